What follows belongs to an exercise in optimizing a design on an open flow for small area and a short achievable clock period; a production flow would make more cautious choices.
RTL that was checked went through simulation tests only; none was proved equivalent to the original.
Runs are listed by start time; runs that overlapped did not see each other's results, and the first one shown may already differ from the original design.
The series may have gaps, and a smaller design here may also do less where the tests do not look.
No functional check of the RTL was part of runs 1 to 5, 7, 9 and 11 to 14.
Power and IR drop assume default switching activity.

==> config.mk <==
export PLATFORM = sky130hd
export DESIGN_NAME = dfc_codec
export DESIGN_NICKNAME = dfc_codec
export VERILOG_FILES = /design/flow/design.v
export SDC_FILE = /design/flow/constraint.sdc
export NUM_CORES = 4
export LEC_CHECK = 0
export CAP_MARGIN = 20
export CORE_AREA = 5 5 635 635
export DIE_AREA = 0 0 640 640
export PLACE_DENSITY = 0.5
export SLEW_MARGIN = 20
==> constraint.sdc <==
create_clock -name core_clock -period 10.0 [get_ports {clk}]
set_input_delay 2.0000 -clock core_clock [delete_from_list [all_inputs] [get_ports {clk}]]
set_output_delay 2.0000 -clock core_clock [all_outputs]
set_load 0.01 [all_outputs]
==> design.v <==
function [63:0] gf_x;
  input [63:0] a;
  begin
    gf_x = {a[62:0], 1'b0} ^ (a[63] ? 64'h1B : 64'h0);
  end
endfunction
function [63:0] gf_mul;
  input [63:0] a;
  input [63:0] b;
  integer i;
  reg [63:0] r, t;
  begin
    r = 64'h0;
    t = a;
    for (i = 0; i < 64; i = i + 1) begin
      if (b[i]) r = r ^ t;
      t = gf_x(t);
    end
    gf_mul = r;
  end
endfunction
module dfc_encoder (
  input  wire         clk,
  input  wire         rst,
  input  wire         in_valid,
  input  wire [511:0] in_data,
  input  wire [1:0]   in_dir,
  input  wire         in_poison,
  output reg          out_valid,
  output reg  [127:0] out_cb
);
function [63:0] gf_x;
  input [63:0] a;
  begin
    gf_x = {a[62:0], 1'b0} ^ (a[63] ? 64'h1B : 64'h0);
  end
endfunction
function [63:0] gf_mul;
  input [63:0] a;
  input [63:0] b;
  integer i;
  reg [63:0] r, t;
  begin
    r = 64'h0;
    t = a;
    for (i = 0; i < 64; i = i + 1) begin
      if (b[i]) r = r ^ t;
      t = gf_x(t);
    end
    gf_mul = r;
  end
endfunction
  localparam [63:0] INV89 = 64'h42FF_FFFF_FFFF_FFF9;
  reg         v_q;
  reg [511:0] data_q;
  reg [1:0]   dir_q;
  reg         poison_q;
  always @(posedge clk) begin
    if (rst) v_q <= 1'b0;
    else     v_q <= in_valid;
    data_q   <= in_data;
    dir_q    <= in_dir;
    poison_q <= in_poison;
  end
  reg [63:0] w [0:7];
  integer d, b;
  always @* begin
    for (d = 0; d < 8; d = d + 1)
      for (b = 0; b < 16; b = b + 1)
        w[d][4*b +: 4] = data_q[32*b + 4*d +: 4];
  end
  reg [63:0] sum_a;    
  reg [63:0] sum_b;    
  reg [63:0] tgt;      
  reg [63:0] w8, w9;
  integer i;
  always @* begin
    sum_a = 64'h0;
    sum_b = 64'h0;
    for (i = 0; i < 8; i = i + 1) begin
      sum_a = sum_a ^ w[i];
      sum_b = sum_b ^ gf_mul(w[i], 64'h1 << i);
    end
    tgt = 64'h0;
    tgt[32] = dir_q[0];
    tgt[33] = dir_q[1];
    tgt[40] = poison_q;
    w9 = gf_mul(tgt ^ sum_b ^ gf_mul(sum_a, 64'h1 << 8), INV89);
    w8 = sum_a ^ w9;
  end
  reg [127:0] cb;
  integer k;
  always @* begin
    for (k = 0; k < 16; k = k + 1)
      cb[8*k +: 8] = {w9[4*k +: 4], w8[4*k +: 4]};
  end
  always @(posedge clk) begin
    if (rst) out_valid <= 1'b0;
    else     out_valid <= v_q;
    out_cb <= cb;
  end
endmodule
module dfc_decoder (
  input  wire         clk,
  input  wire         rst,
  input  wire         in_valid,
  input  wire [639:0] in_word,
  input  wire         in_mark_valid,
  input  wire [3:0]   in_mark_dev,
  output reg          out_valid,
  output reg  [511:0] out_data,
  output reg  [1:0]   out_dir,
  output reg          out_poison,
  output reg  [1:0]   out_status,
  output reg  [3:0]   out_dev
);
function [63:0] gf_x;
  input [63:0] a;
  begin
    gf_x = {a[62:0], 1'b0} ^ (a[63] ? 64'h1B : 64'h0);
  end
endfunction
function [63:0] gf_mul;
  input [63:0] a;
  input [63:0] b;
  integer i;
  reg [63:0] r, t;
  begin
    r = 64'h0;
    t = a;
    for (i = 0; i < 64; i = i + 1) begin
      if (b[i]) r = r ^ t;
      t = gf_x(t);
    end
    gf_mul = r;
  end
endfunction
  localparam [1:0] ST_CLEAN     = 2'd0;
  localparam [1:0] ST_CORRECTED = 2'd1;
  localparam [1:0] ST_UNCORR    = 2'd2;
  localparam [63:0] TAGS = (64'h1 << 32) | (64'h1 << 33) | (64'h1 << 40);
  reg         v_q;
  reg [639:0] word_q;
  reg         mark_v_q;
  reg [3:0]   mark_dev_q;
  always @(posedge clk) begin
    if (rst) v_q <= 1'b0;
    else     v_q <= in_valid;
    word_q     <= in_word;
    mark_v_q   <= in_mark_valid;
    mark_dev_q <= in_mark_dev;
  end
  reg [63:0] w [0:9];
  integer d, b;
  always @* begin
    for (d = 0; d < 10; d = d + 1)
      for (b = 0; b < 16; b = b + 1)
        w[d][4*b +: 4] = word_q[40*b + 4*d +: 4];
  end
  reg [63:0] s0, s1;
  integer i;
  always @* begin
    s0 = 64'h0;
    s1 = 64'h0;
    for (i = 0; i < 10; i = i + 1) begin
      s0 = s0 ^ w[i];
      s1 = s1 ^ gf_mul(w[i], 64'h1 << i);
    end
  end
  reg [63:0] t [0:9];      
  reg [9:0]  dev_fit;
  reg        clean_fit;
  reg [3:0]  nfits;
  integer j;
  always @* begin
    clean_fit = (s0 == 64'h0) && ((s1 & ~TAGS) == 64'h0);
    nfits = {3'b000, clean_fit};
    for (j = 0; j < 10; j = j + 1) begin
      t[j] = s1 ^ gf_mul(s0, 64'h1 << j);
      dev_fit[j] = (s0 != 64'h0) && ((t[j] & ~TAGS) == 64'h0)
                   && (!mark_v_q || mark_dev_q == j[3:0]);
      nfits = nfits + dev_fit[j];
    end
  end
  reg [511:0] data;
  reg [1:0]   dir, status;
  reg         poison;
  reg [3:0]   dev;
  reg [63:0]  tag;
  reg [63:0]  wc [0:7];
  integer k, m, n;
  always @* begin
    tag = s1;
    dev = 4'd0;
    for (k = 0; k < 10; k = k + 1)
      if (dev_fit[k]) begin
        tag = t[k];
        dev = k[3:0];
      end
    for (m = 0; m < 8; m = m + 1)
      wc[m] = (dev_fit[m]) ? (w[m] ^ s0) : w[m];
    for (m = 0; m < 8; m = m + 1)
      for (n = 0; n < 16; n = n + 1)
        data[32*n + 4*m +: 4] = wc[m][4*n +: 4];
    if (nfits == 4'd1) begin
      status = clean_fit ? ST_CLEAN : ST_CORRECTED;
      dir    = tag[33:32];
      poison = tag[40];
    end else begin
      status = ST_UNCORR;
      data   = 512'h0;
      dir    = 2'b11;
      poison = 1'b1;
      dev    = 4'd0;
    end
  end
  always @(posedge clk) begin
    if (rst) out_valid <= 1'b0;
    else     out_valid <= v_q;
    out_data   <= data;
    out_dir    <= dir;
    out_poison <= poison;
    out_status <= status;
    out_dev    <= dev;
  end
endmodule
module dfc_codec (
  input  wire         clk,
  input  wire         rst,
  input  wire         wr_valid,
  input  wire [511:0] wr_data,
  input  wire [1:0]   wr_dir,
  input  wire         wr_poison,
  output wire         wr_out_valid,
  output wire [127:0] wr_cb,
  input  wire         rd_valid,
  input  wire [639:0] rd_word,
  input  wire         rd_mark_valid,
  input  wire [3:0]   rd_mark_dev,
  output wire         rd_out_valid,
  output wire [511:0] rd_data,
  output wire [1:0]   rd_dir,
  output wire         rd_poison,
  output wire [1:0]   rd_status,
  output wire [3:0]   rd_dev
);
  dfc_encoder u_enc (
    .clk(clk), .rst(rst),
    .in_valid(wr_valid), .in_data(wr_data), .in_dir(wr_dir), .in_poison(wr_poison),
    .out_valid(wr_out_valid), .out_cb(wr_cb)
  );
  dfc_decoder u_dec (
    .clk(clk), .rst(rst),
    .in_valid(rd_valid), .in_word(rd_word),
    .in_mark_valid(rd_mark_valid), .in_mark_dev(rd_mark_dev),
    .out_valid(rd_out_valid), .out_data(rd_data), .out_dir(rd_dir),
    .out_poison(rd_poison), .out_status(rd_status), .out_dev(rd_dev)
  );
endmodule
==> run.sh <==
#!/bin/bash
# synth_recipe.tcl (not shown) runs the flow's synth.tcl, then flattens the netlist and writes it again
# the make line also repeats each setting of config.mk as NAME=value (left out here)
make -C /OpenROAD-flow-scripts/flow DESIGN_CONFIG=/design/flow/config.mk WORK_HOME=/design/flow/orfs CLKGATE_MAP_FILE= SYNTH_SCRIPT=/design/flow/synth_recipe.tcl finish
==> summary.txt, run 1 <==
Yosys
  – Synthesis-stage register bit count: 1813
  – Number of synthesized flops with an enable pin: 0
  – Main flop type after synthesis: dfxtp_1
  – Synth warnings: 6
  – Post-synthesis sequential area ratio: 0.4237
  – Post-Syn Area per Cell: 11.03 um2
  – Post-Syn Instances: 7768
  – Synthesized Nets: 8947
  – Mapped Area: 85650 um2
  – Netlist cell types: 70
  – Ys async rst share: 0

Min path
  – WHS Endpoint: u_dec.out_data[401]
  – Worst hold path type: register to register
  – Worst hold start: u_dec.word_q[497]
  – Worst hold path depth: 2

Cells and area
  – Non-filler cells, final: 15300
  – Area added between synthesis and finish: 39.94%
  – Most common cell after layout, fill and taps aside: xnor2_1
  – # fillers: 40950
  – Share of cells above drive strength 1: 0.08610
  – Nets@finish: 10940
  – Most frequent cells in the layout: xnor2_1 (2679), clkdlybuf4s50_1 (1814), dfxtp_1 (1813)

Die
  – Boundary pin count: 1815
  – CORE AREA: 395700 um2
  – DIE AREA: 409600 um2
  – Die Y: 640 um
  – Core Rows: 231
  – Die width: 640 um
  – Initial cell density of the core: 0.2165

Routing
  – WL/cell: 35.06 um
  – Via count: 65510
  – Routed WL: 536500 um
  – Drt pass-1 iters: 6
  – Drt via density: 4.281
  – DRT antenna net count: 0
  – Initial DRC count: 5924
  – Residual DRC count: 0

Timing
  – Worst Skew: 0.1603 ns
  – Max Slew Vio Count: 0
  – RSZ-0062 raised after global routing: no
  – Final setup fails: 0
  – Final period utilization: 0.9024
  – TNS Setup: 0 ns
  – Endpoints failing hold: 0
  – Relative slew margins: 0.1689
  – Post-route setup slack: 0.9763 ns
  – Final Critical Period: 9.024 ns
  – Achievable frequency: 110.8 MHz
  – Worst-Margin Slew: 1.235 ns

Placed design
  – Post-placement setup slack: 1.178 ns
  – Hpwl dp: 443600 um
  – Input/output buffers: 1814
  – Placed insts: 14780
  – Final GP Congestion: 1.020

Clock tree
  – Clock Tree Root: clkbuf_16
  – Worst-Skew Late Latency: 0.99 ns
  – Post-CTS Resized: 0
  – H-tree depth: 4
  – Setup bufs post-CTS: 0
  – Worst-path clk slew: 0.07 ns
  – Total CTS buffers: 216
  – Hold-fix buffers, CTS: 0
  – Clock Sinks: 1813
  – Clock buffer depth: 4
  – Clock tree from TritonCTS: done

Global route
  – Initial antenna violation count: 182
  – Pin count of the biggest net entering global routing: 145
  – GR Overflow Total: 0
  – Wire length of the first global-routing pass: 679400 um
  – Vias in the first global route: 66160
  – All-Layer GR Usage: 0.2505

Critical path
  – Worst r2r src: u_dec.word_q[583]
  – CP required: 10.70 ns
  – R2R cell count: 27
  – Worst Path Arrival: 9.73 ns
  – CP Class: register to register
  – Crit path capture type: register
  – Worst setup SP type: register
  – Worst R2R Setup Slack: 0.98 ns
  – Critical path peak fanout: 144
  – Worst r2r dst: u_dec.out_data[424]

Status
  – Status: no timing/DRC/antenna violations

Run
  – Max Cap Viol: 0
[state kept, by name (all words and copies together) (netlist names)]
| register | cells |
|---|---|
| u_dec.word_q | 640 |
| u_dec.out_data | 512 |
| u_enc.data_q | 512 |
| u_enc.out_cb | 128 |
| u_dec.mark_dev_q | 4 |
| u_dec.out_dev | 4 |
| u_dec.out_dir | 2 |
| u_dec.out_status | 2 |
| u_enc.dir_q | 2 |
| u_dec.mark_v_q | 1 |
| u_dec.out_poison | 1 |
| u_dec.out_valid | 1 |
| u_dec.v_q | 1 |
| u_enc.out_valid | 1 |
| u_enc.poison_q | 1 |
| u_enc.v_q | 1 |
[area by class of cell]
cell class	count	area (um2)	share of cell area
Multi-Input combinational cell	5629	49120	0.4098
Sequential cell	1813	36290	0.3028
Timing Repair Buffer	2044	19920	0.1662
Tap cell	5242	6559	0.05472
Clock buffer	306	6349	0.05296
Clock inverter	93	1104	0.009207
Antenna cell	119	297.8	0.002484
Inverter	57	219.0	0.001827
[layer usage]
layer / routed length, um / global-route usage / up-vias
li1: - / - / 28640
met1: 191500 / 0.2706 / 32130
met2: 268500 / 0.4451 / 3595
met3: 37970 / 0.05634 / 1103
met4: 38300 / 0.1511 / 42
met5: 264 / 0 / -
[critical path: stages (launching register included)]
cell	delay [ns]
dfxtp_1	0.46
xor2_1	0.17
xnor3_1	0.41
xor2_1	0.17
buf_4	0.21
inv_1	0.59
ha_1	0.27
nand4_1	0.18
nor4_1	0.37
nand4_1	0.18
nor4_1	0.30
buf_4	0.22
nand4b_1	0.17
nor4_1	0.70
ha_1	0.35
inv_1	0.11
fa_1	0.45
fa_1	0.54
fa_1	0.42
inv_1	0.07
ha_1	0.17
inv_1	0.07
fa_1	0.37
nor2b_1	0.14
a31oi_1	0.15
or3_4	0.57
buf_12	0.56
nor2_1	0.12
[cells in the mapped netlist (all sizes together), types with 3 or more instances]
library cell     n  share of area
nand3           20         0.0012
nand2b          18         0.0013
ha               9         0.0013
xnor2         2878           0.30
fa               6         0.0014
o21bai           3        0.00026
mux2i            3        0.00035
and3             5        0.00037
a221oi           9        0.00092
dfxtp         1813           0.42
nand2          307          0.013
nor2b           45         0.0033
o211ai           5        0.00044
nor2           666          0.029
buf             60         0.0030
nor4            99         0.0072
nand4           83         0.0061
a32oi            3        0.00031
o22ai           12        0.00088
o221ai           4        0.00041
o31ai            3        0.00026
a22oi            5        0.00044
a21oi           67         0.0039
a311oi           3        0.00031
xnor3          267          0.070
a211oi          11        0.00096
and2            18         0.0013
xor2           848          0.090
nor3            21         0.0012
xor3            16         0.0045
o2111ai          7        0.00072
inv             55         0.0024
o2bb2ai          3        0.00031
o21ai           65         0.0038
or3             59         0.0043
nand4b           4        0.00041
a21o             3        0.00026
or4             10        0.00088
o311ai           3        0.00031
clkbuf         209         0.0092
a2111oi         19         0.0019
[how the worst max path moves through the flow]
stage | from | to | slack [ns] | cells after the start
after floorplan | u_dec.word_q[581] | u_dec.out_data[490] | 2.56 | 30
after global placement | u_dec.word_q[583] | u_dec.out_data[390] | 1.26 | 27
after detailed placement | u_dec.word_q[583] | u_dec.out_data[393] | 1.18 | 27
after CTS | u_dec.word_q[583] | u_dec.out_data[424] | 1.08 | 27
after global routing | u_dec.word_q[583] | u_dec.out_data[403] | 0.76 | 27
final | u_dec.word_q[583] | u_dec.out_data[424] | 0.98 | 27
[cells by family (layout without fill, tap and decap cells)]
logic type      Yosys count  in the layout  synth area share
buf+inv                 326           2500           0.01467
other cells               0            119                 0
simple gates           1363           1363           0.07105
mux                       3              3         0.0003506
compound gates          239            239           0.01795
flops                  1813           1813            0.4237
xor+xnor               4009           4009            0.4695
fa+ha+maj                15             15          0.002717
[through the flow]
step / instance area [um2] / util / hold slack [ns]
floorplan: 85650 / - / 0.4138
global placement: 112100 / 0.2832 / 0.4230
detailed placement: 112100 / 0.2833 / 0.4390
CTS: 119500 / 0.3021 / 0.4366
global route: 119800 / 0.3028 / 0.4623
finish: 119900 / 0.3029 / 0.4190
Power of run 1 is not shown: default switching activity piles up to over one toggle a cycle in this logic, so the estimate is an artifact.
==> run 2: changes to the inputs <==
==> design.v (replaced) <==
function [63:0] gf_x;
  input [63:0] a;
  begin
    gf_x = {a[62:0], 1'b0} ^ (a[63] ? 64'h1B : 64'h0);
  end
endfunction
function [63:0] gf_xinv;
  input [63:0] a;
  begin
    gf_xinv = {a[0], a[63:1]} ^ (a[0] ? 64'hD : 64'h0);
  end
endfunction
function [63:0] gf_xk;
  input [63:0] a;
  input integer k;
  integer i;
  reg [63:0] t;
  begin
    t = a;
    for (i = 0; i < k; i = i + 1) t = gf_x(t);
    gf_xk = t;
  end
endfunction
function [63:0] gf_xinvk;
  input [63:0] a;
  input integer k;
  integer i;
  reg [63:0] t;
  begin
    t = a;
    for (i = 0; i < k; i = i + 1) t = gf_xinv(t);
    gf_xinvk = t;
  end
endfunction
module dfc_encoder (
  input  wire         clk,
  input  wire         rst,
  input  wire         in_valid,
  input  wire [511:0] in_data,
  input  wire [1:0]   in_dir,
  input  wire         in_poison,
  output reg          out_valid,
  output reg  [127:0] out_cb    
);
function [63:0] gf_x;
  input [63:0] a;
  begin
    gf_x = {a[62:0], 1'b0} ^ (a[63] ? 64'h1B : 64'h0);
  end
endfunction
function [63:0] gf_xinv;
  input [63:0] a;
  begin
    gf_xinv = {a[0], a[63:1]} ^ (a[0] ? 64'hD : 64'h0);
  end
endfunction
function [63:0] gf_xk;
  input [63:0] a;
  input integer k;
  integer i;
  reg [63:0] t;
  begin
    t = a;
    for (i = 0; i < k; i = i + 1) t = gf_x(t);
    gf_xk = t;
  end
endfunction
function [63:0] gf_xinvk;
  input [63:0] a;
  input integer k;
  integer i;
  reg [63:0] t;
  begin
    t = a;
    for (i = 0; i < k; i = i + 1) t = gf_xinv(t);
    gf_xinvk = t;
  end
endfunction
  reg [63:0] w [0:7];
  integer d, b;
  always @* begin
    for (d = 0; d < 8; d = d + 1)
      for (b = 0; b < 16; b = b + 1)
        w[d][4*b +: 4] = in_data[32*b + 4*d +: 4];
  end
  localparam integer LV = 2;    
  reg [63:0] tgt, x, y, v;
  reg [63:0] sk [0:6];
  integer l, i;
  always @* begin
    tgt = 64'h0;
    tgt[32] = in_dir[0];
    tgt[33] = in_dir[1];
    tgt[40] = in_poison;
    x = ((w[0] ^ w[1]) ^ (w[2] ^ w[3])) ^ ((w[4] ^ w[5]) ^ (w[6] ^ w[7]));
    y = ((gf_xinvk(w[0], 8) ^ gf_xinvk(w[1], 7)) ^ (gf_xinvk(w[2], 6) ^ gf_xinvk(w[3], 5)))
      ^ ((gf_xinvk(w[4], 4) ^ gf_xinvk(w[5], 3)) ^ (gf_xinvk(w[6], 2) ^ gf_xinvk(w[7], 1)))
      ^ gf_xinvk(tgt, 8);
    v = x ^ y;
    sk[0] = v;
    for (l = 0; l < LV; l = l + 1) begin
      sk[l+1] = sk[l];
      for (i = 0; i < 64; i = i + 1)
        if ((i >> l) & 1)
          sk[l+1][i] = sk[l][i] ^ sk[l][((i >> l) << l) - 1];
    end
  end
  reg [63:0] x_q, h_q;
  always @(posedge clk) begin
    if (rst) out_valid <= 1'b0;
    else     out_valid <= in_valid;
    x_q <= x;
    h_q <= sk[LV];
  end
  reg [63:0] pk [0:6];
  reg [63:0] p, z, w8, w9;
  always @* begin
    pk[LV] = h_q;
    for (l = LV; l < 6; l = l + 1) begin
      pk[l+1] = pk[l];
      for (i = 0; i < 64; i = i + 1)
        if ((i >> l) & 1)
          pk[l+1][i] = pk[l][i] ^ pk[l][((i >> l) << l) - 1];
    end
    p = pk[6];
    z = p;
    z[0] = p[63] ^ h_q[0];
    z[3] = p[63] ^ p[3];
    w9 = z;
    w8 = x_q ^ w9;
    for (i = 0; i < 16; i = i + 1)
      out_cb[8*i +: 8] = {w9[4*i +: 4], w8[4*i +: 4]};
  end
endmodule
module dfc_decoder (
  input  wire         clk,
  input  wire         rst,
  input  wire         in_valid,
  input  wire [639:0] in_word,
  input  wire         in_mark_valid,
  input  wire [3:0]   in_mark_dev,
  output reg          out_valid,
  output reg  [511:0] out_data,
  output reg  [1:0]   out_dir,
  output reg          out_poison,
  output reg  [1:0]   out_status,
  output reg  [3:0]   out_dev
);
function [63:0] gf_x;
  input [63:0] a;
  begin
    gf_x = {a[62:0], 1'b0} ^ (a[63] ? 64'h1B : 64'h0);
  end
endfunction
function [63:0] gf_xinv;
  input [63:0] a;
  begin
    gf_xinv = {a[0], a[63:1]} ^ (a[0] ? 64'hD : 64'h0);
  end
endfunction
function [63:0] gf_xk;
  input [63:0] a;
  input integer k;
  integer i;
  reg [63:0] t;
  begin
    t = a;
    for (i = 0; i < k; i = i + 1) t = gf_x(t);
    gf_xk = t;
  end
endfunction
function [63:0] gf_xinvk;
  input [63:0] a;
  input integer k;
  integer i;
  reg [63:0] t;
  begin
    t = a;
    for (i = 0; i < k; i = i + 1) t = gf_xinv(t);
    gf_xinvk = t;
  end
endfunction
  localparam [63:0] TAGS = (64'h1 << 32) | (64'h1 << 33) | (64'h1 << 40);
  reg [63:0] w [0:9];
  integer d, b;
  always @* begin
    for (d = 0; d < 10; d = d + 1)
      for (b = 0; b < 16; b = b + 1)
        w[d][4*b +: 4] = in_word[40*b + 4*d +: 4];
  end
  reg [63:0] s0, s1;
  always @* begin
    s0 = ((w[0] ^ w[1]) ^ (w[2] ^ w[3])) ^ ((w[4] ^ w[5]) ^ (w[6] ^ w[7])) ^ (w[8] ^ w[9]);
    s1 = ((w[0] ^ gf_xk(w[1], 1)) ^ (gf_xk(w[2], 2) ^ gf_xk(w[3], 3)))
       ^ ((gf_xk(w[4], 4) ^ gf_xk(w[5], 5)) ^ (gf_xk(w[6], 6) ^ gf_xk(w[7], 7)))
       ^ (gf_xk(w[8], 8) ^ gf_xk(w[9], 9));
  end
  reg [9:0]  dev_fit;
  reg        s0_nz, clean_fit;
  integer j;
  always @* begin
    s0_nz = |s0;
    clean_fit = !s0_nz && ((s1 & ~TAGS) == 64'h0);
    for (j = 0; j < 10; j = j + 1)
      dev_fit[j] = s0_nz && (((s1 ^ gf_xk(s0, j)) & ~TAGS) == 64'h0)
                   && (!in_mark_valid || in_mark_dev == j[3:0]);
  end
  reg [511:0] wd_q;       
  reg [63:0]  s0_q;
  reg [2:0]   s1t_q;      
  reg [9:0]   fit_q;
  reg         clean_q;
  integer m, n;
  always @(posedge clk) begin
    if (rst) out_valid <= 1'b0;
    else     out_valid <= in_valid;
    for (m = 0; m < 8; m = m + 1)
      for (n = 0; n < 64; n = n + 1)
        wd_q[32*(n/4) + 4*m + (n%4)] <= w[m][n];
    s0_q    <= s0;
    s1t_q   <= {s1[40], s1[33], s1[32]};
    fit_q   <= dev_fit;
    clean_q <= clean_fit;
  end
  reg        any_fit, multi_fit, ok;
  reg [2:0]  tag;
  reg [3:0]  dev;
  integer k;
  always @* begin
    any_fit   = |fit_q;
    multi_fit = 1'b0;
    for (k = 0; k < 10; k = k + 1)
      multi_fit = multi_fit | (fit_q[k] & |(fit_q & ~(10'h3FF << k)));
    ok = clean_q | (any_fit & !multi_fit);
    tag = s1t_q;
    for (k = 0; k < 10; k = k + 1)
      tag = tag ^ ({s0_q[40-k], s0_q[33-k], s0_q[32-k]} & {3{fit_q[k]}});
    dev = 4'd0;
    for (k = 0; k < 10; k = k + 1)
      if (fit_q[k]) dev = dev | k[3:0];
    out_dev = dev & {4{ok}};
    for (m = 0; m < 8; m = m + 1)
      for (n = 0; n < 64; n = n + 1)
        out_data[32*(n/4) + 4*m + (n%4)] = ok & (wd_q[32*(n/4) + 4*m + (n%4)] ^ (fit_q[m] & s0_q[n]));
    out_status = {!ok, ok & !clean_q};
    out_dir    = tag[1:0] | {2{!ok}};
    out_poison = tag[2] | !ok;
  end
endmodule
module dfc_codec (
  input  wire         clk,
  input  wire         rst,
  input  wire         wr_valid,
  input  wire [511:0] wr_data,
  input  wire [1:0]   wr_dir,
  input  wire         wr_poison,
  output wire         wr_out_valid,
  output wire [127:0] wr_cb,
  input  wire         rd_valid,
  input  wire [639:0] rd_word,
  input  wire         rd_mark_valid,
  input  wire [3:0]   rd_mark_dev,
  output wire         rd_out_valid,
  output wire [511:0] rd_data,
  output wire [1:0]   rd_dir,
  output wire         rd_poison,
  output wire [1:0]   rd_status,
  output wire [3:0]   rd_dev
);
  dfc_encoder u_enc (
    .clk(clk), .rst(rst),
    .in_valid(wr_valid), .in_data(wr_data), .in_dir(wr_dir), .in_poison(wr_poison),
    .out_valid(wr_out_valid), .out_cb(wr_cb)
  );
  dfc_decoder u_dec (
    .clk(clk), .rst(rst),
    .in_valid(rd_valid), .in_word(rd_word),
    .in_mark_valid(rd_mark_valid), .in_mark_dev(rd_mark_dev),
    .out_valid(rd_out_valid), .out_data(rd_data), .out_dir(rd_dir),
    .out_poison(rd_poison), .out_status(rd_status), .out_dev(rd_dev)
  );
endmodule
==> flow/run.sh (new file) <==
#!/bin/bash
# The standard layout, with the port buffers that buffer_ports inserts made
# sky130_fd_sc_hd__buf_1 instead of the tool's default choice.
set -euo pipefail
echo 'export BUFFER_PORTS_ARGS = -buffer_cell sky130_fd_sc_hd__buf_1' >> config.mk
bash standard.sh > standard.log 2>&1
==> standard.sh (new file) <==
#!/bin/bash
# synth_recipe.tcl (not shown) runs the flow's synth.tcl, then flattens the netlist and writes it again
# the make line also repeats each setting of config.mk as NAME=value (left out here)
make -C /OpenROAD-flow-scripts/flow DESIGN_CONFIG=/design/flow/config.mk WORK_HOME=/design/flow/orfs CLKGATE_MAP_FILE= SYNTH_SCRIPT=/design/flow/synth_recipe.tcl "${@:-finish}"
--- a/config.mk
+++ b/config.mk
@@ -8,5 +8,6 @@
 export CAP_MARGIN = 20
-export CORE_AREA = 5 5 635 635
-export DIE_AREA = 0 0 640 640
+export CORE_AREA = 5 5 395 395
+export DIE_AREA = 0 0 400 400
 export PLACE_DENSITY = 0.5
 export SLEW_MARGIN = 20
+export BUFFER_PORTS_ARGS = -buffer_cell sky130_fd_sc_hd__buf_1
removed: run.sh
==> run 2 against run 1 <==
Against the previous run: area after synthesis is 37% lower; synthesized cell count is 25% lower; the run now fails in 3_2_place_iop.
==> summary.txt, run 2 <==
Yosys
  – Leading area contributor after synthesis: xnor2_1
  – Synthesis-stage register bit count: 720 (-60%)
  – Top area cells in the synthesized netlist: xnor2_1 (36%), dfxtp_1 (27%), xor2_1 (16%), xnor3_1 (6.3%), nor2_1 (3.7%)
  – Mapped Area: 53620 um2 (-37%)
  – Main flop type after synthesis: dfxtp_1
  – Count leader, synth: xnor2_1
  – Ys async rst share: 0 (unchanged)
  – Post-synthesis sequential area ratio: 0.2688 (-0.1549)
  – Number of synthesized flops with an enable pin: 0 (unchanged)
  – Synth cell count leaders: xnor2_1 (2219), xor2_1 (949), dfxtp_1 (720)
  – Proportion of netlist area held by the largest area contributor: 0.3624 (-0.06129)
  – Post-Syn Area per Cell: 9.212 um2 (-16%)
  – Post-Syn Instances: 5821 (-25%)
  – Synthesized Nets: 6986 (-22%)
  – Netlist cell types: 51 (-27%)
  – Synth warnings: 6 (unchanged)

Die
  – Die Y: 400 um (-38%)
  – Initial cell density of the core: 0.3538 (+0.1374)
  – Die width: 400 um (-38%)
  – Core Rows: 143 (-38%)

Status
  – Status: aborted with a tool error
  – Error: [ERROR PPL-0024] Number of IO pins (1815) exceeds maximum number of available positions (1446). Increase the die perimeter from 1600.00um to 2468.40um.
  – Exit stage: 3_2_place_iop
[run 2: changes by cell type after synthesis, sizes merged, moves of 54 or more]
cell,delta
dfxtp,-1093
xnor2,-648
nand2,+224
nor2,-132
xnor3,-116
xor2,+106
a21oi,-62
o21ai,-54
[run 2: cell families after synthesis]
| logic type | share of synthesized area |
|---|---|
| adder cells (fa/ha/maj) | 0.0002333 |
| flip-flops | 0.2688 |
| multiplexers | 0.0009567 |
| XOR/XNOR | 0.5886 |
| buffers and inverters | 0.02275 |
| AND/OR/NAND/NOR | 0.1119 |
| AO/OA/AOI/OAI | 0.006767 |
==> run 3: changes to the inputs <==
==> flow/run.sh (replaced) <==
#!/bin/bash
# The standard layout, with two changes to how it is made:
#  - the port buffers that buffer_ports inserts are sky130_fd_sc_hd__buf_1
#    instead of the tool's default choice;
#  - the pins may sit one routing track apart (the default is two), so that
#    the 1815 ports fit on a smaller die.
set -euo pipefail
cat >> config.mk <<'EOC'
export BUFFER_PORTS_ARGS = -buffer_cell sky130_fd_sc_hd__buf_1
export PLACE_PINS_ARGS = -min_distance 1 -min_distance_in_tracks
EOC
bash standard.sh > standard.log 2>&1
--- a/config.mk
+++ b/config.mk
@@ -8,6 +8,7 @@
 export CAP_MARGIN = 20
-export CORE_AREA = 5 5 395 395
-export DIE_AREA = 0 0 400 400
-export PLACE_DENSITY = 0.5
+export CORE_AREA = 5 5 415 415
+export DIE_AREA = 0 0 420 420
+export PLACE_DENSITY = 0.6
 export SLEW_MARGIN = 20
 export BUFFER_PORTS_ARGS = -buffer_cell sky130_fd_sc_hd__buf_1
+export PLACE_PINS_ARGS = -min_distance 1 -min_distance_in_tracks
==> run 3 against run 2 <==
Against the previous run: the run fails in 5_1_grt; area after synthesis is the same; synthesized cell count did not move.
==> summary.txt, run 3 <==
Status
  – Status: aborted with a tool error
  – Exit stage: 5_1_grt
  – Error: [ERROR GRT-0116] Global routing finished with congestion. Check the congestion regions in the DRC Viewer.

Yosys
  – Post-synthesis sequential area ratio: 0.2688 (unchanged)
  – Synthesis-stage register bit count: 720 (unchanged)
  – Main flop type after synthesis: dfxtp_1
  – Mapped Area: 53620 um2 (unchanged)
  – Ys async rst share: 0 (unchanged)
  – Proportion of netlist area held by the largest area contributor: 0.3624 (unchanged)
  – Count leader, synth: xnor2_1
  – Synth warnings: 6 (unchanged)
  – Synthesized Nets: 6986 (unchanged)
  – Number of synthesized flops with an enable pin: 0 (unchanged)
  – Post-Syn Instances: 5821 (unchanged)
  – Post-Syn Area per Cell: 9.212 um2 (unchanged)
  – Synth cell count leaders: xnor2_1 (2219), xor2_1 (949), dfxtp_1 (720)
  – Leading area contributor after synthesis: xnor2_1
  – Netlist cell types: 51 (unchanged)
  – Top area cells in the synthesized netlist: xnor2_1 (36%), dfxtp_1 (27%), xor2_1 (16%), xnor3_1 (6.3%), nor2_1 (3.7%)

Die
  – Boundary pin count: 1815
  – Core Rows: 150 (+4.9%)
  – Die Y: 420 um (+5.0%)
  – Initial cell density of the core: 0.3207 (-0.03317)
  – Die width: 420 um (+5.0%)

Global route
  – All-Layer GR Usage: 0.3343
  – Wire length of the first global-routing pass: 415200 um
  – Pin count of the biggest net entering global routing: 172
  – Vias in the first global route: 53560
  – GR Overflow Total: 32

Placed design
  – Input/output buffers: 1814
  – Final GP Congestion: 1.112
  – Hpwl dp: 242300 um

Clock tree
  – H-tree depth: 3
  – Setup bufs post-CTS: 0
  – Total CTS buffers: 93
  – Hold-fix buffers, CTS: 0
  – Post-CTS Resized: 0
  – Clock Sinks: 720
  – Clock Tree Root: clkbuf_16
  – Clock buffer depth: 3
## run 3: cell counts after synthesis
Identical to the previous run, type by type.
## run 3: metrics by stage
stage | std cells | area, um2 | hold slack [ns] | setup WS, ns
3_5_place_dp | 9673 | 63750 | 2.184 | 3.795
4_1_cts | 9841 | 66960 | 1.347 | 3.037
2_1_floorplan | 5821 | 53620 | 2.028 | 4.822
3_3_place_gp | 9672 | 63720 | 2.174 | 3.862
## run 3: how the worst max path moves through the flow
stage / to / slack [ns] / depth (start not counted)
floorplan: wr_cb[120] / 4.82 / 10
global placement: u_dec.fit_q[8] / 3.86 / 12
detailed placement: u_dec.fit_q[8] / 3.79 / 12
CTS: rd_data[45] / 3.04 / 12
## run 3: kinds of logic after synthesis
kind of cell	after synthesis	share of synthesized area
multiplexers	5	0.0009567
XOR/XNOR	3338	0.5886
flip-flops	720	0.2688
AND/OR/NAND/NOR	1389	0.1119
adder cells (fa/ha/maj)	1	0.0002333
buffers and inverters	319	0.02275
AO/OA/AOI/OAI	49	0.006767
## run 3: metal layers
metal / GRT usage / overflow
met5: 0.03306 / 0
met4: 0.2529 / 8
met3: 0.1456 / 0
met2: 0.4999 / 24
met1: 0.3723 / 0
==> run 4: changes to the inputs <==
==> flow/run.sh (replaced) <==
#!/bin/bash
# The standard layout, with two changes to how it is made:
#  - the port buffers that buffer_ports inserts are sky130_fd_sc_hd__buf_1
#    instead of the tool's default choice;


set -euo pipefail
cat >> config.mk <<'EOC'
export BUFFER_PORTS_ARGS = -buffer_cell sky130_fd_sc_hd__buf_1
EOC
bash standard.sh > standard.log 2>&1
--- a/config.mk
+++ b/config.mk
@@ -8,4 +8,4 @@
 export CAP_MARGIN = 20
-export CORE_AREA = 5 5 415 415
-export DIE_AREA = 0 0 420 420
+export CORE_AREA = 5 5 635 635
+export DIE_AREA = 0 0 640 640
 export PLACE_DENSITY = 0.6
@@ -13,2 +13 @@
 export BUFFER_PORTS_ARGS = -buffer_cell sky130_fd_sc_hd__buf_1
-export PLACE_PINS_ARGS = -min_distance 1 -min_distance_in_tracks
==> run 4 against run 3 <==
Against the previous run: the run now finishes clean; synthesized cell count stayed put; area after synthesis stayed put.
==> summary.txt, run 4 <==
Cells and area
  – Sequential cell area: 14450 um2
  – Most common cell after layout, fill and taps aside: xnor2_1
  – Register name with the most flops: u_dec.wd_q
  – Multi-input gate area: 39050 um2
  – Share of cells above drive strength 1: 0.06389
  – Largest register FFs: 512
  – Nets@finish: 8785
  – Area added between synthesis and finish: 34.00%
  – # fillers: 44630
  – Most frequent cells in the layout: xnor2_1 (2105), buf_1 (1809), xor2_1 (947)
  – Non-filler cells, final: 13000

Critical path
  – Crit path max-delay family: XOR/XNOR gates
  – Crit path largest cell delay: 0.63 ns
  – CP bufs+invs: 3
  – Crit path capture type: primary output
  – Worst Path Arrival: 5.17 ns
  – CP Class: register to primary output
  – Critical path's slowest cell: dfxtp_1
  – Critical path peak fanout: 8
  – Worst Setup SP: u_enc.h_q[3]
  – Worst setup SP type: register
  – CP required: 8.00 ns
  – Most common cell on crit path: xor2_4
  – Cells along the critical path: xor3_4, xor2_4, inv_2, xnor2_4, xor2_4, buf_4, xnor2_2, xor2_1, xnor2_1, buf_1

Yosys
  – Mapped Area: 53620 um2 (unchanged)
  – Ys async rst share: 0 (unchanged)
  – Count leader, synth: xnor2_1
  – Synth warnings: 6 (unchanged)
  – Compound-cell area share of the yosys netlist: 0.006767 (unchanged)
  – Main combinational cell family by area after synthesis: XOR/XNOR gates
  – Top area cells in the synthesized netlist: xnor2_1 (36%), dfxtp_1 (27%), xor2_1 (16%), xnor3_1 (6.3%), nor2_1 (3.7%)
  – Post-Syn Area per Cell: 9.212 um2 (unchanged)
  – Synth cell count leaders: xnor2_1 (2219), xor2_1 (949), dfxtp_1 (720)
  – XOR/XNOR Fraction of Synth Area: 0.5886 (unchanged)
  – Number of synthesized flops with an enable pin: 0 (unchanged)
  – Netlist cell types: 51 (unchanged)
  – Post-synthesis sequential area ratio: 0.2688 (unchanged)
  – Adder-Cell Fraction of Synth Area: 0.0002333 (unchanged)
  – Synthesized Nets: 6986 (unchanged)
  – Mux share of post-synthesis cell area: 0.0009567 (unchanged)
  – Proportion of netlist area held by the largest area contributor: 0.3624 (unchanged)
  – Main flop type after synthesis: dfxtp_1
  – Simple-Gate Fraction of Synth Area: 0.1119 (unchanged)
  – Synthesis-stage register bit count: 720 (unchanged)
  – Leading area contributor after synthesis: xnor2_1
  – Post-Syn Instances: 5821 (unchanged)

Power
  – Logic pwr share: 0.704
  – Pwr Density: 380.9 nW/um2
  – Clock share of power: 0.141
  – Worst vdd ir: 0.5581 mV
  – Switching Fraction: 0.5538
  – Net Switching: 15.16 mW
  – Seq pwr share: 0.155
  – Internal cell power: 12.21 mW
  – Leak pwr: 23.39 nW

Clock tree
  – Clock Tree Root: clkbuf_16
  – H-tree depth: 3 (unchanged)
  – Clock tree from TritonCTS: done
  – Setup bufs post-CTS: 0 (unchanged)
  – Clock buffer depth: 4 (+1)
  – Worst-path clk slew: 0.06 ns
  – Post-CTS Resized: 0 (unchanged)
  – Clock Sinks: 720 (unchanged)
  – Hold-fix buffers, CTS: 0 (unchanged)
  – Total CTS buffers: 105 (+13%)

Routing
  – DRT antenna net count: 0
  – WL/cell: 30.63 um
  – Drt pass-1 iters: 5
  – Initial DRC count: 4470
  – Drt via density: 3.784
  – Via count: 49190
  – Routed WL: 398200 um
  – Residual DRC count: 0

Placed design
  – Input/output buffers: 1814 (unchanged)
  – Placed insts: 12760 (+32%)
  – Hpwl dp: 339000 um (+40%)
  – Post-placement setup slack: 3.493 ns (-0.3017 ns)
  – Final GP Congestion: 0.9871 (-11%)

Die
  – Core Rows: 231 (+54%)
  – Die width: 640 um (+52%)
  – CORE AREA: 395700 um2
  – Initial cell density of the core: 0.1355 (-0.1851)
  – DIE AREA: 409600 um2
  – Die Y: 640 um (+52%)
  – Boundary pin count: 1815 (unchanged)

Timing
  – TNS Setup: 0 ns
  – Post-route setup slack: 2.828 ns
  – RSZ-0062 raised after global routing: no
  – Worst Hold Margin: 1.343 ns
  – Endpoints failing hold: 0
  – Final Critical Period: 7.172 ns
  – Relative slew margins: 0.1695
  – Max Slew Vio Count: 0
  – Final period utilization: 0.7172
  – Worst-Margin Slew: 1.237 ns
  – Achievable frequency: 139.4 MHz
  – Final setup fails: 0

Global route
  – Initial antenna violation count: 154
  – All-Layer GR Usage: 0.1849
  – Vias in the first global route: 49100
  – Wire length of the first global-routing pass: 500700 um
  – GR Overflow Total: 0
  – Pin count of the biggest net entering global routing: 129

Min path
  – WHS Endpoint: u_dec.wd_q[123]
  – Worst hold path depth: 1
  – Worst hold path type: input port to register
  – Worst hold start: rd_word[147]

Status
  – Status: no timing/DRC/antenna violations

Run
  – Max Cap Viol: 0
## run 4: logic make-up after synthesis
family                   Yosys count
multiplexers                       5
buffers and inverters            319
AND/OR/NAND/NOR                 1389
adder cells (fa/ha/maj)            1
AO/OA/AOI/OAI                     49
XOR/XNOR                        3338
flip-flops                       720
## run 4: worst max path at each step
stage | end | cells after the start | slack, ns
finish | wr_cb[101] | 10 | 2.83
global route | wr_cb[102] | 10 | 2.47
CTS | wr_cb[102] | 10 | 2.62
detailed placement | u_dec.fit_q[8] | 12 | 3.49
global placement | rd_data[65] | 11 | 3.20
floorplan | wr_cb[120] | 10 | 4.82
## run 4: cell type report
class                           instances  share of cell area
Multi-Input combinational cell       4782              0.5435
Clock inverter                         45            0.006600
Tap cell                             5242             0.09128
Clock buffer                          143             0.04052
Timing Repair Buffer                 1985              0.1136
Antenna cell                           59            0.002055
Sequential cell                       720              0.2010
Inverter                               26            0.001358
## run 4: power groups by stage
stage          clock, mW  combinational [mW]  sequential [mW]
2_1_floorplan          0                11.1             3.66
3_3_place_gp           0                19.5             4.32
3_5_place_dp           0                19.4             4.32
4_1_cts             4.02                19.5             4.27
5_1_grt             4.10                20.3             4.30
6_report            3.87                19.3             4.24
## run 4: metal layers
| layer | part of all wire | track usage |
|---|---|---|
| met1 | 0.37 | 0.2058 |
| met2 | 0.50 | 0.3304 |
| met3 | 0.079 | 0.04999 |
| met4 | 0.050 | 0.07710 |
| met5 | 0.0012 | 0 |
## run 4: stage by stage
stage            util  area [um2]  power, mW
6_report       0.1816       71850      27.37
5_1_grt        0.1813       71760      28.69
4_1_cts        0.1812       71700      27.80
3_5_place_dp   0.1726       68310      23.70
3_3_place_gp   0.1725       68250      23.81
2_1_floorplan       -       53620      14.75
==> run 5: changes to the inputs <==
--- a/flow/run.sh
+++ b/flow/run.sh
@@ -4,4 +4,4 @@
 #    instead of the tool's default choice;
-
-
+#  - the pins may sit one routing track apart (the default is two), so that
+#    the 1815 ports fit on a smaller die.
 set -euo pipefail
@@ -9,2 +9,3 @@
 export BUFFER_PORTS_ARGS = -buffer_cell sky130_fd_sc_hd__buf_1
+export PLACE_PINS_ARGS = -min_distance 1 -min_distance_in_tracks
 EOC
--- a/config.mk
+++ b/config.mk
@@ -8,4 +8,4 @@
 export CAP_MARGIN = 20
-export CORE_AREA = 5 5 635 635
-export DIE_AREA = 0 0 640 640
+export CORE_AREA = 5 5 495 495
+export DIE_AREA = 0 0 500 500
 export PLACE_DENSITY = 0.6
@@ -13 +13,2 @@
 export BUFFER_PORTS_ARGS = -buffer_cell sky130_fd_sc_hd__buf_1
+export PLACE_PINS_ARGS = -min_distance 1 -min_distance_in_tracks
==> run 5 against run 4 <==
Against the previous run: via count fell by 0.62%; cell area fell by 4.4%; clock-buffer cell count fell by 11; global-route usage rose by 3.6 points; critical path depth rose by 1; utilization rose by 11 points; critical path type unchanged; maximum frequency fell by 0.47%; setup slack got worse by 0.034 ns; first-iteration DRC count rose by 2.1%; cell count fell by 16%; worst hold slack improved by 0.066 ns.
==> summary.txt, run 5 <==
Status
  – Status: no timing/DRC/antenna violations

Global route
  – Vias in the first global route: 48730 (-0.76%)
  – Pin count of the biggest net entering global routing: 182 (+41%)
  – Wire length of the first global-routing pass: 387900 um (-23%)
  – GR Overflow Total: 0 (unchanged)
  – All-Layer GR Usage: 0.2212 (+0.03631)
  – Initial antenna violation count: 133 (-14%)

Routing
  – Residual DRC count: 0 (unchanged)
  – Initial DRC count: 4564 (+2.1%)
  – WL/cell: 26.73 um (-13%)
  – DRT antenna net count: 0 (unchanged)
  – Routed WL: 292400 um (-27%)
  – Via count: 48890 (-0.62%)
  – Drt via density: 4.468 (+18%)
  – Drt pass-1 iters: 8 (+3)

Yosys
  – Synth warnings: 6 (unchanged)
  – Synthesized Nets: 6986 (unchanged)
  – Post-synthesis sequential area ratio: 0.2688 (unchanged)
  – Ys async rst share: 0 (unchanged)
  – Top area cells in the synthesized netlist: xnor2_1 (36%), dfxtp_1 (27%), xor2_1 (16%), xnor3_1 (6.3%), nor2_1 (3.7%)
  – Main flop type after synthesis: dfxtp_1
  – Post-Syn Instances: 5821 (unchanged)
  – Synth cell count leaders: xnor2_1 (2219), xor2_1 (949), dfxtp_1 (720)
  – Number of synthesized flops with an enable pin: 0 (unchanged)
  – Leading area contributor after synthesis: xnor2_1
  – Post-Syn Area per Cell: 9.212 um2 (unchanged)
  – Proportion of netlist area held by the largest area contributor: 0.3624 (unchanged)
  – Count leader, synth: xnor2_1
  – Synthesis-stage register bit count: 720 (unchanged)
  – Netlist cell types: 51 (unchanged)
  – Mapped Area: 53620 um2 (unchanged)

Cells and area
  – Fin area: 68660 um2 (-4.4%)
  – # fillers: 25850 (-42%)
  – Most frequent cells in the layout: xnor2_1 (2112), buf_1 (1814), xor2_1 (947)
  – Most common cell after layout, fill and taps aside: xnor2_1
  – Largest register FFs: 512 (unchanged)
  – Area added between synthesis and finish: 28.05%
  – Register name with the most flops: u_dec.wd_q
  – Nets@finish: 8736 (-0.56%)
  – Share of cells above drive strength 1: 0.05493 (-0.008957)

Timing
  – Relative slew margins: 0.08396 (-0.08554)
  – RSZ-0062 raised after global routing: no
  – Max Slew Vio Count: 0 (unchanged)
  – TNS Setup: 0 ns (unchanged)
  – Final period utilization: 0.7206 (+0.003389)
  – Worst-Margin Slew: 1.362 ns (+0.1246 ns)
  – Final setup fails: 0 (unchanged)
  – Endpoints failing hold: 0 (unchanged)
  – Final Critical Period: 7.206 ns (+0.03389 ns)
  – Achievable frequency: 138.8 MHz (-0.47%)

Clock tree
  – Clock buffer depth: 3 (-1)
  – Clock tree from TritonCTS: done
  – Total CTS buffers: 94 (-10%)
  – H-tree depth: 3 (unchanged)
  – Clock Sinks: 720 (unchanged)
  – Hold-fix buffers, CTS: 0 (unchanged)
  – Post-CTS Resized: 0 (unchanged)
  – Worst-path clk slew: 0.06 ns (about the same)
  – Setup bufs post-CTS: 0 (unchanged)
  – Clock Tree Root: clkbuf_16

Critical path
  – Worst Path Arrival: 5.21 ns (+0.04 ns)
  – Crit path capture type: primary output
  – Worst setup SP type: register
  – Critical path peak fanout: 8 (unchanged)
  – CP Class: register to primary output
  – Worst Setup SP: u_enc.h_q[3]
  – CP required: 8.00 ns (about the same)

Die
  – Boundary pin count: 1815 (unchanged)
  – DIE AREA: 250000 um2 (-39%)
  – Die width: 500 um (-22%)
  – Initial cell density of the core: 0.2248 (+0.08929)
  – CORE AREA: 238500 um2 (-40%)
  – Die Y: 500 um (-22%)
  – Core Rows: 179 (-23%)

Placed design
  – Final GP Congestion: 1.017 (+3.0%)
  – Input/output buffers: 1814 (unchanged)
  – Hpwl dp: 234700 um (-31%)
  – Post-DP Area: 65240 um2 (-4.5%)

Power
  – Clock share of power: 0.141 (about the same)
  – Leak pwr: 23.00 nW (-1.7%)
  – Seq pwr share: 0.167 (+0.012)
  – Pwr Density: 359.9 nW/um2 (-5.5%)
  – Net Switching: 12.71 mW (-16%)
  – Internal cell power: 12.00 mW (-1.8%)
  – Logic pwr share: 0.692 (-0.012)
  – Switching Fraction: 0.5144 (-0.03933)
  – Worst vdd ir: 0.5856 mV (+4.9%)

Run
  – Max Cap Viol: 0 (unchanged)

Min path
  – Worst hold path type: input port to register
  – Worst hold start: rd_word[250]
run 5: power groups by stage:
stage	combinational (mW)	clock, mW	sequential [mW]
after floorplan	11.1	0	3.66
after global placement	16.9	0	4.17
after detailed placement	16.9	0	4.17
after CTS	17.0	3.58	4.11
after global routing	18.0	3.69	4.17
final	17.1	3.49	4.12
run 5: worst paths after layout:
path         endpoint  slack [ns]  cells past startpoint
min   u_dec.wd_q[202]        1.41                      1
max         wr_cb[98]        2.79                     11
run 5: cell type report:
type                            count  area, um2  share of cell area
Antenna cell                      128      320.3            0.004665
Clock buffer                      132       2656             0.03869
Clock inverter                     39      445.4            0.006487
Inverter                           26      97.59            0.001421
Multi-Input combinational cell   4782      38880              0.5662
Sequential cell                   720      14440              0.2104
Tap cell                         3167       3963             0.05771
Timing Repair Buffer             1947       7858              0.1144
run 5: cells by family after synthesis:
family          share of synthesized area
buf+inv                           0.02275
mux                             0.0009567
xor+xnor                           0.5886
fa+ha+maj                       0.0002333
flops                              0.2688
simple gates                       0.1119
compound gates                   0.006767
run 5: metrics by stage:
step | util | hold WS [ns] | setup slack (ns) | instances | power (mW)
2_1_floorplan | - | 2.028 | 4.822 | 5821 | 14.75
3_3_place_gp | 0.2735 | 2.177 | 3.485 | 10640 | 21.10
3_5_place_dp | 0.2735 | 2.180 | 3.457 | 10640 | 21.10
4_1_cts | 0.2865 | 1.324 | 2.600 | 10810 | 24.71
5_1_grt | 0.2876 | 1.345 | 2.469 | 10910 | 25.88
6_report | 0.2879 | 1.410 | 2.794 | 10940 | 24.71
run 5: worst max-delay path: stages, from the launching register on:
cell     delay, ns
dfxtp_1       0.74
xor3_4        0.61
xor2_4        0.25
buf_4         0.23
inv_2         0.09
xnor2_4       0.57
xor2_4        0.33
xnor2_2       0.45
xor2_1        0.54
xnor2_1       0.24
xor2_1        0.17
buf_1         0.18
run 5: per-layer routing:
metal	vias up	wire [um]	GRT usage
met3	1076	27400	0.06587
met4	12	25110	0.1646
met5	-	183	0.004187
li1	21720	-	-
met2	3189	126800	0.3389
met1	22890	113000	0.2613
==> run 6: changes to the inputs <==
--- a/design.v
+++ b/design.v
@@ -42,3 +42,3 @@
   output reg          out_valid,
-  output reg  [127:0] out_cb    
+  output reg  [127:0] out_cb
 );
@@ -85,4 +85,3 @@
   end
-  localparam integer LV = 2;    
-  reg [63:0] tgt, x, y, v;
+  reg [63:0] tgt, x, y, v, p, z, w8, w9;
   reg [63:0] sk [0:6];
@@ -100,3 +99,3 @@
     sk[0] = v;
-    for (l = 0; l < LV; l = l + 1) begin
+    for (l = 0; l < 6; l = l + 1) begin
       sk[l+1] = sk[l];
@@ -106,4 +105,15 @@
     end
-  end
-  reg [63:0] x_q, h_q;
+    p = sk[6];
+    z = p;
+    z[0] = p[63] ^ v[0];
+    z[3] = p[63] ^ p[3];
+    w9 = z;
+    w8 = x ^ w9;
+  end
+  reg [127:0] cb;
+  integer k;
+  always @* begin
+    for (k = 0; k < 16; k = k + 1)
+      cb[8*k +: 8] = {w9[4*k +: 4], w8[4*k +: 4]};
+  end
   always @(posedge clk) begin
@@ -111,23 +121,3 @@
     else     out_valid <= in_valid;
-    x_q <= x;
-    h_q <= sk[LV];
-  end
-  reg [63:0] pk [0:6];
-  reg [63:0] p, z, w8, w9;
-  always @* begin
-    pk[LV] = h_q;
-    for (l = LV; l < 6; l = l + 1) begin
-      pk[l+1] = pk[l];
-      for (i = 0; i < 64; i = i + 1)
-        if ((i >> l) & 1)
-          pk[l+1][i] = pk[l][i] ^ pk[l][((i >> l) << l) - 1];
-    end
-    p = pk[6];
-    z = p;
-    z[0] = p[63] ^ h_q[0];
-    z[3] = p[63] ^ p[3];
-    w9 = z;
-    w8 = x_q ^ w9;
-    for (i = 0; i < 16; i = i + 1)
-      out_cb[8*i +: 8] = {w9[4*i +: 4], w8[4*i +: 4]};
+    out_cb <= cb;
   end
@@ -198,3 +188,6 @@
   reg [9:0]  dev_fit;
-  reg        s0_nz, clean_fit;
+  reg        s0_nz, clean_fit, any_fit, multi_fit, ok;
+  reg [2:0]  tag;
+  reg [3:0]  dev;
+  reg [7:0]  fix;
   integer j;
@@ -206,2 +199,14 @@
                    && (!in_mark_valid || in_mark_dev == j[3:0]);
+    any_fit   = |dev_fit;
+    multi_fit = 1'b0;
+    for (j = 0; j < 10; j = j + 1)
+      multi_fit = multi_fit | (dev_fit[j] & |(dev_fit & ~(10'h3FF << j)));
+    ok = clean_fit | (any_fit & !multi_fit);
+    tag = {s1[40], s1[33], s1[32]};
+    for (j = 0; j < 10; j = j + 1)
+      tag = tag ^ ({s0[40-j], s0[33-j], s0[32-j]} & {3{dev_fit[j]}});
+    dev = 4'd0;
+    for (j = 0; j < 10; j = j + 1)
+      if (dev_fit[j]) dev = dev | j[3:0];
+    fix = dev_fit[7:0] & {8{ok}};
   end
@@ -209,5 +214,4 @@
   reg [63:0]  s0_q;
-  reg [2:0]   s1t_q;      
-  reg [9:0]   fit_q;
-  reg         clean_q;
+  reg [7:0]   fix_q;      
+  reg         ok_q;
   integer m, n;
@@ -219,30 +223,14 @@
         wd_q[32*(n/4) + 4*m + (n%4)] <= w[m][n];
-    s0_q    <= s0;
-    s1t_q   <= {s1[40], s1[33], s1[32]};
-    fit_q   <= dev_fit;
-    clean_q <= clean_fit;
-  end
-  reg        any_fit, multi_fit, ok;
-  reg [2:0]  tag;
-  reg [3:0]  dev;
-  integer k;
-  always @* begin
-    any_fit   = |fit_q;
-    multi_fit = 1'b0;
-    for (k = 0; k < 10; k = k + 1)
-      multi_fit = multi_fit | (fit_q[k] & |(fit_q & ~(10'h3FF << k)));
-    ok = clean_q | (any_fit & !multi_fit);
-    tag = s1t_q;
-    for (k = 0; k < 10; k = k + 1)
-      tag = tag ^ ({s0_q[40-k], s0_q[33-k], s0_q[32-k]} & {3{fit_q[k]}});
-    dev = 4'd0;
-    for (k = 0; k < 10; k = k + 1)
-      if (fit_q[k]) dev = dev | k[3:0];
-    out_dev = dev & {4{ok}};
+    s0_q       <= s0;
+    fix_q      <= fix;
+    ok_q       <= ok;
+    out_dev    <= dev & {4{ok}};
+    out_status <= {!ok, ok & !clean_fit};
+    out_dir    <= tag[1:0] | {2{!ok}};
+    out_poison <= tag[2] | !ok;
+  end
+  always @* begin
     for (m = 0; m < 8; m = m + 1)
       for (n = 0; n < 64; n = n + 1)
-        out_data[32*(n/4) + 4*m + (n%4)] = ok & (wd_q[32*(n/4) + 4*m + (n%4)] ^ (fit_q[m] & s0_q[n]));
-    out_status = {!ok, ok & !clean_q};
-    out_dir    = tag[1:0] | {2{!ok}};
-    out_poison = tag[2] | !ok;
+        out_data[32*(n/4) + 4*m + (n%4)] = (ok_q & wd_q[32*(n/4) + 4*m + (n%4)]) ^ (fix_q[m] & s0_q[n]);
   end
==> flow/run.sh (replaced) <==
#!/bin/bash
# The standard layout, with two changes to how it is made:
#  - the port buffers that buffer_ports inserts are sky130_fd_sc_hd__buf_1
#    instead of the tool's default choice;


set -euo pipefail
cat >> config.mk <<'EOC'
export BUFFER_PORTS_ARGS = -buffer_cell sky130_fd_sc_hd__buf_1
EOC
bash standard.sh > standard.log 2>&1
--- a/config.mk
+++ b/config.mk
@@ -8,4 +8,4 @@
 export CAP_MARGIN = 20
-export CORE_AREA = 5 5 495 495
-export DIE_AREA = 0 0 500 500
+export CORE_AREA = 5 5 635 635
+export DIE_AREA = 0 0 640 640
 export PLACE_DENSITY = 0.6
@@ -13,2 +13 @@
 export BUFFER_PORTS_ARGS = -buffer_cell sky130_fd_sc_hd__buf_1
-export PLACE_PINS_ARGS = -min_distance 1 -min_distance_in_tracks
==> run 6 against run 5 <==
Against the previous run: clock-buffer cell count is 3 higher; cell area is 6.3% higher; setup slack worse by 0.72 ns; die area is 64% higher; still clean on timing, DRC and antenna; first-iteration DRC count is 10% higher; wire length is 61% higher; maximum frequency is 9.1% lower; cell count is 20% higher; highest routed layer unchanged; via count is 4.5% higher; worst hold slack worse by 0.13 ns; area after synthesis is 0.94% higher.
==> summary.txt, run 6 <==
Die
  – Die width: 640 um (+28%)
  – Boundary pin count: 1815 (unchanged)
  – Core Rows: 231 (+29%)
  – CORE AREA: 395700 um2 (+66%)
  – Initial cell density of the core: 0.1368 (-0.08802)
  – Die Y: 640 um (+28%)
  – DIE AREA: 409600 um2 (+64%)

Yosys
  – Synth cell count leaders: xnor2_1 (2165), nand2_1 (1072), xor2_1 (901)
  – Synthesized Nets: 7048 (+0.89%)
  – Synth warnings: 5 (-1)
  – Leading area contributor after synthesis: xnor2_1
  – Proportion of netlist area held by the largest area contributor: 0.3503 (-0.01211)
  – Top area cells in the synthesized netlist: xnor2_1 (35%), dfxtp_1 (27%), xor2_1 (15%), nand2_1 (7.4%), xnor3_1 (7.2%)
  – Post-Syn Instances: 5880 (+1.0%)
  – Number of synthesized flops with an enable pin: 0 (unchanged)
  – Post-Syn Area per Cell: 9.205 um2 (about the same)
  – Mapped Area: 54120 um2 (+0.94%)
  – Main flop type after synthesis: dfxtp_1
  – Ys async rst share: 0 (unchanged)
  – Count leader, synth: xnor2_1
  – Netlist cell types: 59 (+16%)
  – Post-synthesis sequential area ratio: 0.2678 (-0.001019)
  – Synthesis-stage register bit count: 724 (+0.56%)

Cells and area
  – Share of cells above drive strength 1: 0.07036 (+0.01542)
  – Layout Utilization: 0.1845 (-0.1033)
  – Multi-input gate area: 39560 um2 (+1.8%)
  – # fillers: 44600 (+73%)
  – Top flop regs: u_dec.wd_q: 512 flops, u_enc.out_cb: 128 flops, u_dec.s0_q: 64 flops
  – Register name with the most flops: u_dec.wd_q
  – Most frequent cells in the layout: xnor2_1 (2037), buf_1 (1811), nand2_1 (1072)
  – Largest register FFs: 512 (unchanged)
  – Nets@finish: 8877 (+1.6%)
  – Most common cell after layout, fill and taps aside: xnor2_1
  – Sequential cell area: 14530 um2 (+0.58%)
  – Area added between synthesis and finish: 34.90%

Global route
  – Wire length of the first global-routing pass: 575400 um (+48%)
  – Pin count of the biggest net entering global routing: 189 (+3.8%)
  – GR Overflow Total: 0 (unchanged)
  – Vias in the first global route: 50110 (+2.8%)
  – Initial antenna violation count: 223 (+68%)
  – All-Layer GR Usage: 0.2193 (-0.001908)

Timing
  – Max Slew Vio Count: 0 (unchanged)
  – Relative slew margins: 0.09709 (+0.01313)
  – Final Critical Period: 7.929 ns (+0.7236 ns)
  – RSZ-0062 raised after global routing: no
  – Final period utilization: 0.7929 (+0.07236)
  – Achievable frequency: 126.1 MHz (-9.1%)
  – Endpoints failing hold: 0 (unchanged)
  – Worst-Margin Slew: 1.342 ns (-0.01951 ns)
  – Final setup fails: 0 (unchanged)

Clock tree
  – Clock buffer depth: 4 (+1)
  – Clock Tree Root: clkbuf_16
  – Clock Sinks: 724 (+0.56%)
  – Total CTS buffers: 107 (+14%)
  – Setup bufs post-CTS: 0 (unchanged)
  – Post-CTS Resized: 0 (unchanged)
  – Clock tree from TritonCTS: done
  – Worst-path clk slew: 0.06 ns (about the same)
  – Hold-fix buffers, CTS: 0 (unchanged)
  – H-tree depth: 3 (unchanged)

Critical path
  – Worst Setup SP: rd_word[639]
  – CP Class: input port to register
  – CP required: 10.83 ns (+2.83 ns)
  – Worst Path Arrival: 8.76 ns (+3.55 ns)
  – Critical path peak fanout: 14 (+6)
  – Crit path capture type: register
  – Worst setup SP type: input port

Status
  – Status: no timing/DRC/antenna violations

Routing
  – Via count: 51090 (+4.5%)
  – Drt via density: 3.892 (-13%)
  – Drt pass-1 iters: 6 (-2)
  – WL/cell: 35.89 um (+34%)
  – Routed WL: 471100 um (+61%)
  – DRT antenna net count: 0 (unchanged)
  – Initial DRC count: 5025 (+10%)
  – Residual DRC count: 0 (unchanged)

Min path
  – Worst hold path depth: 1 (unchanged)
  – WHS Endpoint: u_dec.wd_q[41]
  – Worst hold path type: input port to register
  – Worst hold start: rd_word[49]

Run
  – Max Cap Viol: 0 (unchanged)

Placed design
  – Hpwl dp: 408500 um (+74%)
  – Final GP Congestion: 0.9975 (-1.9%)
  – Input/output buffers: 1814 (unchanged)
## run 6: changes by cell type after synthesis, moves of 9 or more
cell,delta
nand2_1,+541
or4_1,+11
xnor3_1,+23
nor2b_1,-9
nand4_1,-32
o22ai_1,+18
clkinv_1,+9
xnor2_1,-54
nor2_1,-490
xor2_1,-48
nand2b_1,-9
a21oi_1,+11
o21ai_0,+10
inv_1,+34
## run 6: how the worst max path moves through the flow
| stage | to | slack [ns] | depth (start not counted) |
|---|---|---|---|
| 2_1_floorplan | u_dec.fix_q[6] | 3.34 | 19 |
| 3_3_place_gp | u_dec.out_poison | -0.0008 | 17 |
| 3_5_place_dp | u_dec.out_dir[1] | 1.46 | 17 |
| 4_1_cts | u_dec.out_dir[0] | 2.43 | 17 |
| 5_1_grt | u_dec.out_dir[0] | 2.09 | 17 |
| 6_report | u_dec.out_dir[0] | 2.07 | 17 |
## run 6: layout make-up
class | instances | area share
multi-input cells | 4798 | 0.5418
flip-flops and latches | 724 | 0.1990
repair buffers | 2009 | 0.1144
well taps | 5242 | 0.08983
clock buffers | 135 | 0.04061
clock inverters | 54 | 0.007557
inverters | 69 | 0.003547
diodes | 95 | 0.003256
## run 6: per-layer routing
layer  vias up  GRT usage  part of all wire  wire, um
met4        76     0.1108             0.062     29410
met5         -          0            0.0011       519
met2      3086     0.3999              0.51    240000
met3       850    0.05367             0.075     35520
met1     24960     0.2338              0.35    165600
li1      22120          -                 -         -
## run 6: kinds of logic after synthesis
logic type,Yosys count,share of synthesized area
muxes,1,0.0001849
adders and majority gates,4,0.0009247
buffers and inverters,358,0.02490
and+or+nand+nor,1407,0.1113
AOI/OAI and AO/OA,119,0.01542
DFF,724,0.2678
xor gates and xnor gates,3267,0.5795
## run 6: metrics by stage
| stage | instance area, um2 | cells | TNS [ns] | hold WS [ns] | setup WS [ns] |
|---|---|---|---|---|---|
| 2_1_floorplan | 54120 | 5880 | 0 | 2.028 | 3.341 |
| 3_3_place_gp | 69100 | 12840 | -0.0008349 | 2.183 | -0.0008349 |
| 3_5_place_dp | 69230 | 12840 | 0 | 2.187 | 1.459 |
| 4_1_cts | 72750 | 13030 | 0 | 1.176 | 2.432 |
| 5_1_grt | 72890 | 13080 | 0 | 1.213 | 2.086 |
| 6_report | 73020 | 13130 | 0 | 1.276 | 2.071 |
## run 6: worst max-delay path, cell delays in order
cell and delay [ns]:
buf_1 0.29, xnor2_1 0.19, xnor3_1 0.49, xnor2_1 0.77, inv_1 0.16, ha_1 0.43, xor3_1 0.57, xor2_1 0.18
or2_2 0.31, a2111oi_0 0.90, nand4_1 0.62, nand2_1 0.34, nor4_1 0.09, o41ai_1 0.41, a221o_1 0.54, inv_1 0.23
o21ai_0 0.21
Power of run 6 is not shown: the default activity estimate is doubtful for this run.
==> run 7: changes to the inputs <==
==> design.v: back to that of run 2 <==
--- a/config.mk
+++ b/config.mk
@@ -11,2 +11,3 @@
 export PLACE_DENSITY = 0.6
+export SETUP_SLACK_MARGIN = 5
 export SLEW_MARGIN = 20
==> run 7 against run 6 <==
Against the previous run: critical path depth fell by 4; utilization increased by 3.6 points; flip-flop and latch count is 4 lower; non-clock buffer count is 319 higher; setup slack improved by 2.0 ns; critical endpoint is now wr_cb[73]; area after synthesis fell by 0.93%; via count increased by 2.8%; still clean on timing, DRC and antenna; cell count increased by 2.0%; sequential share of layout area shrank 3.3 points.
==> summary.txt, run 7 <==
Routing
  – Residual DRC count: 0 (unchanged)
  – Routed WL: 447600 um (-5.0%)
  – Met3 Wirelength: 40670 um (+15%)
  – Met2 WL: 222200 um (-7.4%)
  – Top routing layer used: met5
  – Initial DRC count: 4776 (-5.0%)
  – M1 WL: 152700 um (-7.8%)
  – Via count: 52510 (+2.8%)
  – Drt via density: 3.922 (+0.75%)
  – WL/cell: 33.42 um (-6.9%)
  – Drt pass-1 iters: 15 (+9)
  – DRT antenna net count: 0 (unchanged)

Yosys
  – Netlist cell types: 51 (-14%)
  – Number of synthesized flops with an enable pin: 0 (unchanged)
  – Synth cell count leaders: xnor2_1 (2219), xor2_1 (949), dfxtp_1 (720)
  – Main flop type after synthesis: dfxtp_1
  – Adder-Cell Fraction of Synth Area: 0.0002333 (-0.0006913)
  – Post-synthesis sequential area ratio: 0.2688 (+0.001019)
  – Compound-cell area share of the yosys netlist: 0.006767 (-0.008652)
  – Main combinational cell family by area after synthesis: XOR/XNOR gates
  – Count leader, synth: xnor2_1
  – Post-Syn Instances: 5821 (-1.0%)
  – Mapped Area: 53620 um2 (-0.93%)
  – Top area cells in the synthesized netlist: xnor2_1 (36%), dfxtp_1 (27%), xor2_1 (16%), xnor3_1 (6.3%), nor2_1 (3.7%)
  – XOR/XNOR Fraction of Synth Area: 0.5886 (+0.009099)
  – Proportion of netlist area held by the largest area contributor: 0.3624 (+0.01211)
  – Synthesis-stage register bit count: 720 (-0.55%)
  – Simple-Gate Fraction of Synth Area: 0.1119 (+0.0006005)
  – Synth warnings: 6 (+1)
  – Mux share of post-synthesis cell area: 0.0009567 (+0.0007718)
  – Ys async rst share: 0 (unchanged)
  – Post-Syn Area per Cell: 9.212 um2 (about the same)
  – Leading area contributor after synthesis: xnor2_1
  – Synthesized Nets: 6986 (-0.88%)

Min path
  – Worst hold start: rd_word[621]
  – Worst hold path depth: 1 (unchanged)
  – Worst hold path type: input port to register
  – WHS Endpoint: u_dec.wd_q[501]

Cells and area
  – Largest register FFs: 512 (unchanged)
  – Area added between synthesis and finish: 62.77%
  – Most common cell after layout, fill and taps aside: xnor2_1
  – Nets@finish: 9128 (+2.8%)
  – Register name with the most flops: u_dec.wd_q
  – Share of cells above drive strength 1: 0.2569 (+0.1866)
  – Most frequent cells in the layout: xnor2_1 (2051), buf_1 (1206), xor2_1 (917)

Clock tree
  – Clock buffer depth: 4 (unchanged)
  – Clock Tree Root: clkbuf_16
  – Worst-path clk slew: 0.06 ns (about the same)
  – Hold-fix buffers, CTS: 0 (unchanged)
  – Clock Sinks: 720 (-0.55%)
  – H-tree depth: 3 (unchanged)
  – Clock tree from TritonCTS: done
  – Total CTS buffers: 105 (-1.9%)

Global route
  – GR Overflow Total: 0 (unchanged)
  – Pin count of the biggest net entering global routing: 36 (-81%)
  – All-Layer GR Usage: 0.2066 (-0.01268)
  – Initial antenna violation count: 251 (+13%)
  – Vias in the first global route: 52160 (+4.1%)
  – Wire length of the first global-routing pass: 554400 um (-3.6%)

Timing
  – Endpoints failing hold: 0 (unchanged)
  – Worst-Margin Slew: 1.173 ns (-0.1691 ns)
  – Final Critical Period: 5.880 ns (-2.049 ns)
  – Final setup fails: 0 (unchanged)
  – Achievable frequency: 170.1 MHz (+35%)
  – Final period utilization: 0.5880 (-0.2049)
  – TNS Setup: 0 ns (unchanged)
  – Relative slew margins: 0.2109 (+0.1138)
  – RSZ-0062 raised after global routing: yes
  – Post-route setup slack: 4.120 ns (+2.049 ns)
  – Worst Hold Margin: 1.272 ns (-0.004420 ns)
  – Max Slew Vio Count: 0 (unchanged)

Run
  – Max Cap Viol: 0 (unchanged)

Die
  – DIE AREA: 409600 um2 (unchanged)
  – Die Y: 640 um (unchanged)
  – Core Rows: 231 (unchanged)
  – Die width: 640 um (unchanged)
  – CORE AREA: 395700 um2 (unchanged)
  – Initial cell density of the core: 0.1355 (-0.001271)
  – Boundary pin count: 1815 (unchanged)

Critical path
  – Critical path's slowest cell: xor3_4
  – Crit path max-delay family: XOR/XNOR gates
  – CP bufs+invs: 6 (+3)
  – Cells along the critical path: xor3_4, xor2_4, inv_2, xnor2_4, buf_6, xor2_4, buf_12, buf_4, buf_8, xor2_4, xnor2_2, xor2_1, buf_4
  – CP required: 8.00 ns (-2.83 ns)
  – Most common cell on crit path: xor2_4
  – CP Class: register to primary output
  – Crit path largest cell delay: 0.54 ns (-0.36 ns)
  – Worst Path Arrival: 3.88 ns (-4.88 ns)
  – Critical path peak fanout: 5 (-9)
  – Worst setup SP type: register
  – Crit path capture type: primary output

Placed design
  – Post-placement setup slack: 3.305 ns (+1.845 ns)
  – Hpwl dp: 355300 um (-13%)
  – Input/output buffers: 1814 (unchanged)
  – Final GP Congestion: 0.9838 (-1.4%)

Power
  – Leak pwr: 30.29 nW
  – Pwr Density: 377.1 nW/um2
  – Worst vdd ir: 1.501 mV

Status
  – Status: no timing/DRC/antenna violations
run 7: routing by layer:
layer,global-route usage,up-vias
li1,-,22510
met1,0.2131,25550
met3,0.07020,1076
met5,0,-
met4,0.1073,146
met2,0.3694,3226
run 7: cell families (layout without fill, tap and decap cells):
logic type	after synthesis	in the layout
AO/OA/AOI/OAI	49	49
flip-flops	720	720
adder cells (fa/ha/maj)	1	1
AND/OR/NAND/NOR	1389	1389
XOR/XNOR	3338	3338
multiplexers	5	5
other	0	104
buffers and inverters	319	2543
run 7: worst max-delay path by stage:
stage | from | to | slack [ns] | depth (start not counted)
global route | u_enc.h_q[11] | wr_cb[73] | 3.97 | 13
finish | u_enc.h_q[11] | wr_cb[73] | 4.12 | 13
global placement | rd_word[78] | u_dec.clean_q | 3.27 | 11
CTS | u_enc.h_q[11] | wr_cb[97] | 4.10 | 13
floorplan | u_enc.h_q[11] | wr_cb[120] | 4.82 | 9
detailed placement | rd_word[78] | u_dec.clean_q | 3.30 | 11
run 7: final cells by class:
class                   count  area, um2
well taps                5242       6559
repair buffers           2328      18430
clock inverters            62      706.9
flip-flops and latches    720      14460
multi-input cells        4782      43900
fillers                 42580     308400
diodes                    104      260.3
clock buffers             127       2863
inverters                  26      97.59
run 7: timing repair:
item	4_1_cts	5_1_grt
endpoints found under the setup margin	634	608
setup buffers	165	93
resized for setup	2223	527
pin swaps	475	128
cloned	91	0
run 7: through the flow:
step | instance area, um2 | std cells | utilization | total power [mW]
after detailed placement | 68410 | 12750 | 0.1729 | 23.32
after CTS | 83880 | 13190 | 0.2120 | 31.37
after global placement | 68360 | 12750 | 0.1728 | 23.51
after floorplan | 53740 | 5821 | - | 15.05
final | 87280 | 13390 | 0.2206 | 32.92
after global routing | 87120 | 13330 | 0.2202 | 34.23
run 7: power by group:
group | internal, mW | total [mW] | switching (mW)
clock | 2.31 | 4.03 | 1.72
sequential | 3.44 | 4.41 | 0.972
combinational | 11.0 | 24.5 | 13.5
total | 16.7 | 32.9 | 16.2
==> run 8: changes to the inputs <==
==> design.v: back to that of run 6 <==
==> run 8 against run 7 <==
Against the previous run: global-route usage is 1.5 points higher; die area stayed put; first-iteration DRC count rose by 7.3%; maximum frequency up 0.17%; sequential share of layout area is 1.3 points higher; non-clock buffer count down 18; worst hold slack got worse by 0.019 ns; flip-flop and latch count increased by 4; largest cell class unchanged.
==> summary.txt, run 8 <==
Status
  – Status: no timing/DRC/antenna violations

Die
  – Die Y: 640 um (unchanged)
  – CORE AREA: 395700 um2 (unchanged)
  – Boundary pin count: 1815 (unchanged)
  – Initial cell density of the core: 0.1368 (+0.001271)
  – DIE AREA: 409600 um2 (unchanged)
  – Core Rows: 231 (unchanged)
  – Die width: 640 um (unchanged)

Routing
  – Via count: 52490 (-0.046%)
  – Initial DRC count: 5124 (+7.3%)
  – Drt via density: 3.905 (-0.43%)
  – Residual DRC count: 0 (unchanged)
  – Routed WL: 476200 um (+6.4%)
  – DRT antenna net count: 0 (unchanged)
  – WL/cell: 35.43 um (+6.0%)
  – Drt pass-1 iters: 6 (-9)

Timing
  – TNS Setup: 0 ns (unchanged)
  – Achievable frequency: 170.4 MHz (+0.17%)
  – RSZ-0062 raised after global routing: yes
  – Worst-Margin Slew: 1.145 ns (-0.02772 ns)
  – Endpoints failing hold: 0 (unchanged)
  – Relative slew margins: 0.2355 (+0.02465)
  – Final Critical Period: 5.870 ns (-0.009960 ns)
  – Final period utilization: 0.5870 (-0.0009960)
  – Final setup fails: 0 (unchanged)
  – Post-route setup slack: 4.130 ns (+0.009960 ns)
  – Max Slew Vio Count: 0 (unchanged)

Global route
  – Pin count of the biggest net entering global routing: 81 (+130%)
  – Wire length of the first global-routing pass: 584000 um (+5.3%)
  – GR Overflow Total: 0 (unchanged)
  – Initial antenna violation count: 228 (-9.2%)
  – All-Layer GR Usage: 0.2219 (+0.01530)
  – Vias in the first global route: 51670 (-0.95%)

Critical path
  – CP required: 10.81 ns (+2.81 ns)
  – Worst setup SP type: input port
  – Critical path peak fanout: 8 (+3)
  – Crit path capture type: register
  – Worst Path Arrival: 6.68 ns (+2.80 ns)
  – CP Class: input port to register

Yosys
  – Proportion of netlist area held by the largest area contributor: 0.3503 (-0.01211)
  – Netlist cell types: 59 (+16%)
  – Synth warnings: 5 (-1)
  – Synth cell count leaders: xnor2_1 (2165), nand2_1 (1072), xor2_1 (901)
  – Number of synthesized flops with an enable pin: 0 (unchanged)
  – Synthesized Nets: 7048 (+0.89%)
  – Leading area contributor after synthesis: xnor2_1
  – Post-Syn Area per Cell: 9.205 um2 (about the same)
  – Post-synthesis sequential area ratio: 0.2678 (-0.001019)
  – Mapped Area: 54120 um2 (+0.94%)
  – Post-Syn Instances: 5880 (+1.0%)
  – Ys async rst share: 0 (unchanged)
  – Main flop type after synthesis: dfxtp_1
  – Top area cells in the synthesized netlist: xnor2_1 (35%), dfxtp_1 (27%), xor2_1 (15%), nand2_1 (7.4%), xnor3_1 (7.2%)
  – Synthesis-stage register bit count: 724 (+0.56%)
  – Count leader, synth: xnor2_1

Clock tree
  – Clock tree from TritonCTS: done
  – Clock Tree Root: clkbuf_16
  – Worst-path clk slew: 0.06 ns (about the same)
  – Hold-fix buffers, CTS: 0 (unchanged)
  – H-tree depth: 3 (unchanged)
  – Clock Sinks: 724 (+0.56%)
  – Total CTS buffers: 111 (+5.7%)
  – Clock buffer depth: 4 (unchanged)

Placed design
  – Post-placement setup slack: 1.686 ns (-1.618 ns)
  – Final GP Congestion: 1.022 (+3.9%)
  – Hpwl dp: 404600 um (+14%)
  – Input/output buffers: 1814 (unchanged)

Run
  – Max Cap Viol: 0 (unchanged)

Min path
  – Worst hold start: rd_word[187]
  – Worst hold path depth: 1 (unchanged)
  – WHS Endpoint: u_dec.wd_q[155]
  – Worst hold path type: input port to register

Cells and area
  – Share of cells above drive strength 1: 0.1863 (-0.07059)
  – Nets@finish: 9182 (+0.59%)
  – # fillers: 43950 (+3.2%)
  – Most common cell after layout, fill and taps aside: xnor2_1
  – Area added between synthesis and finish: 50.18%
  – Top flop regs: u_dec.wd_q: 512 flops, u_enc.out_cb: 128 flops, u_dec.s0_q: 64 flops
  – Largest register FFs: 512 (unchanged)
  – Register name with the most flops: u_dec.wd_q
  – Most frequent cells in the layout: xnor2_1 (1819), buf_1 (1569), nand2_1 (1070)
run 8: cell count changes after synthesis, moves of 18 or more:
cell / delta
inv_1: +34
nand2_1: +541
nand4_1: -32
nor2_1: -490
o22ai_1: +18
xnor2_1: -54
xnor3_1: +23
xor2_1: -48
run 8: cell families after synthesis:
logic type,after synthesis,share of synthesized area
compound gates,119,0.01542
simple gates,1407,0.1113
xor+xnor,3267,0.5795
buf+inv,358,0.02490
flops,724,0.2678
fa+ha+maj,4,0.0009247
mux,1,0.0001849
run 8: worst max-delay path: stages:
cell and delay (ns):
buf_1 0.29, xor2_1 0.18, xnor3_1 0.51, xnor2_4 0.19
buf_12 0.16, clkinv_2 0.25, nor4_4 0.44, nand4_1 0.28
nor4_4 0.34, buf_6 0.20, buf_4 0.14, a2111oi_4 0.06
nand4_1 0.12, buf_6 0.15, nand2_1 0.08, or4_4 0.48
a221o_2 0.46, buf_6 0.17, a32oi_2 0.17
run 8: timing repair:
action / CTS / global route
setup buffers: 250 / 76
resized for setup: 824 / 183
cloned: 2 / 0
pin swaps: 203 / 100
setup endpoints to repair: 515 / 102
run 8: metrics by stage:
stage,util,hold slack [ns],cells,instance area (um2)
finish,0.2054,1.253,13440,81280
detailed placement,0.1759,2.181,12820,69610
CTS,0.2011,1.143,13260,79570
global route,0.2051,1.198,13390,81140
global placement,0.1757,2.178,12810,69530
floorplan,-,2.028,5880,54840
run 8: layout make-up:
| class | instances | area (um2) | share of cell area |
|---|---|---|---|
| diodes | 103 | 257.7 | 0.003171 |
| flip-flops and latches | 724 | 14530 | 0.1787 |
| repair buffers | 2310 | 12260 | 0.1508 |
| clock inverters | 58 | 670.6 | 0.008251 |
| multi-input cells | 4798 | 43670 | 0.5372 |
| inverters | 69 | 339.1 | 0.004171 |
| clock buffers | 139 | 3004 | 0.03696 |
| well taps | 5242 | 6559 | 0.08069 |
run 8: layer usage:
layer	routed length (um)	track usage	up-vias
met2	231200	0.3858	3169
met1	167700	0.2366	25460
met4	36940	0.1367	74
li1	-	-	22740
met5	483	0	-
met3	39920	0.06406	1043
run 8: worst max path at each step:
stage / slack, ns / to / startpoint / depth (start not counted)
2_1_floorplan: 3.97 / u_dec.fix_q[6] / rd_word[585] / 19
3_3_place_gp: 0.85 / u_dec.out_dev[1] / rd_word[358] / 17
3_5_place_dp: 1.69 / u_dec.out_dev[1] / rd_word[502] / 17
4_1_cts: 4.35 / u_dec.out_dev[1] / rd_word[429] / 19
5_1_grt: 4.14 / u_dec.out_dev[1] / rd_word[463] / 19
6_report: 4.13 / u_dec.out_dev[1] / rd_word[463] / 19
Power of run 8 is left out: the tool's default activity adds up to more than one toggle a clock period on the data nets, which glitch-free logic cannot reach.
==> run 9: changes to the inputs <==
--- a/design.v
+++ b/design.v
@@ -187,32 +187,47 @@
   end
-  reg [9:0]  dev_fit;
-  reg        s0_nz, clean_fit, any_fit, multi_fit, ok;
-  reg [2:0]  tag;
-  reg [3:0]  dev;
-  reg [7:0]  fix;
-  integer j;
+  reg [9:0]  z, mk, zm;
+  reg [2:0]  et [0:9];
+  reg        s0_nz, clean_fit, any_lo, any_hi, multi_lo, multi_hi, one, ok;
+  reg [2:0]  dtag, tag;
+  reg [3:0]  ddev;
+  reg [63:0] e;
+  integer j, jj;
   always @* begin
     s0_nz = |s0;
-    clean_fit = !s0_nz && ((s1 & ~TAGS) == 64'h0);
-    for (j = 0; j < 10; j = j + 1)
-      dev_fit[j] = s0_nz && (((s1 ^ gf_xk(s0, j)) & ~TAGS) == 64'h0)
-                   && (!in_mark_valid || in_mark_dev == j[3:0]);
-    any_fit   = |dev_fit;
-    multi_fit = 1'b0;
-    for (j = 0; j < 10; j = j + 1)
-      multi_fit = multi_fit | (dev_fit[j] & |(dev_fit & ~(10'h3FF << j)));
-    ok = clean_fit | (any_fit & !multi_fit);
-    tag = {s1[40], s1[33], s1[32]};
-    for (j = 0; j < 10; j = j + 1)
-      tag = tag ^ ({s0[40-j], s0[33-j], s0[32-j]} & {3{dev_fit[j]}});
-    dev = 4'd0;
-    for (j = 0; j < 10; j = j + 1)
-      if (dev_fit[j]) dev = dev | j[3:0];
-    fix = dev_fit[7:0] & {8{ok}};
-  end
-  reg [511:0] wd_q;       
-  reg [63:0]  s0_q;
-  reg [7:0]   fix_q;      
-  reg         ok_q;
+    for (j = 0; j < 10; j = j + 1) begin
+      e = s1 ^ gf_xk(s0, j);
+      z[j] = ((e & ~TAGS) == 64'h0);
+      et[j] = {e[40], e[33], e[32]};
+      mk[j] = !in_mark_valid || in_mark_dev == j[3:0];
+    end
+    zm = z & mk;
+    any_lo = |zm[4:0];
+    any_hi = |zm[9:5];
+    multi_lo = 1'b0;
+    multi_hi = 1'b0;
+    for (j = 0; j < 5; j = j + 1)
+      for (jj = j + 1; jj < 5; jj = jj + 1) begin
+        multi_lo = multi_lo | (zm[j] & zm[jj]);
+        multi_hi = multi_hi | (zm[5+j] & zm[5+jj]);
+      end
+    one = (any_lo ^ any_hi) & !multi_lo & !multi_hi;
+    clean_fit = !s0_nz && z[0];
+    ok = s0_nz ? one : z[0];
+    dtag = 3'b000;
+    ddev = 4'd0;
+    for (j = 0; j < 10; j = j + 1) begin
+      dtag = dtag | (et[j] & {3{zm[j]}});
+      if (zm[j]) ddev = ddev | j[3:0];
+    end
+    tag = s0_nz ? dtag : et[0];
+  end
+  reg [511:0] xn;
   integer m, n;
+  always @* begin
+    for (m = 0; m < 8; m = m + 1)
+      for (n = 0; n < 64; n = n + 1)
+        xn[32*(n/4) + 4*m + (n%4)] = ~(w[m][n] ^ (zm[m] & s0[n]));
+  end
+  reg [511:0] xn_q;
+  reg         okn_q;      
   always @(posedge clk) begin
@@ -220,9 +235,5 @@
     else     out_valid <= in_valid;
-    for (m = 0; m < 8; m = m + 1)
-      for (n = 0; n < 64; n = n + 1)
-        wd_q[32*(n/4) + 4*m + (n%4)] <= w[m][n];
-    s0_q       <= s0;
-    fix_q      <= fix;
-    ok_q       <= ok;
-    out_dev    <= dev & {4{ok}};
+    xn_q       <= xn;
+    okn_q      <= !ok;
+    out_dev    <= ddev & {4{ok & s0_nz}};
     out_status <= {!ok, ok & !clean_fit};
@@ -231,7 +242,3 @@
   end
-  always @* begin
-    for (m = 0; m < 8; m = m + 1)
-      for (n = 0; n < 64; n = n + 1)
-        out_data[32*(n/4) + 4*m + (n%4)] = (ok_q & wd_q[32*(n/4) + 4*m + (n%4)]) ^ (fix_q[m] & s0_q[n]);
-  end
+  always @* out_data = ~(xn_q | {512{okn_q}});
 endmodule
==> flow/run.sh (replaced) <==
#!/bin/bash
# The standard layout (standard.sh), with these changes to how it is made:
#  - synthesis is the standard flow's synthesis script with ABC run on flow/abc.script, a
#    delay-targeted mapping, instead of ORFS's abc_speed script; every other
#    synthesis step (and so every register) is as in the standard synthesis;
#  - the port buffers that buffer_ports inserts are sky130_fd_sc_hd__buf_1
#    instead of the tool's default choice;
set -euo pipefail
W=$PWD
cat >> config.mk <<'EOC'
export BUFFER_PORTS_ARGS = -buffer_cell sky130_fd_sc_hd__buf_1
EOC
export FLOW_FLOW_ABC_SCRIPT=$W/flow/abc.script
{ head -n 1 synth_recipe.tcl; cat flow/abc_proc.tcl; tail -n +2 synth_recipe.tcl; } > own_synth.tcl
M=$(cat flow/setup_margin)
sed -e "s#SYNTH_SCRIPT=[^ ]*#SYNTH_SCRIPT=$W/own_synth.tcl#" -e "s#SETUP_SLACK_MARGIN=[^ ]*#SETUP_SLACK_MARGIN=$M#" standard.sh > own_standard.sh
grep -q "SETUP_SLACK_MARGIN=$M " own_standard.sh
grep -q "SYNTH_SCRIPT=$W/own_synth.tcl" own_standard.sh
bash own_standard.sh > standard.log 2>&1
==> flow/abc.script (new file) <==
strash
dch
map -D 2500
topo
buffer -c
stime -c
upsize -c
dnsize -c
==> flow/abc_proc.tcl (new file) <==
# Run ABC with this flow's own script (flow/abc.script) in place of ORFS's.
# It maps only the combinational logic; the registers are left as they are.
proc abc {args} {
  set i [lsearch -exact $args -script]
  if {$i >= 0} { lset args [expr {$i + 1}] $::env(FLOW_FLOW_ABC_SCRIPT) }
  yosys abc {*}$args
}
==> flow/setup_margin (new file) <==
5
==> run 9 against run 8 <==
Against the previous run: non-clock buffer count down 19; via count up 13%; cell count up 6.8%; global-route usage up 0.093 points; area after synthesis up 1.7%.
==> summary.txt, run 9 <==
Timing
  – Final setup fails: 0 (unchanged)
  – Endpoints failing hold: 0 (unchanged)
  – RSZ-0062 raised after global routing: yes
  – Relative slew margins: 0.2835 (+0.04798)
  – Worst Hold Margin: 1.350 ns (+0.09677 ns)
  – Final Critical Period: 5.137 ns (-0.7330 ns)
  – Final period utilization: 0.5137 (-0.07330)
  – Achievable frequency: 194.7 MHz (+14%)
  – Max Slew Vio Count: 0 (unchanged)
  – Worst-Margin Slew: 1.067 ns (-0.07807 ns)
  – TNS Setup: 0 ns (unchanged)

Yosys
  – Synthesis-stage register bit count: 651 (-10%)
  – Netlist cell types: 57 (-3.4%)
  – Synth warnings: 6 (+1)
  – Post-Syn Instances: 6802 (+16%)
  – Proportion of netlist area held by the largest area contributor: 0.3671 (+0.01675)
  – Synth cell count leaders: xnor2_1 (2306), nor2_1 (1030), xor2_1 (834)
  – Count leader, synth: xnor2_1
  – Synthesized Nets: 7968 (+13%)
  – Top area cells in the synthesized netlist: xnor2_1 (37%), dfxtp_1 (24%), xor2_1 (13%), nor2_1 (7.0%), nand2_1 (4.4%)
  – Mapped Area: 55020 um2 (+1.7%)
  – Post-Syn Area per Cell: 8.089 um2 (-12%)
  – Main flop type after synthesis: dfxtp_1
  – Ys async rst share: 0 (unchanged)
  – Post-synthesis sequential area ratio: 0.2369 (-0.03092)
  – Number of synthesized flops with an enable pin: 0 (unchanged)
  – Leading area contributor after synthesis: xnor2_1

Min path
  – Worst hold path type: input port to register

Routing
  – Routed WL: 485200 um (+1.9%)
  – WL/cell: 33.79 um (-4.6%)
  – Drt pass-1 iters: 6 (unchanged)
  – Via count: 59520 (+13%)
  – Initial DRC count: 5750 (+12%)
  – DRT antenna net count: 0 (unchanged)
  – Drt via density: 4.145 (+6.1%)
  – Residual DRC count: 0 (unchanged)

Global route
  – Initial antenna violation count: 286 (+25%)
  – GR Overflow Total: 0 (unchanged)
  – Wire length of the first global-routing pass: 599000 um (+2.6%)
  – All-Layer GR Usage: 0.2229 (+0.0009272)
  – Pin count of the biggest net entering global routing: 176 (+120%)
  – Vias in the first global route: 57330 (+11%)

Cells and area
  – Largest register FFs: 512 (unchanged)
  – Most common cell after layout, fill and taps aside: xnor2_1
  – Layout Utilization: 0.2101 (+0.004661)
  – Area added between synthesis and finish: 51.09%
  – Register name with the most flops: u_dec.xn_q
  – Nets@finish: 10090 (+9.9%)
  – Most frequent cells in the layout: xnor2_1 (2018), buf_1 (1423), nor2_1 (1011)
  – Share of cells above drive strength 1: 0.2122 (+0.02587)
  – Top flop regs: u_dec.xn_q: 512 flops, u_enc.out_cb: 128 flops, u_dec.out_dev: 4 flops

Critical path
  – Crit path capture type: register
  – CP required: 10.76 ns (-0.05 ns)
  – CP Class: input port to register
  – Worst setup SP type: input port
  – Critical path peak fanout: 12 (+4)
  – Worst Path Arrival: 5.90 ns (-0.78 ns)

Clock tree
  – Clock Sinks: 651 (-10%)
  – Worst-path clk slew: 0.06 ns (about the same)
  – Clock buffer depth: 4 (unchanged)
  – Clock tree from TritonCTS: done
  – H-tree depth: 3 (unchanged)
  – Clock Tree Root: clkbuf_16
  – Total CTS buffers: 94 (-15%)
  – Hold-fix buffers, CTS: 0 (unchanged)

Run
  – Max Cap Viol: 0 (unchanged)

Die
  – Die Y: 640 um (unchanged)
  – Die width: 640 um (unchanged)
  – Initial cell density of the core: 0.1390 (+0.002261)
  – Core Rows: 231 (unchanged)
  – CORE AREA: 395700 um2 (unchanged)
  – DIE AREA: 409600 um2 (unchanged)
  – Boundary pin count: 1815 (unchanged)

Placed design
  – Input/output buffers: 1814 (unchanged)
  – Final GP Congestion: 1.038 (+1.6%)
  – Hpwl dp: 395800 um (-2.2%)

Status
  – Status: no timing/DRC/antenna violations
[run 9: changes by cell type in the layout (fill, tap and decap cells not counted), sizes merged, moves of 46 or more]
cell,previous run,this run
o22ai,19,147
xnor2,2180,2310
buf,2270,2143
dfxtp,724,651
clkbuf,174,260
nor2,44,1030
xor2,904,844
inv,73,178
clkinvlp,10,56
xnor3,180,36
nand2,1072,665
or2,3,111
[run 9: kinds of logic (layout without fill, tap and decap cells)]
group / Yosys count / after routing / share of synthesized area
xor gates and xnor gates: 3195 / 3196 / 0.5213
buffers and inverters: 513 / 2688 / 0.03677
and+or+nand+nor: 2109 / 2119 / 0.1623
adders and majority gates: 2 / 2 / 0.0004548
DFF: 651 / 651 / 0.2369
other: 0 / 127 / 0
AOI/OAI and AO/OA: 332 / 335 / 0.04232
[run 9: layout make-up]
| cell class | count | area [um2] |
|---|---|---|
| Inverter | 232 | 1136 |
| Clock buffer | 118 | 2552 |
| Clock inverter | 47 | 688.2 |
| Fill cell | 44280 | 312600 |
| Tap cell | 5242 | 6559 |
| Multi-Input combinational cell | 5652 | 46120 |
| Sequential cell | 651 | 13040 |
| Timing Repair Buffer | 2291 | 12720 |
| Antenna cell | 127 | 317.8 |
[run 9: worst paths after layout]
kind	endpoint	slack, ns	cells after the start	start
setup / recovery	u_dec.xn_q[379]	4.86	18	rd_word[424]
hold / removal	u_enc.out_valid	1.35	3	wr_valid
[run 9: stage by stage]
stage | setup WS (ns) | instances | cell area (um2)
detailed placement | 0.9483 | 13730 | 68740
global route | 4.907 | 14300 | 82970
finish | 4.863 | 14360 | 83130
global placement | 1.014 | 13730 | 68730
floorplan | 4.834 | 6802 | 55110
CTS | 4.981 | 14100 | 78740
[run 9: per-layer routing]
layer / share of wire / up-vias / global-route usage
met3: 0.099 / 1292 / 0.07683
met4: 0.079 / 134 / 0.1307
li1: - / 25710 / -
met5: 0.0019 / - / 0
met2: 0.49 / 3862 / 0.3965
met1: 0.33 / 28520 / 0.2251
[run 9: worst max-delay path: stages]
cell	delay (ns)
buf_2	0.18
xor2_2	0.21
xnor2_2	0.26
xor2_2	0.20
or2_2	0.13
nand2_1	0.04
buf_4	0.23
inv_2	0.12
buf_12	0.11
o22ai_1	0.09
nor4_2	0.43
nand4_1	0.42
nor3_4	0.37
nand3_4	0.28
buf_12	0.24
clkbuf_16	0.20
nor2_1	0.17
xnor2_1	0.13
[run 9: timing repair]
action	in CTS	in global routing
setup endpoints to repair	828	591
cloned	20	7
pin swaps	115	201
endpoints found under the hold margin	0	0
setup buffers	189	125
resized for setup	1057	568
Power of run 9 is not shown: the default activity estimate is doubtful for this run.
==> run 10: changes to the inputs <==
--- a/design.v
+++ b/design.v
@@ -187,7 +187,8 @@
   end
-  reg [9:0]  z, mk, zm;
+  reg [9:0]  z, mk, dev_fit;
   reg [2:0]  et [0:9];
-  reg        s0_nz, clean_fit, any_lo, any_hi, multi_lo, multi_hi, one, ok;
-  reg [2:0]  dtag, tag;
-  reg [3:0]  ddev;
+  reg        s0_nz, clean_fit, any_lo, any_hi, multi_lo, multi_hi, ok;
+  reg [2:0]  tag;
+  reg [3:0]  dev;
+  reg [7:0]  fix;
   reg [63:0] e;
@@ -202,5 +203,6 @@
     end
-    zm = z & mk;
-    any_lo = |zm[4:0];
-    any_hi = |zm[9:5];
+    clean_fit = !s0_nz && z[0];
+    dev_fit = z & mk & {10{s0_nz}};
+    any_lo = |dev_fit[4:0];
+    any_hi = |dev_fit[9:5];
     multi_lo = 1'b0;
@@ -209,25 +211,19 @@
       for (jj = j + 1; jj < 5; jj = jj + 1) begin
-        multi_lo = multi_lo | (zm[j] & zm[jj]);
-        multi_hi = multi_hi | (zm[5+j] & zm[5+jj]);
+        multi_lo = multi_lo | (dev_fit[j] & dev_fit[jj]);
+        multi_hi = multi_hi | (dev_fit[5+j] & dev_fit[5+jj]);
       end
-    one = (any_lo ^ any_hi) & !multi_lo & !multi_hi;
-    clean_fit = !s0_nz && z[0];
-    ok = s0_nz ? one : z[0];
-    dtag = 3'b000;
-    ddev = 4'd0;
-    for (j = 0; j < 10; j = j + 1) begin
-      dtag = dtag | (et[j] & {3{zm[j]}});
-      if (zm[j]) ddev = ddev | j[3:0];
-    end
-    tag = s0_nz ? dtag : et[0];
-  end
-  reg [511:0] xn;
+    ok = clean_fit | ((any_lo ^ any_hi) & !multi_lo & !multi_hi);
+    tag = et[0] & {3{clean_fit}};
+    for (j = 0; j < 10; j = j + 1)
+      tag = tag | (et[j] & {3{dev_fit[j]}});
+    dev = 4'd0;
+    for (j = 0; j < 10; j = j + 1)
+      if (dev_fit[j]) dev = dev | j[3:0];
+    fix = dev_fit[7:0] & {8{ok}};
+  end
+  reg [511:0] wd_q;       
+  reg [63:0]  s0_q;
+  reg [7:0]   fix_q;      
+  reg         ok_q;
   integer m, n;
-  always @* begin
-    for (m = 0; m < 8; m = m + 1)
-      for (n = 0; n < 64; n = n + 1)
-        xn[32*(n/4) + 4*m + (n%4)] = ~(w[m][n] ^ (zm[m] & s0[n]));
-  end
-  reg [511:0] xn_q;
-  reg         okn_q;      
   always @(posedge clk) begin
@@ -235,5 +231,9 @@
     else     out_valid <= in_valid;
-    xn_q       <= xn;
-    okn_q      <= !ok;
-    out_dev    <= ddev & {4{ok & s0_nz}};
+    for (m = 0; m < 8; m = m + 1)
+      for (n = 0; n < 64; n = n + 1)
+        wd_q[32*(n/4) + 4*m + (n%4)] <= w[m][n];
+    s0_q       <= s0;
+    fix_q      <= fix;
+    ok_q       <= ok;
+    out_dev    <= dev & {4{ok}};
     out_status <= {!ok, ok & !clean_fit};
@@ -242,3 +242,7 @@
   end
-  always @* out_data = ~(xn_q | {512{okn_q}});
+  always @* begin
+    for (m = 0; m < 8; m = m + 1)
+      for (n = 0; n < 64; n = n + 1)
+        out_data[32*(n/4) + 4*m + (n%4)] = (ok_q & wd_q[32*(n/4) + 4*m + (n%4)]) ^ (fix_q[m] & s0_q[n]);
+  end
 endmodule
--- a/flow/run.sh
+++ b/flow/run.sh
@@ -6,3 +6,4 @@
 #  - the port buffers that buffer_ports inserts are sky130_fd_sc_hd__buf_1
-#    instead of the tool's default choice;
+#    instead of the tool's default choice.
+# Each tool's output goes to standard.log; ORFS keeps its per-step logs under orfs/logs.
 set -euo pipefail
@@ -14,5 +15,3 @@
 { head -n 1 synth_recipe.tcl; cat flow/abc_proc.tcl; tail -n +2 synth_recipe.tcl; } > own_synth.tcl
-M=$(cat flow/setup_margin)
-sed -e "s#SYNTH_SCRIPT=[^ ]*#SYNTH_SCRIPT=$W/own_synth.tcl#" -e "s#SETUP_SLACK_MARGIN=[^ ]*#SETUP_SLACK_MARGIN=$M#" standard.sh > own_standard.sh
-grep -q "SETUP_SLACK_MARGIN=$M " own_standard.sh
+sed "s#SYNTH_SCRIPT=[^ ]*#SYNTH_SCRIPT=$W/own_synth.tcl#" standard.sh > own_standard.sh
 grep -q "SYNTH_SCRIPT=$W/own_synth.tcl" own_standard.sh
removed: flow/setup_margin
==> run 10 against run 9 <==
Against the previous run: utilization is 0.84 points lower; cell area is 4.0% lower; maximum frequency is 2.4% lower; clock-buffer cell count is 20 higher; via count is 3.5% lower; worst hold slack worse by 0.038 ns; global-route usage is 1.2 points lower; area after synthesis is 3.4% higher; flip-flop and latch count is 73 higher; critical path type unchanged; critical endpoint is now u_dec.out_poison.
==> summary.txt, run 10 <==
Yosys
  – Proportion of netlist area held by the largest area contributor: 0.2893 (-0.07784)
  – Post-Syn Area per Cell: 8.390 um2 (+3.7%)
  – Mux share of post-synthesis cell area: 0 (unchanged)
  – Number of synthesized flops with an enable pin: 0 (unchanged)
  – Synthesized Nets: 7945 (-0.29%)
  – Compound-cell area share of the yosys netlist: 0.04387 (+0.001553)
  – Main combinational cell family by area after synthesis: XOR/XNOR gates
  – Synthesis-stage register bit count: 724 (+11%)
  – Simple-Gate Fraction of Synth Area: 0.1449 (-0.01741)
  – Synth warnings: 6 (unchanged)
  – Post-Syn Instances: 6778 (-0.35%)
  – Main flop type after synthesis: dfxtp_1
  – Synth cell count leaders: xnor2_1 (1878), nand2_1 (1458), xor2_1 (1299)
  – Ys async rst share: 0 (unchanged)
  – Mapped Area: 56860 um2 (+3.4%)
  – Adder-Cell Fraction of Synth Area: 0.0006601 (+0.0002053)
  – Leading area contributor after synthesis: xnor2_1
  – Post-synthesis sequential area ratio: 0.2549 (+0.01801)
  – Count leader, synth: xnor2_1
  – Top area cells in the synthesized netlist: xnor2_1 (29%), dfxtp_1 (25%), xor2_1 (20%), nand2_1 (9.6%), xnor3_1 (1.6%)
  – XOR/XNOR Fraction of Synth Area: 0.5193 (-0.001977)
  – Netlist cell types: 64 (+12%)

Routing
  – Drt pass-1 iters: 7 (+1)
  – DRT antenna net count: 0 (unchanged)
  – Via count: 57440 (-3.5%)
  – WL/cell: 32.27 um (-4.5%)
  – Routed WL: 455400 um (-6.1%)
  – Residual DRC count: 0 (unchanged)
  – Initial DRC count: 6122 (+6.5%)
  – Drt via density: 4.070 (-1.8%)

Global route
  – Pin count of the biggest net entering global routing: 112 (-36%)
  – Initial antenna violation count: 158 (-45%)
  – Vias in the first global route: 55400 (-3.4%)
  – GR Overflow Total: 0 (unchanged)
  – Wire length of the first global-routing pass: 570700 um (-4.7%)
  – All-Layer GR Usage: 0.2108 (-0.01211)

Timing
  – Final period utilization: 0.5264 (+0.01273)
  – Achievable frequency: 190.0 MHz (-2.4%)
  – Worst-Margin Slew: 1.091 ns (+0.02383 ns)
  – TNS Setup: 0 ns (unchanged)
  – Final setup fails: 0 (unchanged)
  – Endpoints failing hold: 0 (unchanged)
  – Relative slew margins: 0.2675 (-0.01600)
  – Max Slew Vio Count: 0 (unchanged)
  – RSZ-0062 raised after global routing: yes
  – Final Critical Period: 5.264 ns (+0.1273 ns)

Die
  – Boundary pin count: 1815 (unchanged)
  – Die Y: 640 um (unchanged)
  – Die width: 640 um (unchanged)
  – Initial cell density of the core: 0.1437 (+0.004664)
  – DIE AREA: 409600 um2 (unchanged)
  – CORE AREA: 395700 um2 (unchanged)
  – Core Rows: 231 (unchanged)

Clock tree
  – Hold-fix buffers, CTS: 0 (unchanged)
  – H-tree depth: 3 (unchanged)
  – Clock buffer depth: 4 (unchanged)
  – Clock Sinks: 724 (+11%)
  – Clock Tree Root: clkbuf_16
  – Clock tree from TritonCTS: done
  – Worst-path clk slew: 0.06 ns (about the same)
  – Total CTS buffers: 105 (+12%)

Power
  – Power, Total: 36.09 mW
  – Worst vdd ir: 1.158 mV
  – Leak pwr: 26.94 nW
  – Seq pwr share: 0.137
  – Logic pwr share: 0.749
  – Pwr Density: 452.3 nW/um2
  – Net Switching: 18.42 mW
  – Switching Fraction: 0.5105
  – Internal cell power: 17.66 mW
  – Clock share of power: 0.114

Cells and area
  – Most frequent cells in the layout: xnor2_1 (1694), buf_1 (1574), nand2_1 (1405)
  – Register name with the most flops: u_dec.wd_q
  – Sequential cell area: 14530 um2 (+11%)
  – Area added between synthesis and finish: 40.31%
  – # fillers: 44300 (+0.056%)
  – Nets@finish: 9844 (-2.4%)
  – Share of cells above drive strength 1: 0.1473 (-0.06494)
  – Most common cell after layout, fill and taps aside: xnor2_1
  – Largest register FFs: 512 (unchanged)
  – Top flop regs: u_dec.wd_q: 512 flops, u_enc.out_cb: 128 flops, u_dec.s0_q: 64 flops
  – Multi-input gate area: 44100 um2 (-4.4%)

Critical path
  – Worst setup SP type: input port
  – Most common cell on crit path: xnor2_4
  – Critical path's slowest cell: nor4_4
  – Cells along the critical path: clkbuf_4, xnor2_4, xnor2_4, xnor2_4, and2_4, nor2_2, buf_8, clkinvlp_4, ha_4, nand3_2, nor3_2, nand4_1, nor4_4, and3_4, buf_4, nor3_1, nand2_1, or2_4, nand2_4, a21oi_2, nand4_1, a21oi_4, o21bai_1
  – Worst Path Arrival: 6.02 ns (+0.12 ns)
  – Critical path peak fanout: 6 (-6)
  – CP required: 10.75 ns (about the same)
  – Crit path largest cell delay: 0.41 ns (-0.02 ns)
  – Crit path capture type: register
  – Crit path max-delay family: simple AND/OR/NAND/NOR gates
  – CP Class: input port to register
  – CP bufs+invs: 4 (-2)

Placed design
  – Hpwl dp: 384200 um (-2.9%)
  – Final GP Congestion: 1.040 (+0.19%)
  – Input/output buffers: 1814 (unchanged)

Run
  – Max Cap Viol: 0 (unchanged)

Min path
  – Worst hold path type: input port to register

Status
  – Status: no timing/DRC/antenna violations
==> run 10: changes by cell type in the layout (fill, tap and decap cells not counted), sizes merged, moves of 25 or more <==
| cell | delta |
|---|---|
| buf | -119 |
| nand2 | +817 |
| dfxtp | +73 |
| nand4 | -38 |
| or2 | -46 |
| clkinvlp | -25 |
| xnor2 | -415 |
| nor2 | -934 |
| clkbuf | -75 |
| xor2 | +480 |
==> run 10: worst paths after layout <==
| kind | from | endpoint | cells past startpoint |
|---|---|---|---|
| worst min-delay path | rd_word[134] | u_dec.wd_q[110] | 1 |
| worst max-delay path | rd_word[584] | u_dec.out_poison | 23 |
==> run 10: area by class of cell <==
type                       instances  share of cell area
timing repair buffer            2085              0.1235
tap                             5242             0.08220
clock buffer                     138             0.03818
antenna                          111            0.003481
multi-input combinational       5568              0.5527
clock inverter                    51            0.007841
sequential                       724              0.1821
inverter                         193             0.01000
==> run 10: layer usage <==
layer  up-vias  share of wire  GRT usage
met4        52          0.058    0.09713
met5         -        0.00070   0.005081
li1      25180              -          -
met3       789          0.081    0.04820
met2      3266           0.48     0.3613
met1     28160           0.38     0.2483
==> run 10: cells by family after synthesis <==
logic type               count (synthesis)
flip-flops                             724
XOR/XNOR                              3262
AND/OR/NAND/NOR                       1944
buffers and inverters                  492
AO/OA/AOI/OAI                          353
adder cells (fa/ha/maj)                  3
==> run 10: power by group through the flow <==
stage	Sequential [mW]	Clock [mW]	Combinational, mW
after CTS	4.93	4.24	25.3
after detailed placement	4.76	0	20.8
after global placement	4.77	0	20.6
final	4.93	4.13	27.0
after floorplan	4.56	0	17.3
after global routing	4.96	4.33	28.6
==> run 10: through the flow <==
stage / util / hold WS (ns) / instance area, um2 / setup WS, ns / std cells
floorplan: - / 2.028 / 57010 / 5.004 / 6778
global placement: 0.1782 / 2.185 / 70510 / 1.611 / 13670
detailed placement: 0.1783 / 2.190 / 70550 / 2.135 / 13670
CTS: 0.1980 / 1.228 / 78360 / 4.984 / 13960
global route: 0.2013 / 1.263 / 79660 / 4.748 / 14060
finish: 0.2017 / 1.312 / 79790 / 4.736 / 14110
==> run 10: timing repair <==
action,4_1_cts,5_1_grt
gates cloned,9,1
setup buffers,84,44
setup endpoints to repair,451,105
pin swaps,73,59
resized for setup,668,165
==> run 11: changes to the inputs <==
==> design.v: back to that of run 9 <==
--- a/flow/run.sh
+++ b/flow/run.sh
@@ -6,4 +6,3 @@
 #  - the port buffers that buffer_ports inserts are sky130_fd_sc_hd__buf_1
-#    instead of the tool's default choice.
-# Each tool's output goes to standard.log; ORFS keeps its per-step logs under orfs/logs.
+#    instead of the tool's default choice;
 set -euo pipefail
@@ -15,3 +14,5 @@
 { head -n 1 synth_recipe.tcl; cat flow/abc_proc.tcl; tail -n +2 synth_recipe.tcl; } > own_synth.tcl
-sed "s#SYNTH_SCRIPT=[^ ]*#SYNTH_SCRIPT=$W/own_synth.tcl#" standard.sh > own_standard.sh
+M=$(cat flow/setup_margin)
+sed -e "s#SYNTH_SCRIPT=[^ ]*#SYNTH_SCRIPT=$W/own_synth.tcl#" -e "s#SETUP_SLACK_MARGIN=[^ ]*#SETUP_SLACK_MARGIN=$M#" standard.sh > own_standard.sh
+grep -q "SETUP_SLACK_MARGIN=$M " own_standard.sh
 grep -q "SYNTH_SCRIPT=$W/own_synth.tcl" own_standard.sh
==> flow/setup_margin (new file) <==
4.5
==> run 11 against run 10 <==
Against the previous run: cell count up 0.48%; first-iteration DRC count down 8.6%; non-clock buffer count up 22; critical path depth down 5; sequential share of layout area down 1.2 points; flip-flop and latch count down 73; synthesized cell count up 0.35%; worst hold slack better by 0.0052 ns; via count up 0.98%; utilization down 0.85 points; cell area down 4.2%; clock-buffer cell count down 19; critical path type unchanged; critical endpoint is now u_dec.xn_q[193]; largest cell class unchanged.
==> summary.txt, run 11 <==
Cells and area
  – Register name with the most flops: u_dec.xn_q
  – Largest register FFs: 512 (unchanged)
  – Most common cell after layout, fill and taps aside: xnor2_1
  – Area added between synthesis and finish: 38.91%
  – Layout Utilization: 0.1932 (-0.008490)
  – Nets@finish: 9897 (+0.54%)
  – Share of cells above drive strength 1: 0.1203 (-0.02702)
  – Top flop regs: u_dec.xn_q: 512 flops, u_enc.out_cb: 128 flops, u_dec.out_dev: 4 flops
  – Non-filler cells, final: 14180 (+0.48%)
  – Most frequent cells in the layout: xnor2_1 (2201), buf_1 (1691), nor2_1 (1021)

Global route
  – Wire length of the first global-routing pass: 591300 um (+3.6%)
  – Initial antenna violation count: 267 (+69%)
  – GR Overflow Total: 0 (unchanged)
  – Vias in the first global route: 56350 (+1.7%)
  – All-Layer GR Usage: 0.2206 (+0.009838)
  – Pin count of the biggest net entering global routing: 175 (+56%)

Clock tree
  – Total CTS buffers: 93 (-11%)
  – Clock Tree Root: clkbuf_16
  – Clock tree from TritonCTS: done
  – H-tree depth: 3 (unchanged)
  – Hold-fix buffers, CTS: 0 (unchanged)
  – Clock buffer depth: 4 (unchanged)
  – Clock Sinks: 651 (-10%)
  – Worst-path clk slew: 0.06 ns (about the same)

Timing
  – Final setup fails: 0 (unchanged)
  – Achievable frequency: 178.2 MHz (-6.2%)
  – Endpoints failing hold: 0 (unchanged)
  – RSZ-0062 raised after global routing: yes
  – Max Slew Vio Count: 0 (unchanged)
  – Worst-Margin Slew: 1.139 ns (+0.04786 ns)
  – TNS Setup: 0 ns (unchanged)
  – Final Critical Period: 5.611 ns (+0.3461 ns)
  – Final period utilization: 0.5611 (+0.03461)
  – Relative slew margins: 0.2354 (-0.03214)
  – Worst Hold Margin: 1.318 ns (+0.005250 ns)

Placed design
  – Hpwl dp: 402800 um (+4.8%)
  – Placed insts: 13760 (+0.64%)
  – Input/output buffers: 1814 (unchanged)
  – Final GP Congestion: 1.066 (+2.4%)

Critical path
  – End of the critical path: u_dec.xn_q[193]
  – Cell depth of the worst setup path: 18 (-22%)
  – Worst setup SP type: input port
  – Crit path largest cell delay: 0.46 ns (+0.05 ns)
  – CP bufs+invs: 4 (unchanged)
  – Crit path capture type: register
  – Cells along the critical path: buf_1, xnor2_1, xnor2_1, xor2_1, or2_2, nand2_4, inv_1, nand2_1, nand4_1, nor4_4, nand4_1, a2111oi_2, and2_4, nand2_8, buf_16, buf_12, nor2_1, xnor2_1
  – CP required: 10.71 ns (-0.04 ns)
  – Worst Setup SP: rd_word[377]
  – Critical path peak fanout: 12 (+6)
  – Worst Path Arrival: 6.32 ns (+0.30 ns)
  – CP Class: input port to register
  – Most common cell on crit path: xnor2_1
  – Critical path's slowest cell: nor4_4
  – Crit path max-delay family: simple AND/OR/NAND/NOR gates

Yosys
  – Main combinational cell family by area after synthesis: XOR/XNOR gates
  – Adder-Cell Fraction of Synth Area: 0.0004548 (-0.0002053)
  – Simple-Gate Fraction of Synth Area: 0.1623 (+0.01741)
  – Proportion of netlist area held by the largest area contributor: 0.3671 (+0.07784)
  – Main flop type after synthesis: dfxtp_1
  – Synth warnings: 6 (unchanged)
  – Synthesis-stage register bit count: 651 (-10%)
  – Compound-cell area share of the yosys netlist: 0.04232 (-0.001553)
  – Post-synthesis sequential area ratio: 0.2369 (-0.01801)
  – Post-Syn Instances: 6802 (+0.35%)
  – Synthesized Nets: 7968 (+0.29%)
  – Leading area contributor after synthesis: xnor2_1
  – Top area cells in the synthesized netlist: xnor2_1 (37%), dfxtp_1 (24%), xor2_1 (13%), nor2_1 (7.0%), nand2_1 (4.4%)
  – Mux share of post-synthesis cell area: 0 (unchanged)
  – Ys async rst share: 0 (unchanged)
  – Mapped Area: 55020 um2 (-3.2%)
  – XOR/XNOR Fraction of Synth Area: 0.5213 (+0.001977)
  – Synth cell count leaders: xnor2_1 (2306), nor2_1 (1030), xor2_1 (834)
  – Number of synthesized flops with an enable pin: 0 (unchanged)
  – Post-Syn Area per Cell: 8.089 um2 (-3.6%)
  – Netlist cell types: 57 (-11%)
  – Count leader, synth: xnor2_1

Routing
  – Drt via density: 4.090 (+0.50%)
  – Routed WL: 477000 um (+4.7%)
  – Via count: 58000 (+0.98%)
  – DRT antenna net count: 0 (unchanged)
  – WL/cell: 33.64 um (+4.2%)
  – Residual DRC count: 0 (unchanged)
  – Drt pass-1 iters: 9 (+2)
  – Initial DRC count: 5596 (-8.6%)

Die
  – Core Rows: 231 (unchanged)
  – CORE AREA: 395700 um2 (unchanged)
  – Boundary pin count: 1815 (unchanged)
  – Initial cell density of the core: 0.1390 (-0.004664)
  – Die width: 640 um (unchanged)
  – Die Y: 640 um (unchanged)
  – DIE AREA: 409600 um2 (unchanged)

Min path
  – Worst hold path type: input port to register
  – Worst hold start: rd_valid

Status
  – Status: no timing/DRC/antenna violations

Run
  – Max Cap Viol: 0 (unchanged)
==> run 11: cell count changes in the layout (fill, tap and decap cells not counted), moves of 29 or more <==
cell and delta:
dfxtp_1 -63, xnor2_2 -76, buf_2 -104, buf_1 +117, nor2_1 +928, nand4_1 +38, nand2_1 -829, diode_2 +29
xnor2_1 +507, or2_2 +51, xor2_1 -447
==> run 11: per-layer routing <==
metal / wire length, um / share of wire / track usage / vias to the layer above
met3: 44370 / 0.093 / 0.06892 / 1080
met2: 237500 / 0.50 / 0.3940 / 3562
li1: - / - / - / 25370
met1: 161100 / 0.34 / 0.2259 / 27870
met4: 33210 / 0.070 / 0.1295 / 124
met5: 782 / 0.0016 / 0 / -
==> run 11: kinds of logic (layout without fill, tap and decap cells) <==
| group | Yosys count | count (layout) |
|---|---|---|
| adders and majority gates | 2 | 2 |
| xor gates and xnor gates | 3195 | 3195 |
| buffers and inverters | 513 | 2501 |
| and+or+nand+nor | 2109 | 2115 |
| AOI/OAI and AO/OA | 332 | 334 |
| DFF | 651 | 651 |
| other | 0 | 140 |
==> run 11: worst min path at each step <==
stage                      endpoint  slack [ns]  depth (start not counted)
floorplan           u_dec.out_valid        2.07                          1
global placement    u_dec.out_valid        2.19                          3
detailed placement  u_enc.out_valid        2.19                          3
CTS                 u_dec.out_valid        1.21                          3
global route        u_dec.out_valid        1.27                          3
finish              u_dec.out_valid        1.32                          3
==> run 11: timing repair <==
action                                  4_1_cts  5_1_grt
cloned                                       10        2
pin swaps                                    35       43
endpoints found under the setup margin      774      416
resized for setup                           394      204
setup buffers                                70       34
==> run 11: area by class of cell <==
type,count,area (um2)
clock buffer,119,2616
antenna,140,350.3
sequential,651,13040
tap,5242,6559
fill,44700,319200
timing repair buffer,2107,9854
inverter,232,1015
clock inverter,43,491.7
multi-input combinational,5646,42510
==> run 11: through the flow <==
stage / worst slack (ns) / area, um2
2_1_floorplan: 4.665 / 55020
3_3_place_gp: 0.8113 / 68980
3_5_place_dp: 1.447 / 69040
4_1_cts: 4.454 / 74820
5_1_grt: 4.438 / 76290
6_report: 4.389 / 76430
Power of run 11 is not shown: the default activity estimate is doubtful for this run.
==> run 12: changes to the inputs <==
==> flow/setup_margin (replaced) <==
5
--- a/config.mk
+++ b/config.mk
@@ -10,3 +10,3 @@
 export DIE_AREA = 0 0 640 640
-export PLACE_DENSITY = 0.6
+export PLACE_DENSITY = 0.75
 export SETUP_SLACK_MARGIN = 5
==> run 12 against run 11 <==
Against the previous run: highest routed layer unchanged; flip-flop and latch count is the same; cell count grew 2.3%; sequential share of layout area shrank 1.8 points; area after synthesis is the same; setup slack gained 0.45 ns; via count grew 4.8%; worst hold slack lost 0.011 ns; die area is the same; cell area grew 12%; non-clock buffer count grew 302; critical path depth grew 2; clock-buffer cell count shrank 1; still clean.
==> summary.txt, run 12 <==
Placed design
  – Hpwl dp: 402300 um (-0.13%)
  – Final GP Congestion: 1.013 (-5.0%)
  – Post-DP Area: 68860 um2 (-0.27%)
  – Input/output buffers: 1814 (unchanged)
  – Post-placement setup slack: 1.329 ns (-0.1177 ns)

Die
  – CORE AREA: 395700 um2 (unchanged)
  – Boundary pin count: 1815 (unchanged)
  – Core Rows: 231 (unchanged)
  – Initial cell density of the core: 0.1390 (unchanged)
  – DIE AREA: 409600 um2 (unchanged)
  – Die width: 640 um (unchanged)
  – Die Y: 640 um (unchanged)

Clock tree
  – Clock buffer depth: 4 (unchanged)
  – Clock Tree Root: clkbuf_16
  – H-tree depth: 3 (unchanged)
  – Hold-fix buffers, CTS: 0 (unchanged)
  – Clock tree from TritonCTS: done
  – Total CTS buffers: 91 (-2.2%)
  – Worst-path clk slew: 0.07 ns (about the same)
  – Clock Sinks: 651 (unchanged)

Timing
  – Post-route setup slack: 4.836 ns (+0.4468 ns)
  – Worst Hold Margin: 1.307 ns (-0.01099 ns)
  – TNS Setup: 0 ns (unchanged)
  – RSZ-0062 raised after global routing: yes
  – Final Critical Period: 5.164 ns (-0.4468 ns)
  – Worst-Margin Slew: 1.074 ns (-0.06444 ns)
  – Achievable frequency: 193.7 MHz (+8.7%)
  – Final setup fails: 0 (unchanged)
  – Final period utilization: 0.5164 (-0.04468)
  – Relative slew margins: 0.2786 (+0.04327)
  – Max Slew Vio Count: 0 (unchanged)
  – Endpoints failing hold: 0 (unchanged)

Yosys
  – Synthesis-stage register bit count: 651 (unchanged)
  – Mux share of post-synthesis cell area: 0 (unchanged)
  – Simple-Gate Fraction of Synth Area: 0.1623 (unchanged)
  – Post-Syn Instances: 6802 (unchanged)
  – Main combinational cell family by area after synthesis: XOR/XNOR gates
  – Post-Syn Area per Cell: 8.089 um2 (unchanged)
  – Count leader, synth: xnor2_1
  – Leading area contributor after synthesis: xnor2_1
  – Top area cells in the synthesized netlist: xnor2_1 (37%), dfxtp_1 (24%), xor2_1 (13%), nor2_1 (7.0%), nand2_1 (4.4%)
  – Synth warnings: 6 (unchanged)
  – Proportion of netlist area held by the largest area contributor: 0.3671 (unchanged)
  – XOR/XNOR Fraction of Synth Area: 0.5213 (unchanged)
  – Synthesized Nets: 7968 (unchanged)
  – Number of synthesized flops with an enable pin: 0 (unchanged)
  – Adder-Cell Fraction of Synth Area: 0.0004548 (unchanged)
  – Ys async rst share: 0 (unchanged)
  – Main flop type after synthesis: dfxtp_1
  – Synth cell count leaders: xnor2_1 (2306), nor2_1 (1030), xor2_1 (834)
  – Post-synthesis sequential area ratio: 0.2369 (unchanged)
  – Compound-cell area share of the yosys netlist: 0.04232 (unchanged)
  – Mapped Area: 55020 um2 (unchanged)
  – Netlist cell types: 57 (unchanged)

Critical path
  – Worst setup SP type: input port
  – Worst Path Arrival: 5.92 ns (-0.40 ns)
  – Critical path peak fanout: 7 (-5)
  – CP bufs+invs: 3 (-1)
  – CP Class: input port to register
  – Cells along the critical path: buf_1, xnor2_2, xnor2_2, xor2_2, or2_4, nand2_8, clkinvlp_4, buf_6, o22ai_1, nor4_2, nand4_1, nor3_4, o2111a_2, nand2_8, nand2_8, nor3_2, nand4_1, nand2_2, o22ai_4, nand2_1
  – CP required: 10.75 ns (+0.04 ns)
  – Crit path capture type: register
  – Critical path's slowest cell: nor3_4
  – Crit path max-delay family: simple AND/OR/NAND/NOR gates
  – Crit path largest cell delay: 0.45 ns (about the same)
  – Most common cell on crit path: nand2_8

Cells and area
  – Most frequent cells in the layout: xnor2_1 (1974), buf_1 (1408), nor2_1 (928)
  – Most common cell after layout, fill and taps aside: xnor2_1
  – Share of cells above drive strength 1: 0.2378 (+0.1176)
  – Top flop regs: u_dec.xn_q: 512 flops, u_enc.out_cb: 128 flops, u_dec.out_dev: 4 flops
  – Area added between synthesis and finish: 55.01%
  – Register name with the most flops: u_dec.xn_q
  – Nets@finish: 10200 (+3.0%)
  – Largest register FFs: 512 (unchanged)
  – Fin area: 85280 um2 (+12%)

Status
  – Status: no timing/DRC/antenna violations

Routing
  – DRT antenna net count: 0 (unchanged)
  – Residual DRC count: 0 (unchanged)
  – Drt pass-1 iters: 9 (unchanged)
  – Drt via density: 4.191 (+2.5%)
  – Initial DRC count: 6273 (+12%)
  – Routed WL: 490500 um (+2.8%)
  – Via count: 60780 (+4.8%)
  – WL/cell: 33.82 um (+0.55%)

Global route
  – Grt met3 use: 0.09106 (+0.02214)
  – GR peak layer: met2
  – GR Overflow Total: 0 (unchanged)
  – Pin count of the biggest net entering global routing: 95 (-46%)
  – Vias in the first global route: 58160 (+3.2%)
  – Wire length of the first global-routing pass: 601300 um (+1.7%)
  – M2 GR Usage: 0.3880 (-0.005922)
  – All-Layer GR Usage: 0.2242 (+0.003593)
  – Initial antenna violation count: 331 (+24%)
  – Met1 Usage GRT: 0.2235 (-0.002351)

Run
  – Max Cap Viol: 0 (unchanged)

Min path
  – Worst hold path type: input port to register
==> run 12: cell counts after synthesis <==
No cell type changed its count.
==> run 12: area by class of cell <==
class	instances	area (um2)
diodes	164	410.4
clock buffers	118	2539
clock inverters	39	513.0
fillers	43620	310400
inverters	232	1141
multi-input cells	5646	47080
flip-flops and latches	651	13040
well taps	5242	6559
repair buffers	2409	14010
==> run 12: stage by stage <==
stage / instances / utilization
final: 14500 / 0.2155
after global placement: 13740 / 0.1740
after global routing: 14430 / 0.2151
after floorplan: 6802 / -
after detailed placement: 13740 / 0.1740
after CTS: 14140 / 0.2007
==> run 12: kinds of logic (layout without fill, tap and decap cells) <==
kind of cell / Yosys count / count (layout)
AO/OA/AOI/OAI: 332 / 335
XOR/XNOR: 3195 / 3195
adder cells (fa/ha/maj): 2 / 2
buffers and inverters: 513 / 2798
flip-flops: 651 / 651
other: 0 / 164
AND/OR/NAND/NOR: 2109 / 2114
==> run 12: metal layers <==
layer	vias to the layer above	share of wire
li1	25970	-
met1	28990	0.33
met2	4238	0.48
met3	1469	0.11
met4	114	0.085
met5	-	0.0016
==> run 12: worst min-delay path: cells and delay by family <==
| kind | cells | cell delay, ns |
|---|---|---|
| buf+inv | 2 | 0.11 |
| simple gates | 1 | 0.03 |
==> run 12: worst paths after layout <==
check,startpoint,end,slack (ns),cells past startpoint
max,rd_word[434],u_dec.out_dir[1],4.84,20
min,wr_valid,u_enc.out_valid,1.31,3
==> run 12: repair_timing <==
item | 4_1_cts | 5_1_grt
setup endpoints to repair | 868 | 664
setup buffers | 225 | 192
cloned | 16 | 9
hold endpoints to repair | 0 | 0
pin swaps | 165 | 284
resized for setup | 1175 | 754
Power of run 12 is not shown: the default activity estimate is doubtful for this run.
==> run 13: changes to the inputs <==
==> flow/abc.script (replaced) <==
strash
dch
map -D 3000
topo
buffer -c
stime -c
upsize -c
dnsize -c
--- a/config.mk
+++ b/config.mk
@@ -10,3 +10,3 @@
 export DIE_AREA = 0 0 640 640
-export PLACE_DENSITY = 0.75
+export PLACE_DENSITY = 0.6
 export SETUP_SLACK_MARGIN = 5
==> run 13 against run 12 <==
Against the previous run: non-clock buffer count up 8; maximum frequency fell by 3.9%; sequential share of layout area rose by 0.057 points; largest cell class unchanged; critical endpoint unchanged; clock-buffer cell count shrank 3; setup slack worse by 0.21 ns; utilization decreased by 0.080 points; critical path depth did not move; worst hold slack gained 0.050 ns; wire length up 1.9%; cell count decreased by 1.8%.
==> summary.txt, run 13 <==
Yosys
  – Post-Syn Area per Cell: 8.199 um2 (+1.4%)
  – Synthesis-stage register bit count: 651 (unchanged)
  – Top area cells in the synthesized netlist: xnor2_1 (35%), dfxtp_1 (24%), xor2_1 (16%), nor2_1 (6.6%), nand2_1 (4.4%)
  – Proportion of netlist area held by the largest area contributor: 0.3471 (-0.01997)
  – Post-Syn Instances: 6567 (-3.5%)
  – Synth warnings: 6 (unchanged)
  – Count leader, synth: xnor2_1
  – Mapped Area: 53840 um2 (-2.1%)
  – Synthesized Nets: 7733 (-2.9%)
  – Ys async rst share: 0 (unchanged)
  – Post-synthesis sequential area ratio: 0.2420 (+0.005169)
  – Synth cell count leaders: xnor2_1 (2134), xor2_1 (1003), nor2_1 (949)
  – Netlist cell types: 46 (-19%)
  – Number of synthesized flops with an enable pin: 0 (unchanged)
  – Leading area contributor after synthesis: xnor2_1
  – Main flop type after synthesis: dfxtp_1

Routing
  – Drt pass-1 iters: 8 (-1)
  – Residual DRC count: 0 (unchanged)
  – Via count: 58470 (-3.8%)
  – Initial DRC count: 5586 (-11%)
  – Routed WL: 500000 um (+1.9%)
  – Drt via density: 4.104 (-2.1%)
  – DRT antenna net count: 0 (unchanged)
  – WL/cell: 35.10 um (+3.8%)

Cells and area
  – Most frequent cells in the layout: xnor2_1 (1844), buf_1 (1331), nor2_1 (864)
  – Share of cells above drive strength 1: 0.2614 (+0.02360)
  – Largest register FFs: 512 (unchanged)
  – Top flop regs: u_dec.xn_q: 512 flops, u_enc.out_cb: 128 flops, u_dec.out_dev: 4 flops
  – Most common cell after layout, fill and taps aside: xnor2_1
  – Nets@finish: 9973 (-2.2%)
  – Register name with the most flops: u_dec.xn_q
  – Area added between synthesis and finish: 57.80%

Placed design
  – Final GP Congestion: 1.008 (-0.45%)
  – Hpwl dp: 409000 um (+1.7%)
  – Input/output buffers: 1814 (unchanged)

Die
  – Die width: 640 um (unchanged)
  – DIE AREA: 409600 um2 (unchanged)
  – Core Rows: 231 (unchanged)
  – Boundary pin count: 1815 (unchanged)
  – CORE AREA: 395700 um2 (unchanged)
  – Initial cell density of the core: 0.1361 (-0.002969)
  – Die Y: 640 um (unchanged)

Clock tree
  – H-tree depth: 3 (unchanged)
  – Clock Sinks: 651 (unchanged)
  – Clock tree from TritonCTS: done
  – Total CTS buffers: 96 (+5.5%)
  – Worst-path clk slew: 0.06 ns (about the same)
  – Clock buffer depth: 4 (unchanged)
  – Clock Tree Root: clkbuf_16

Critical path
  – Worst setup SP type: input port
  – Critical path peak fanout: 18 (+11)
  – CP Class: input port to register
  – Worst Path Arrival: 6.16 ns (+0.24 ns)
  – Crit path capture type: register
  – CP required: 10.78 ns (+0.03 ns)

Timing
  – RSZ-0062 raised after global routing: yes
  – Achievable frequency: 186.0 MHz (-3.9%)
  – Endpoints failing hold: 0 (unchanged)
  – Relative slew margins: 0.3192 (+0.04056)
  – Max Slew Vio Count: 0 (unchanged)
  – Final period utilization: 0.5375 (+0.02112)
  – Final setup fails: 0 (unchanged)
  – Final Critical Period: 5.375 ns (+0.2112 ns)
  – TNS Setup: 0 ns (unchanged)
  – Worst-Margin Slew: 1.016 ns (-0.05813 ns)

Run
  – Max Cap Viol: 0 (unchanged)

Global route
  – Initial antenna violation count: 293 (-11%)
  – Vias in the first global route: 56870 (-2.2%)
  – GR Overflow Total: 0 (unchanged)
  – Pin count of the biggest net entering global routing: 149 (+57%)
  – All-Layer GR Usage: 0.2281 (+0.003917)
  – Wire length of the first global-routing pass: 608600 um (+1.2%)

Min path
  – Worst hold path type: input port to register

Status
  – Status: no timing/DRC/antenna violations
run 13: cell types whose count changed after synthesis, moves of 23 or more:
cell / change
nand4_1: -23
xor2_1: +169
or2_2: +24
clkbuf_1: +37
xnor2_1: -172
nor2_1: -81
buf_2: -25
nand3_1: -25
nand2_1: -23
inv_1: -72
run 13: worst max-delay path, cell delays in order:
cell	delay [ns]
buf_2	0.16
xor2_1	0.18
xnor2_1	0.25
xnor2_1	0.18
or2_4	0.18
nand2_8	0.07
buf_4	0.22
a21oi_1	0.16
nand4_1	0.34
nor4_4	0.32
nand4_1	0.49
a2111oi_4	0.50
nand2_4	0.20
buf_4	0.20
buf_12	0.16
a21oi_1	0.15
a221oi_1	0.07
nand4_1	0.10
a32oi_1	0.07
nand2_1	0.09
run 13: final cells by class:
class / count / area [um2]
Antenna cell: 123 / 307.8
Fill cell: 43970 / 310700
Inverter: 173 / 1033
Timing Repair Buffer: 2417 / 14270
Clock inverter: 58 / 708.2
Tap cell: 5242 / 6559
Sequential cell: 651 / 13040
Clock buffer: 115 / 2605
Multi-Input combinational cell: 5468 / 46450
run 13: worst paths after layout:
check	from	depth (start not counted)	endpoint
worst max-delay path	rd_word[613]	20	u_dec.out_dir[1]
worst min-delay path	rd_word[585]	2	u_dec.xn_q[473]
run 13: logic make-up (layout without fill, tap and decap cells):
kind of cell / count (synthesis) / in the layout / share of synthesized area
AO/OA/AOI/OAI: 317 / 317 / 0.04085
XOR/XNOR: 3192 / 3192 / 0.5318
adder cells (fa/ha/maj): 2 / 2 / 0.0004647
flip-flops: 651 / 651 / 0.2420
buffers and inverters: 453 / 2763 / 0.03209
other: 0 / 123 / 0
AND/OR/NAND/NOR: 1952 / 1957 / 0.1527
run 13: through the flow:
| step | std cells | area (um2) | util | hold slack [ns] | worst slack [ns] |
|---|---|---|---|---|---|
| 2_1_floorplan | 6567 | 54220 | - | 2.071 | 4.423 |
| 3_3_place_gp | 13510 | 67760 | 0.1712 | 2.190 | 1.015 |
| 3_5_place_dp | 13510 | 67830 | 0.1714 | 2.194 | 1.551 |
| 4_1_cts | 13940 | 79520 | 0.2010 | 1.248 | 4.889 |
| 5_1_grt | 14160 | 84750 | 0.2142 | 1.296 | 4.581 |
| 6_report | 14250 | 84970 | 0.2147 | 1.357 | 4.625 |
run 13: repair_timing:
action / CTS / global route
setup buffers: 248 / 168
hold buffers: 0 / 0
pin swaps: 206 / 242
gates cloned: 8 / 15
endpoints found under the setup margin: 1093 / 601
resized for setup: 1395 / 769
run 13: per-layer routing:
| layer | part of all wire | global-route usage | wire (um) | vias up |
|---|---|---|---|---|
| li1 | - | - | - | 25140 |
| met3 | 0.10 | 0.08419 | 50410 | 1266 |
| met5 | 0.0019 | 0 | 954 | - |
| met2 | 0.50 | 0.4090 | 247900 | 3717 |
| met1 | 0.33 | 0.2311 | 167400 | 28210 |
| met4 | 0.067 | 0.1161 | 33360 | 136 |
Power of run 13 is left out: the tool's default activity adds up to more than one toggle a clock period on the data nets, which glitch-free logic cannot reach.
==> run 14: changes to the inputs <==
==> flow/abc.script (replaced) <==
strash
dch
map -D 2500
topo
buffer -c
stime -c
upsize -c
dnsize -c
--- a/config.mk
+++ b/config.mk
@@ -13,2 +13,3 @@
 export SLEW_MARGIN = 20
+export TNS_END_PERCENT = 0
 export BUFFER_PORTS_ARGS = -buffer_cell sky130_fd_sc_hd__buf_1
==> run 14 against run 13 <==
Against the previous run: still clean on timing, DRC and antenna; clock-buffer cell count increased by 9; setup slack improved by 0.024 ns; worst hold slack worse by 0.042 ns; critical path type unchanged; critical endpoint is now u_dec.xn_q[471].
==> summary.txt, run 14 <==
Cells and area
  – Register name with the most flops: u_dec.xn_q
  – Area added between synthesis and finish: 45.67%
  – Most common cell after layout, fill and taps aside: xnor2_1
  – Nets@finish: 9995 (+0.22%)
  – Top flop regs: u_dec.xn_q: 512 flops, u_enc.out_cb: 128 flops, u_dec.out_dev: 4 flops
  – Largest register FFs: 512 (unchanged)
  – Share of cells above drive strength 1: 0.1689 (-0.09249)
  – Most frequent cells in the layout: xnor2_1 (2130), buf_1 (1545), nor2_1 (1014)

Critical path
  – Crit path capture type: register
  – Critical path peak fanout: 29 (+11)
  – Critical path's slowest cell: xnor2_2
  – Crit path largest cell delay: 0.60 ns (+0.10 ns)
  – Crit path max-delay family: simple AND/OR/NAND/NOR gates
  – CP Class: input port to register
  – CP bufs+invs: 2 (-2)
  – Most common cell on crit path: xor2_1
  – Worst setup SP type: input port
  – Cells along the critical path: buf_1, xnor2_1, xnor2_2, or2_2, nand2_4, xor2_1, nor4_4, nand4_1, nor3_4, o2111a_2, nand2_8, buf_6, nor2_1, xor2_1
  – Worst Path Arrival: 6.10 ns (-0.06 ns)
  – CP required: 10.75 ns (-0.03 ns)

Min path
  – Worst hold path type: input port to register

Yosys
  – Top area cells in the synthesized netlist: xnor2_1 (37%), dfxtp_1 (24%), xor2_1 (13%), nor2_1 (7.0%), nand2_1 (4.4%)
  – Mapped Area: 55020 um2 (+2.2%)
  – Count leader, synth: xnor2_1
  – Post-Syn Instances: 6802 (+3.6%)
  – Synthesis-stage register bit count: 651 (unchanged)
  – Synthesized Nets: 7968 (+3.0%)
  – Synth warnings: 6 (unchanged)
  – Ys async rst share: 0 (unchanged)
  – Post-Syn Area per Cell: 8.089 um2 (-1.3%)
  – Post-synthesis sequential area ratio: 0.2369 (-0.005169)
  – Synth cell count leaders: xnor2_1 (2306), nor2_1 (1030), xor2_1 (834)
  – Leading area contributor after synthesis: xnor2_1
  – Number of synthesized flops with an enable pin: 0 (unchanged)
  – Proportion of netlist area held by the largest area contributor: 0.3671 (+0.01997)
  – Netlist cell types: 57 (+24%)
  – Main flop type after synthesis: dfxtp_1

Timing
  – RSZ-0062 raised after global routing: yes
  – Achievable frequency: 186.9 MHz (+0.45%)
  – Final Critical Period: 5.351 ns (-0.02432 ns)
  – Final period utilization: 0.5351 (-0.002432)
  – Max Slew Vio Count: 0 (unchanged)
  – TNS Setup: 0 ns (unchanged)
  – Worst-Margin Slew: 1.174 ns (+0.1579 ns)
  – Endpoints failing hold: 0 (unchanged)
  – Final setup fails: 0 (unchanged)
  – Relative slew margins: 0.2117 (-0.1075)

Routing
  – Via count: 58890 (+0.71%)
  – Drt pass-1 iters: 7 (-1)
  – DRT antenna net count: 0 (unchanged)
  – Residual DRC count: 0 (unchanged)
  – Initial DRC count: 5336 (-4.5%)
  – Drt via density: 4.081 (-0.56%)
  – WL/cell: 33.96 um (-3.2%)
  – Routed WL: 490000 um (-2.0%)

Global route
  – Met1 Usage GRT: 0.2141 (-0.01695)
  – GR peak layer: met2
  – Grt met3 use: 0.08044 (-0.003751)
  – Initial antenna violation count: 321 (+9.6%)
  – All-Layer GR Usage: 0.2261 (-0.002008)
  – M2 GR Usage: 0.4057 (-0.003228)
  – Wire length of the first global-routing pass: 602700 um (-0.96%)
  – Pin count of the biggest net entering global routing: 107 (-28%)
  – GR Overflow Total: 0 (unchanged)
  – Vias in the first global route: 56820 (-0.084%)

Die
  – Initial cell density of the core: 0.1390 (+0.002969)
  – Die width: 640 um (unchanged)
  – DIE AREA: 409600 um2 (unchanged)
  – Core Rows: 231 (unchanged)
  – CORE AREA: 395700 um2 (unchanged)
  – Boundary pin count: 1815 (unchanged)
  – Die Y: 640 um (unchanged)

Clock tree
  – Clock tree from TritonCTS: done
  – H-tree depth: 3 (unchanged)
  – Clock Tree Root: clkbuf_16
  – Clock buffer depth: 4 (unchanged)
  – Worst-path clk slew: 0.06 ns (about the same)
  – Hold-fix buffers, CTS: 0 (unchanged)
  – Clock Sinks: 651 (unchanged)
  – Total CTS buffers: 91 (-5.2%)

Status
  – Status: no timing/DRC/antenna violations

Placed design
  – Input/output buffers: 1814 (unchanged)
  – Hpwl dp: 404900 um (-1.0%)
  – Final GP Congestion: 1.013 (+0.45%)

Run
  – Max Cap Viol: 0 (unchanged)
[run 14: cell count changes after synthesis, sizes merged, moves of 26 or more]
| cell | before | now |
|---|---|---|
| nand3 | 23 | 49 |
| xnor2 | 2139 | 2309 |
| buf | 54 | 91 |
| inv | 144 | 216 |
| xor2 | 1015 | 844 |
| nor2 | 949 | 1030 |
| nand2 | 629 | 657 |
| clkbuf | 226 | 190 |
[run 14: kinds of logic (layout without fill, tap and decap cells)]
group | Yosys count | in the layout | share of synthesized area
AND/OR/NAND/NOR | 2109 | 2118 | 0.1623
other | 0 | 290 | 0
buffers and inverters | 513 | 2596 | 0.03677
flip-flops | 651 | 651 | 0.2369
AO/OA/AOI/OAI | 332 | 335 | 0.04232
adder cells (fa/ha/maj) | 2 | 2 | 0.0004548
XOR/XNOR | 3195 | 3195 | 0.5213
[run 14: final timing paths]
| check | cells after the start | end | slack [ns] | from |
|---|---|---|---|---|
| worst max-delay path | 14 | u_dec.xn_q[471] | 4.65 | rd_word[200] |
| worst min-delay path | 3 | u_enc.out_valid | 1.31 | wr_valid |
[run 14: tightest hold or removal path: cells and delay by family]
family	cells	cell delay [ns]
buffers and inverters	2	0.11
and+or+nand+nor	1	0.03
[run 14: per-stage QoR]
stage	hold slack (ns)	area [um2]	util	setup WS, ns	cells
after detailed placement	2.191	68760	0.1738	1.596	13730
after floorplan	2.071	55080	-	4.834	6802
after global placement	2.188	68720	0.1737	1.180	13730
after CTS	1.224	76960	0.1945	4.868	14060
after global routing	1.256	79990	0.2022	4.743	14370
final	1.315	80140	0.2025	4.649	14430
[run 14: cell type report]
type / count / area (um2)
sequential: 651 / 13040
multi-input combinational: 5650 / 44240
antenna: 290 / 725.7
inverter: 232 / 1090
fill: 44570 / 315500
clock inverter: 37 / 609.3
timing repair buffer: 2203 / 11300
clock buffer: 124 / 2582
tap: 5242 / 6559
[run 14: per-layer routing]
layer,up-vias,wire length (um)
li1,25700,-
met1,28240,153400
met2,3520,245500
met3,1296,48090
met4,134,42010
met5,-,905
[run 14: what timing repair did]
action	CTS	global route
gates resized for setup	744	399
setup endpoints to repair	893	717
pin swaps	95	104
setup buffers	148	78
gates cloned	19	3
Power of run 14 is not shown: the default activity estimate is doubtful for this run.

==> static timing again, ports no longer ideal <==
The flow's constraints put no driver on any port. The routed layouts listed below were extracted and timed again, unchanged, in two steps. Step 1 sets driving cells, clkbuf_16 on the clock port and buf_2 on the other inputs (assumed; they add their load-dependent delay and slew). Step 2 also shifts input and output timing later by t, the mid clock arrival at the registers, as if the neighbouring blocks saw the same clock. Three values: ideal ports, drivers, drivers and shift; two values: the first two.
run	shift t [ns]	setup slack, ns	worst register clock-pin slew, ns	worst data-port slew with drivers (ns)	cell pins on the clock port's net
run 1	1.017	0.976 / 0.976 / 0.976	0.09 / 0.09	0.44	1
run 4	0.903	2.828 / 2.738 / 3.490	0.09 / 0.09	0.38	1
run 5	0.825	2.794 / 2.714 / 3.539	0.06 / 0.06	0.19	1
run 6	0.968	2.071 / 2.156 / 1.188	0.07 / 0.07	0.48	1
run 7	0.932	4.120 / 4.028 / 4.030	0.08 / 0.08	0.36	1
run 8	0.978	4.130 / 4.065 / 3.087	0.07 / 0.07	0.43	1
run 9	0.967	4.863 / 4.808 / 3.842	0.08 / 0.08	0.41	1
run 10	0.946	4.736 / 4.700 / 3.754	0.07 / 0.07	0.50	1
run 11	0.931	4.389 / 4.315 / 3.383	0.07 / 0.07	0.53	1
run 12	0.913	4.836 / 4.708 / 3.795	0.08 / 0.08	0.43	1
run 13	0.930	4.625 / 4.467 / 3.536	0.08 / 0.08	0.41	1
run 14	0.948	4.649 / 4.677 / 3.729	0.08 / 0.08	0.64	1
After both steps setup and hold are still met in every run listed. The setup slack of run 13, which loses most, moves by -0.158 ns with the drivers and by -1.089 ns with both steps.
